From an optimization exercise on the open Yosys and OpenROAD flow, aimed at a short achievable clock period and few clock cycles per item; shortcuts taken in it are not production practice. At most, simulation tests tie the RTL to the original design; equivalence was not proved. The runs stand in the order in which they began. Some may have run side by side, so a run need not build on the results above it, and the first need not be the original design. Not every run is shown, and edits may drop behaviour that the tests do not exercise. Function not checked in run 2: the RTL went through the layout flow alone.

File: flow/design.v
module tm_policer (
    input  wire        clk,
    input  wire        rst,
    input  wire        req_valid,
    output wire        req_ready,
    input  wire        req_write,          
    input  wire [2:0]  req_index,
    input  wire [31:0] req_time,
    input  wire [13:0] req_len,
    input  wire [1:0]  req_colour,
    input  wire [27:0] req_cir,
    input  wire [23:0] req_cbs,
    input  wire [27:0] req_pir,
    input  wire [23:0] req_pbs,
    input  wire [1:0]  req_mode,
    input  wire        req_colour_aware,
    input  wire        req_red_drop,
    output reg         rsp_valid,
    output reg  [1:0]  rsp_colour,
    output reg         rsp_drop,
    output reg         rsp_refused
);
    localparam [27:0] UNSHAPED = 28'hFFF_FFFF;
    localparam [1:0]  GREEN = 2'd0, YELLOW = 2'd1, RED = 2'd2;
    localparam signed [48:0] FLOOR = -(49'sd1 <<< 47);
    reg [27:0] cir  [0:7];
    reg [23:0] cbs  [0:7];
    reg [27:0] pir  [0:7];
    reg [23:0] pbs  [0:7];
    reg [1:0]  mode [0:7];
    reg        caw  [0:7];
    reg        rdrop[0:7];
    reg [47:0] lvl_c[0:7];
    reg [47:0] lvl_e[0:7];
    reg [31:0] t_last[0:7];
    reg        busy;
    reg        q_write;
    reg [2:0]  q_index;
    reg [31:0] q_time;
    reg [13:0] q_len;
    reg [1:0]  q_colour;
    reg [27:0] q_cir;
    reg [23:0] q_cbs;
    reg [27:0] q_pir;
    reg [23:0] q_pbs;
    reg [1:0]  q_mode;
    reg        q_caw;
    reg        q_rdrop;
    assign req_ready = !busy;
    wire [27:0] r_cir   = cir[q_index];
    wire [23:0] r_cbs   = cbs[q_index];
    wire [27:0] r_pir   = pir[q_index];
    wire [23:0] r_pbs   = pbs[q_index];
    wire [1:0]  r_mode  = mode[q_index];
    wire        r_caw   = caw[q_index];
    wire        r_rdrop = rdrop[q_index];
    wire [47:0] r_c     = lvl_c[q_index];
    wire [47:0] r_e     = lvl_e[q_index];
    wire [31:0] r_t     = t_last[q_index];
    wire        t_later = q_time > r_t;
    wire [31:0] dt      = t_later ? (q_time - r_t) : 32'd0;
    wire [31:0] t_fill  = t_later ? q_time : r_t;
    wire [59:0] prod_c = r_cir * dt;
    wire [59:0] prod_e = r_pir * dt;
    wire signed [61:0] sum_c = $signed({{14{r_c[47]}}, r_c}) + $signed({2'b00, prod_c});
    wire signed [61:0] sum_e = $signed({{14{r_e[47]}}, r_e}) + $signed({2'b00, prod_e});
    wire signed [61:0] cap_c = $signed({18'd0, r_cbs, 20'd0});
    wire signed [61:0] cap_e = $signed({18'd0, r_pbs, 20'd0});
    wire [47:0] fill_c = (r_cir == UNSHAPED) ? r_c :
                         (sum_c > cap_c) ? cap_c[47:0] : sum_c[47:0];
    wire [47:0] fill_e = (r_pir == UNSHAPED) ? r_e :
                         (sum_e > cap_e) ? cap_e[47:0] : sum_e[47:0];
    wire signed [48:0] units   = $signed({15'd0, q_len, 20'd0});
    wire               c_has   = (r_cir == UNSHAPED) || ($signed({fill_c[47], fill_c}) >= units);
    wire               e_has   = (r_pir == UNSHAPED) || ($signed({fill_e[47], fill_e}) >= units);
    wire signed [48:0] diff_c  = $signed({fill_c[47], fill_c}) - units;
    wire signed [48:0] diff_e  = $signed({fill_e[47], fill_e}) - units;
    wire [47:0] take_c = (r_cir == UNSHAPED) ? fill_c :
                         (diff_c < FLOOR) ? FLOOR[47:0] : diff_c[47:0];
    wire [47:0] take_e = (r_pir == UNSHAPED) ? fill_e :
                         (diff_e < FLOOR) ? FLOOR[47:0] : diff_e[47:0];
    wire [1:0] c_in  = (q_colour == 2'd3) ? RED : q_colour;
    wire [1:0] c_eff = r_caw ? c_in : GREEN;
    reg  [1:0]  m_colour;
    reg         m_drop;
    reg  [47:0] m_c;
    reg  [47:0] m_e;
    always @(*) begin
        m_colour = c_in;
        m_drop   = 1'b0;
        m_c      = fill_c;
        m_e      = fill_e;
        case (r_mode)
            2'd0: begin    
                if (c_eff == RED || r_pir == 28'd0 || !e_has) begin
                    m_colour = RED;
                end else if (c_eff == YELLOW || r_cir == 28'd0 || !c_has) begin
                    m_colour = YELLOW;
                    m_e      = take_e;
                end else begin
                    m_colour = GREEN;
                    m_c      = take_c;
                    m_e      = take_e;
                end
                m_drop = (m_colour == RED) && r_rdrop;
            end
            2'd1: begin    
                if (c_eff == GREEN && r_cir != 28'd0 && c_has) begin
                    m_colour = GREEN;
                    m_c      = take_c;
                end else if (c_eff != RED && r_pir != 28'd0 && e_has) begin
                    m_colour = YELLOW;
                    m_e      = take_e;
                end else begin
                    m_colour = RED;
                end
                m_drop = (m_colour == RED) && r_rdrop;
            end
            2'd2: begin    
                if (r_cir != 28'd0 && c_has) begin
                    m_colour = c_in;
                    m_c      = take_c;
                end else begin
                    m_drop   = 1'b1;
                end
            end
            default: begin    
                m_colour = c_in;
            end
        endcase
    end
    wire        w_refused = (q_mode != 2'd3) && (q_cbs == 24'd0 || q_pbs == 24'd0);
    wire [47:0] new_cap_c = {4'd0, q_cbs, 20'd0};
    wire [47:0] new_cap_e = {4'd0, q_pbs, 20'd0};
    wire [47:0] old_c     = (r_mode == 2'd3) ? r_c : fill_c;
    wire [47:0] old_e     = (r_mode == 2'd3) ? r_e : fill_e;
    wire [47:0] w_c = (q_mode != r_mode) ? new_cap_c :
                      ($signed(old_c) < $signed(new_cap_c)) ? old_c : new_cap_c;
    wire [47:0] w_e = (q_mode != r_mode) ? new_cap_e :
                      ($signed(old_e) < $signed(new_cap_e)) ? old_e : new_cap_e;
    integer i;
    always @(posedge clk) begin
        if (rst) begin
            busy        <= 1'b0;
            rsp_valid   <= 1'b0;
            rsp_colour  <= 2'd0;
            rsp_drop    <= 1'b0;
            rsp_refused <= 1'b0;
            for (i = 0; i < 8; i = i + 1) begin
                cir[i]    <= 28'd0;
                cbs[i]    <= 24'd0;
                pir[i]    <= 28'd0;
                pbs[i]    <= 24'd0;
                mode[i]   <= 2'd3;
                caw[i]    <= 1'b0;
                rdrop[i]  <= 1'b0;
                lvl_c[i]  <= 48'd0;
                lvl_e[i]  <= 48'd0;
                t_last[i] <= 32'd0;
            end
        end else begin
            rsp_valid <= 1'b0;
            if (!busy) begin
                if (req_valid) begin
                    busy     <= 1'b1;
                    q_write  <= req_write;
                    q_index  <= req_index;
                    q_time   <= req_time;
                    q_len    <= req_len;
                    q_colour <= req_colour;
                    q_cir    <= req_cir;
                    q_cbs    <= req_cbs;
                    q_pir    <= req_pir;
                    q_pbs    <= req_pbs;
                    q_mode   <= req_mode;
                    q_caw    <= req_colour_aware;
                    q_rdrop  <= req_red_drop;
                end
            end else begin
                busy      <= 1'b0;
                rsp_valid <= 1'b1;
                if (q_write) begin
                    rsp_colour  <= 2'd0;
                    rsp_drop    <= 1'b0;
                    rsp_refused <= w_refused;
                    if (!w_refused) begin
                        cir[q_index]    <= q_cir;
                        cbs[q_index]    <= q_cbs;
                        pir[q_index]    <= q_pir;
                        pbs[q_index]    <= q_pbs;
                        mode[q_index]   <= q_mode;
                        caw[q_index]    <= q_caw;
                        rdrop[q_index]  <= q_rdrop;
                        lvl_c[q_index]  <= w_c;
                        lvl_e[q_index]  <= w_e;
                        t_last[q_index] <= q_time;
                    end
                end else begin
                    rsp_colour  <= m_colour;
                    rsp_drop    <= m_drop;
                    rsp_refused <= 1'b0;
                    if (r_mode != 2'd3) begin
                        lvl_c[q_index]  <= m_c;
                        lvl_e[q_index]  <= m_e;
                        t_last[q_index] <= t_fill;
                    end
                end
            end
        end
    end
endmodule
File: flow/run.sh
#!/bin/bash
# synth_recipe.tcl (not shown) runs the flow's synth.tcl, then flattens the netlist and writes it again
# the make line also repeats each setting of config.mk as NAME=value (left out here)
make -C /OpenROAD-flow-scripts/flow DESIGN_CONFIG=/design/flow/config.mk WORK_HOME=/design/flow/orfs CLKGATE_MAP_FILE= SYNTH_SCRIPT=/design/flow/synth_recipe.tcl finish
File: flow/config.mk
export PLATFORM = sky130hd
export DESIGN_NAME = tm_policer
export DESIGN_NICKNAME = tm_policer
export VERILOG_FILES = /design/flow/design.v
export SDC_FILE = /design/flow/constraint.sdc
export NUM_CORES = 4
export LEC_CHECK = 0
export CAP_MARGIN = 20
export CORE_MARGIN = 2
export CORE_UTILIZATION = 40
export PLACE_DENSITY = 0.6
export SLEW_MARGIN = 20
File: flow/constraint.sdc
create_clock -name core_clock -period 22.0 [get_ports {clk}]
set_input_delay 4.4000 -clock core_clock [delete_from_list [all_inputs] [get_ports {clk}]]
set_output_delay 4.4000 -clock core_clock [all_outputs]
set_load 0.01 [all_outputs]
==> results of run 1 <==
==> metal layers <==
metal | GRT usage [%] | vias to the layer above | wire length, um
met4 | 12.5 | 14 | 31300
met2 | 44.0 | 6161 | 261000
met5 | 0 | - | 126
met3 | 4.61 | 1153 | 52500
met1 | 36.9 | 60800 | 223000
li1 | - | 50800 | -
==> area by class of cell <==
type / instances / area [um2] / area share [%]
Tap cell: 5287 / 6620 / 3.63
Sequential cell: 2057 / 61700 / 33.9
Antenna cell: 5 / 12.5 / 0.00687
Clock buffer: 265 / 5650 / 3.10
Multi-Input combinational cell: 9928 / 90700 / 49.8
Timing Repair Buffer: 960 / 8560 / 4.70
Inverter: 1998 / 7500 / 4.12
Clock inverter: 123 / 1380 / 0.755
==> cell families (layout without fill, tap and decap cells) <==
family | count (synthesis) | count (layout)
simple gates | 5076 | 5076
xor+xnor | 244 | 244
compound gates | 1557 | 1557
buf+inv | 2856 | 3346
flops | 2057 | 2057
mux | 782 | 782
fa+ha+maj | 2269 | 2269
other cells | 0 | 5
==> flip-flops by register name, summed over array words and instances (netlist names), 14 cells and up, named ones only <==
register,count
q_pir,28
cir,224
q_time,32
cbs,192
lvl_c,384
mode,16
q_cbs,24
q_cir,28
lvl_e,384
pbs,192
q_pbs,24
t_last,256
pir,224
q_len,14
==> worst max-delay path, delay by kind of cell, from the launching register on <==
family	cells	cell delay, ns
AO/OA/AOI/OAI	52	9.60
flip-flops	1	0.41
XOR/XNOR	2	0.35
adder cells (fa/ha/maj)	13	5.07
AND/OR/NAND/NOR	15	2.85
multiplexers	2	0.81
buffers and inverters	16	1.89
==> how the worst min path moves through the flow <==
stage	cells after the start	slack, ns	from	end
2_1_floorplan	1	0.52	rsp_colour[1]	rsp_colour[1]
3_3_place_gp	2	0.49	rsp_refused	rsp_refused
3_5_place_dp	1	0.48	rsp_colour[1]	rsp_colour[1]
4_1_cts	2	0.50	rsp_refused	rsp_refused
5_1_grt	1	0.52	rsp_colour[1]	rsp_colour[1]
6_report	2	0.50	rsp_refused	rsp_refused
==> Yosys cell counts, types with 15 or more instances <==
cell type     n  area share [%]
a211oi_1     40            0.19
a21boi_0     29            0.14
a21o_1      137            0.64
a21oi_1     419             1.3
a31oi_1      41            0.16
and2_1      197            0.76
and3_1      427             1.7
buf_1        91            0.21
buf_2        58            0.18
buf_4        15           0.070
clkbuf_1    692             1.6
clkinv_1     18           0.042
edfxtp_1   2048              38
fa_1       1561              19
ha_1        708             5.5
inv_1      1949             4.5
inv_2        31           0.072
mux2_2      103            0.72
mux2i_1     203             1.3
mux4_2      472             6.6
nand2_1    1333             3.1
nand2b_1    127            0.49
nand3_1      84            0.26
nand4_1     117            0.45
nor2_1     2337             5.4
nor2b_1      51            0.20
nor3_1      173            0.54
nor4_1       54            0.21
o211ai_1     58            0.27
o21a_1       44            0.20
o21ai_0     287            0.89
o21ai_1      21           0.065
o21bai_1     41            0.19
o22ai_1     196            0.76
o31ai_1      23            0.11
or2_2        26            0.10
or3_1        71            0.28
xnor2_1     153            0.83
xor2_1       91            0.49
==> what timing repair did <==
item / CTS / global route
pin swaps: 0 / 57
setup buffers: 5 / 31
endpoints found under the setup margin: 771 / 771
cloned: 0 / 5
resized for setup: 22 / 228
==> metrics by stage <==
stage	std cells	hold WS (ns)	TNS (ns)
finish	20600	0.500	0
global placement	20200	0.489	-396.79
floorplan	14800	0.522	-0.101
CTS	20600	0.501	0
detailed placement	20200	0.481	-535.88
global route	20600	0.521	-5.88
==> run summary, run 1 <==
* Slew @ Worst Pin at 1.23 ns
* Min cycle time layout at about 21 ns
* Max cap viols at 0
* Register-to-Register Path Depth at 100
* Synthesized area at ~160000 um2
* Clock latency on the worst-skew pair at between 0.9 and 1 ns
* Xor/xnor cell area share of the yosys netlist at 1.33%
* TritonCTS Buffers at approximately 210
* H-tree depth at 4
* Port bufs at 168
* Row cnt at about 230
* CTS tree: built
* Syn avg cell area at between 10 and 15 um2
* Cell at the slowest stage of the critical path: fa_1
* DRC at 0
* R2R setup slack at around 0.77 ns
* Clk pin slew, worst setup/hold paths at 0.07 ns
* Die Wd at ~640 um
* Worst setup EP type: register
* Dpl ws at -0.932 ns
* Adder-cell share of the synthesized area at approximately 25%
* Compound-Gate Fraction of Synth Area at 6.28%
* Max FO, Critical Path at 18
* Die Y-Extent at ~640 um
* CP Class: reg -> reg
* HP Class: reg -> reg
* Total grt overflow at 0
* Final #Nets at 17.6k
* WP data required at 22.77 ns
* Final Util at 45.3%
* Tcrit/Tclk final at 96.5%
* Most common cell after layout, fill and taps aside: nor2_1
* Total track usage at about 28%
* Via/cell ratio at 5.77
* Max Clock Freq at around 0.047 GHz
* Most frequent CP cell: o21ai_1
* Synthesis-to-layout area growth at 12.9%
* DR WL/cell at 27.5 um
* Fin worst setup slack at between 0.7 and 0.8 ns
* Pre-antenna DRT Iters at 6
* Global-route wire length before repair at roughly 830 mm
* Commonest non-fill, non-tap cells in the layout: nor2_1 (2320), edfxtp_1 (2048), inv_1 (1949)
* Status: complete, no violations
* Root Buffer Master: clkbuf_16
* End point of the critical path: lvl_c[1][3]
* Dpl hpwl at slightly above 400 mm
* Number of antenna violations at the first check in global routing at 20
* Full die area at just over 400000 um2
* Final hold violations at 0
* Multiplexer area fraction after synthesis at between 8 and 9%
* Final max-slew violation count at 0
* Fin Clk Skew at around 0.12 ns
* Antenna Violating Nets Remaining at 0
* Netlist cell types at 110
* Sequential fraction of the synthesis area at about two fifths
* Gate Count Post-Synth at 14.8k
* Synth Flop Type: edfxtp_1
* Vias in the first global route at 120k
* Share of async-settable or async-resettable flops after synthesis at 0%
* Largest family of logic cells by synthesized area: adder cells
* Post-synth EDFFs at a little over 2k
* Starting density of the core at 40.1%
* Synth Register Bits at 2057
* Post-CTS Hold Fix Bufs at 0
* Critical path startpoint category: register
* Fillers at 37.2k
* Worst slew margin at 17.2%
* YS warnings at 1
* Largest net degree at the start of global routing at approximately 220
* Final Cell Area at 182000 um2
* Worst EP arrival at 22.00 ns
* Core Area at ~400000 um2
* Syn Nets at approximately 17k
* CP max stage delay at ~0.55 ns
* Clock sink count at ~2.1k
* Simple-Gate Fraction of Synth Area at between 10% and 20%
* Detailed Route WL at between 500 and 600 mm
* GP Congestion at between 1 and 1.5
* Initial DRC count at 13.4k
* # IOs at ~170
* Share of cells above drive strength 1 at between 10% and 20%
* Endpoints failing setup at 0
* Maximum buffer depth of the clock tree at 4
* Placed cell area at around 170000 um2
* Capture point of the worst reg-to-reg path: lvl_c[1][3]
* DR vias at 119k
Testbench counts, summed over its fixed seeds: cycles 48,008, items 24,000.
Power of run 1 is left out: the tool's default activity adds up to more than one toggle a clock period on the data nets, which glitch-free logic cannot reach.
==> run 2, diff against run 1 <==
==> flow/design.v (replaced) <==
module tm_policer (
    input  wire        clk,
    input  wire        rst,
    input  wire        req_valid,
    output wire        req_ready,
    input  wire        req_write,          
    input  wire [2:0]  req_index,
    input  wire [31:0] req_time,
    input  wire [13:0] req_len,
    input  wire [1:0]  req_colour,
    input  wire [27:0] req_cir,
    input  wire [23:0] req_cbs,
    input  wire [27:0] req_pir,
    input  wire [23:0] req_pbs,
    input  wire [1:0]  req_mode,
    input  wire        req_colour_aware,
    input  wire        req_red_drop,
    output reg         rsp_valid,
    output reg  [1:0]  rsp_colour,
    output reg         rsp_drop,
    output reg         rsp_refused
);
    localparam [27:0] UNSHAPED = 28'hFFF_FFFF;
    localparam [1:0]  GREEN = 2'd0, YELLOW = 2'd1, RED = 2'd2;
    integer i;
    reg        rdy;
    assign req_ready = rdy;
    reg        rst_q;
    always @(posedge clk) rst_q <= rst;
    reg        v0;
    reg        w0;
    reg [2:0]  idx0;
    reg [31:0] t0;
    reg [13:0] len0;
    reg [1:0]  col0;
    reg [27:0] cir0, pir0;
    reg [23:0] cbs0, pbs0;
    reg [1:0]  mode0;
    reg        caw0, rd0;
    always @(posedge clk) begin
        rdy   <= !rst;
        v0    <= !rst && req_valid && rdy;
        w0    <= req_write;
        idx0  <= req_index;
        t0    <= req_time;
        len0  <= req_len;
        col0  <= req_colour;
        cir0  <= req_cir;
        cbs0  <= req_cbs;
        pir0  <= req_pir;
        pbs0  <= req_pbs;
        mode0 <= req_mode;
        caw0  <= req_colour_aware;
        rd0   <= req_red_drop;
    end
    reg [27:0] cir  [0:7];
    reg [23:0] cbs  [0:7];
    reg [27:0] pir  [0:7];
    reg [23:0] pbs  [0:7];
    reg [1:0]  mode [0:7];
    reg        caw  [0:7];
    reg        rdrop[0:7];
    reg [31:0] t_last[0:7];
    wire [27:0] o_cir   = cir[idx0];
    wire [23:0] o_cbs   = cbs[idx0];
    wire [27:0] o_pir   = pir[idx0];
    wire [23:0] o_pbs   = pbs[idx0];
    wire [1:0]  o_mode  = mode[idx0];
    wire        o_caw   = caw[idx0];
    wire        o_rdrop = rdrop[idx0];
    wire [31:0] o_t     = t_last[idx0];
    wire        t_later = t0 > o_t;
    wire [31:0] dt_0    = t_later ? (t0 - o_t) : 32'd0;
    wire        refused_0 = (mode0 != 2'd3) && (cbs0 == 24'd0 || pbs0 == 24'd0);
    reg        v1, w1, ref1;
    reg [2:0]  idx1;
    reg [13:0] len1;
    reg [1:0]  col1;
    reg [31:0] dt1;
    reg [27:0] ocir1, opir1;
    reg [23:0] ocbs1, opbs1, ncbs1, npbs1;
    reg [1:0]  omode1;
    reg        modechg1, ocaw1, ordrop1;
    always @(posedge clk) begin
        if (rst) v1 <= 1'b0;
        else     v1 <= v0;
        if (rst_q) begin
            for (i = 0; i < 8; i = i + 1) begin
                cir[i]    <= 28'd0;
                cbs[i]    <= 24'd0;
                pir[i]    <= 28'd0;
                pbs[i]    <= 24'd0;
                mode[i]   <= 2'd3;
                caw[i]    <= 1'b0;
                rdrop[i]  <= 1'b0;
                t_last[i] <= 32'd0;
            end
        end else begin
            if (v0) begin
                if (w0) begin
                    if (!refused_0) begin
                        cir[idx0]    <= cir0;
                        cbs[idx0]    <= cbs0;
                        pir[idx0]    <= pir0;
                        pbs[idx0]    <= pbs0;
                        mode[idx0]   <= mode0;
                        caw[idx0]    <= caw0;
                        rdrop[idx0]  <= rd0;
                        t_last[idx0] <= t0;
                    end
                end else if (o_mode != 2'd3 && t_later) begin
                    t_last[idx0] <= t0;
                end
            end
        end
        w1       <= w0;
        ref1     <= w0 && refused_0;
        idx1     <= idx0;
        len1     <= len0;
        col1     <= col0;
        dt1      <= dt_0;
        ocir1    <= o_cir;
        opir1    <= o_pir;
        ocbs1    <= o_cbs;
        opbs1    <= o_pbs;
        ncbs1    <= cbs0;
        npbs1    <= pbs0;
        omode1   <= o_mode;
        modechg1 <= mode0 != o_mode;
        ocaw1    <= o_caw;
        ordrop1  <= o_rdrop;
    end
    reg        v2, w2, ref2;
    reg [2:0]  idx2;
    reg [13:0] len2;
    reg [1:0]  col2;
    reg [35:0] ppc0, ppc1, ppc2, ppc3, ppe0, ppe1, ppe2, ppe3;
    reg [27:0] ocir2, opir2;
    reg [23:0] ocbs2, opbs2, ncbs2, npbs2;
    reg [1:0]  omode2;
    reg        modechg2, ocaw2, ordrop2;
    always @(posedge clk) begin
        if (rst) v2 <= 1'b0;
        else     v2 <= v1;
        w2       <= w1;
        ref2     <= ref1;
        idx2     <= idx1;
        len2     <= len1;
        col2     <= col1;
        ppc0     <= ocir1 * dt1[7:0];
        ppc1     <= ocir1 * dt1[15:8];
        ppc2     <= ocir1 * dt1[23:16];
        ppc3     <= ocir1 * dt1[31:24];
        ppe0     <= opir1 * dt1[7:0];
        ppe1     <= opir1 * dt1[15:8];
        ppe2     <= opir1 * dt1[23:16];
        ppe3     <= opir1 * dt1[31:24];
        ocir2    <= ocir1;
        opir2    <= opir1;
        ocbs2    <= ocbs1;
        opbs2    <= opbs1;
        ncbs2    <= ncbs1;
        npbs2    <= npbs1;
        omode2   <= omode1;
        modechg2 <= modechg1;
        ocaw2    <= ocaw1;
        ordrop2  <= ordrop1;
    end
    wire [59:0] prod_c = {24'd0, ppc0} + {16'd0, ppc1, 8'd0} + {8'd0, ppc2, 16'd0} + {ppc3, 24'd0};
    wire [59:0] prod_e = {24'd0, ppe0} + {16'd0, ppe1, 8'd0} + {8'd0, ppe2, 16'd0} + {ppe3, 24'd0};
    reg        v3, w3, ref3;
    reg [2:0]  idx3;
    reg [13:0] len3;
    reg [1:0]  col3;
    reg [44:0] pc3, pe3;
    reg [27:0] ocir3, opir3;
    reg [23:0] ocbs3, opbs3, ncbs3, npbs3;
    reg [1:0]  omode3;
    reg        modechg3, ocaw3, ordrop3;
    always @(posedge clk) begin
        if (rst) v3 <= 1'b0;
        else     v3 <= v2;
        w3       <= w2;
        ref3     <= ref2;
        idx3     <= idx2;
        len3     <= len2;
        col3     <= col2;
        pc3      <= (|prod_c[59:44]) ? {1'b1, 44'd0} : {1'b0, prod_c[43:0]};
        pe3      <= (|prod_e[59:44]) ? {1'b1, 44'd0} : {1'b0, prod_e[43:0]};
        ocir3    <= ocir2;
        opir3    <= opir2;
        ocbs3    <= ocbs2;
        opbs3    <= opbs2;
        ncbs3    <= ncbs2;
        npbs3    <= npbs2;
        omode3   <= omode2;
        modechg3 <= modechg2;
        ocaw3    <= ocaw2;
        ordrop3  <= ordrop2;
    end
    reg [43:0] lvl_c [0:7];
    reg [43:0] lvl_e [0:7];
    wire        mw_4    = w3 && !ref3;                  
    wire        live_4  = w3 ? !ref3 : (omode3 != 2'd3);
    wire        shr_c4  = ocir3 != UNSHAPED;            
    wire        shr_e4  = opir3 != UNSHAPED;
    wire        sh_c4   = shr_c4 && live_4 && omode3 != 2'd3;    
    wire        sh_e4   = shr_e4 && live_4 && omode3 != 2'd3;
    wire [44:0] peff_c4 = sh_c4 ? pc3 : 45'd0;
    wire [44:0] peff_e4 = sh_e4 ? pe3 : 45'd0;
    wire [45:0] ocap_c4 = {2'd0, ocbs3, 20'd0};
    wire [45:0] ocap_e4 = {2'd0, opbs3, 20'd0};
    wire [45:0] ncap_c4 = {2'd0, ncbs3, 20'd0};
    wire [45:0] ncap_e4 = {2'd0, npbs3, 20'd0};
    wire [45:0] u4      = {12'd0, len3, 20'd0};
    wire [45:0] sub_c4  = w3 ? ncap_c4 : u4;
    wire [45:0] sub_e4  = w3 ? ncap_e4 : u4;
    wire [1:0]  cin_4  = (col3 == 2'd3) ? RED : col3;
    wire [1:0]  ceff_4 = ocaw3 ? cin_4 : GREEN;
    wire        cir0_4 = ocir3 == 28'd0;
    wire        pir0_4 = opir3 == 28'd0;
    reg        v4, w4, ref4, mw4, modechg4, rd4;
    reg [2:0]  idx4;
    reg [1:0]  omode4, cin4;
    reg [44:0] pc4, pe4;
    reg [45:0] dc4, de4, bc4, be4;    
    reg [43:0] k1c4, k1e4, k2c4, k2e4;
    reg        sh_c, sh_e, shr_c, shr_e, capu_c, capu_e;
    reg        m0_red, m0_yel, m1_g, m1_y, m2_ok;
    reg [43:0] pre_c, pre_e;
    always @(posedge clk) begin
        if (rst) v4 <= 1'b0;
        else     v4 <= v3;
        w4       <= w3;
        ref4     <= ref3;
        mw4      <= mw_4;
        modechg4 <= modechg3;
        rd4      <= ordrop3;
        idx4     <= idx3;
        omode4   <= live_4 ? omode3 : 2'd3;
        cin4     <= cin_4;
        pc4      <= peff_c4;
        pe4      <= peff_e4;
        dc4      <= {1'b0, peff_c4} - ocap_c4 - 46'd1;
        de4      <= {1'b0, peff_e4} - ocap_e4 - 46'd1;
        bc4      <= {1'b0, peff_c4} - sub_c4;
        be4      <= {1'b0, peff_e4} - sub_e4;
        k1c4     <= w3 ? ncap_c4[43:0] : ocap_c4[43:0];
        k1e4     <= w3 ? ncap_e4[43:0] : ocap_e4[43:0];
        k2c4     <= w3 ? ((ocap_c4 < ncap_c4) ? ocap_c4[43:0] : ncap_c4[43:0])
                       : (ocap_c4[43:0] - u4[43:0]);
        k2e4     <= w3 ? ((ocap_e4 < ncap_e4) ? ocap_e4[43:0] : ncap_e4[43:0])
                       : (ocap_e4[43:0] - u4[43:0]);
        sh_c     <= sh_c4;
        sh_e     <= sh_e4;
        shr_c    <= shr_c4;
        shr_e    <= shr_e4;
        capu_c   <= ocap_c4 >= u4;
        capu_e   <= ocap_e4 >= u4;
        m0_red   <= ceff_4 == RED || pir0_4;
        m0_yel   <= ceff_4 == YELLOW || cir0_4;
        m1_g     <= ceff_4 == GREEN && !cir0_4;
        m1_y     <= ceff_4 != RED && !pir0_4;
        m2_ok    <= !cir0_4;
    end
    wire [43:0] l_c = pre_c;
    wire [43:0] l_e = pre_e;
    wire [44:0] a_c = {1'b0, l_c} + pc4;
    wire [44:0] a_e = {1'b0, l_e} + pe4;
    wire [45:0] b_c = {2'b0, l_c} + bc4;
    wire [45:0] b_e = {2'b0, l_e} + be4;
    wire [45:0] d_c = {2'b0, l_c} + dc4;
    wire [45:0] d_e = {2'b0, l_e} + de4;
    wire ovr_c  = sh_c && !d_c[45];       
    wire ovr_e  = sh_e && !d_e[45];
    wire bpos_c = !b_c[45];
    wire bpos_e = !b_e[45];
    wire has_c  = !shr_c || (ovr_c ? capu_c : bpos_c);
    wire has_e  = !shr_e || (ovr_e ? capu_e : bpos_e);
    reg [1:0] m_colour;
    reg       m_drop, tk_c, tk_e;
    always @(*) begin
        m_colour = cin4;
        m_drop   = 1'b0;
        tk_c     = 1'b0;
        tk_e     = 1'b0;
        case (omode4)
            2'd0: begin
                if (m0_red || !has_e) begin
                    m_colour = RED;
                end else if (m0_yel || !has_c) begin
                    m_colour = YELLOW;
                    tk_e     = 1'b1;
                end else begin
                    m_colour = GREEN;
                    tk_c     = 1'b1;
                    tk_e     = 1'b1;
                end
                m_drop = (m_colour == RED) && rd4;
            end
            2'd1: begin
                if (m1_g && has_c) begin
                    m_colour = GREEN;
                    tk_c     = 1'b1;
                end else if (m1_y && has_e) begin
                    m_colour = YELLOW;
                    tk_e     = 1'b1;
                end else begin
                    m_colour = RED;
                end
                m_drop = (m_colour == RED) && rd4;
            end
            2'd2: begin
                if (m2_ok && has_c) begin
                    tk_c = 1'b1;
                end else begin
                    m_drop = 1'b1;
                end
            end
            default: ;
        endcase
    end
    wire take_c = tk_c && shr_c && !w4;
    wire take_e = tk_e && shr_e && !w4;
    wire k1_c = mw4 ? (modechg4 || (!ovr_c && bpos_c)) : (!take_c && ovr_c);
    wire k2_c = mw4 ? (!modechg4 && ovr_c) : (take_c && ovr_c);
    wire sb_c = !mw4 && take_c && !ovr_c;
    wire k1_e = mw4 ? (modechg4 || (!ovr_e && bpos_e)) : (!take_e && ovr_e);
    wire k2_e = mw4 ? (!modechg4 && ovr_e) : (take_e && ovr_e);
    wire sb_e = !mw4 && take_e && !ovr_e;
    wire [43:0] n_c = k1_c ? k1c4 : k2_c ? k2c4 : sb_c ? b_c[43:0] : a_c[43:0];
    wire [43:0] n_e = k1_e ? k1e4 : k2_e ? k2e4 : sb_e ? b_e[43:0] : a_e[43:0];
    wire fwd = v4 && (idx4 == idx3);
    always @(posedge clk) begin
        pre_c <= fwd ? n_c : lvl_c[idx3];
        pre_e <= fwd ? n_e : lvl_e[idx3];
        if (rst_q) begin
            for (i = 0; i < 8; i = i + 1) begin
                lvl_c[i] <= 44'd0;
                lvl_e[i] <= 44'd0;
            end
        end else if (v4) begin
            lvl_c[idx4] <= n_c;
            lvl_e[idx4] <= n_e;
        end
        if (rst) rsp_valid <= 1'b0;
        else     rsp_valid <= v4;
        rsp_colour  <= w4 ? 2'd0 : m_colour;
        rsp_drop    <= w4 ? 1'b0 : m_drop;
        rsp_refused <= w4 && ref4;
    end
endmodule
==> flow/flow/run.sh (new file) <==
#!/bin/bash
# Standard layout, with timing repair asked to leave setup slack of at least
# SETUP_SLACK_MARGIN ns at the design's clock period, so that the paths are
# optimised well below the period.
set -euo pipefail
MARGIN=${MARGIN:-16.5}
bash standard.sh SETUP_SLACK_MARGIN=$MARGIN finish > standard_flow.log 2>&1
==> flow/standard.sh (new file) <==
#!/bin/bash
# synth_recipe.tcl (not shown) runs the flow's synth.tcl, then flattens the netlist and writes it again
# the make line also repeats each setting of config.mk as NAME=value (left out here)
make -C /OpenROAD-flow-scripts/flow DESIGN_CONFIG=/design/flow/config.mk WORK_HOME=/design/flow/orfs CLKGATE_MAP_FILE= SYNTH_SCRIPT=/design/flow/synth_recipe.tcl "${@:-finish}"
removed: flow/run.sh
==> run summary, run 2 <==
* Max FO, Critical Path at 2 (was 18)
* Largest family of logic cells by synthesized area: adder cells (unchanged)
* Adder-cell share of the synthesized area at 20.9% (was 24.9%)
* Dpl ws at 15.40 ns (was -0.932 ns)
* Simple-Gate Fraction of Synth Area at 15.0% (was 13.9%)
* Vias in the first global route at 134k (was 120k)
* Total grt overflow at 0 (unchanged)
* Maximum buffer depth of the clock tree at 4 (unchanged)
* Starting density of the core at 40.1% (about the same)
* Status: failed layout checks (was complete, no violations)
* Unrepaired setup endpoints after global routing: true
* Share of async-settable or async-resettable flops after synthesis at 0% (unchanged)
* # IOs at 169 (unchanged)
* Post-synth EDFFs at 1824 (was 2048)
* Clock sink count at 3379 (was 2057)
* DRC at 0 (unchanged)
* Critical path startpoint category: register (unchanged)
* Multiplexer area fraction after synthesis at 3.17% (was 8.60%)
* Compound-Gate Fraction of Synth Area at 9.23% (was 6.28%)
* Cell at the slowest stage of the critical path: dfxtp_2 (was fa_1)
* Port bufs at 168 (unchanged)
* Gate Count Post-Synth at 17.4k (was 14.8k)
* Clk pin slew, worst setup/hold paths at 0.06 ns (was 0.07 ns)
* CP Cell Sequence: buf_6
* Worst setup EP type: primary output (was register)
* Die Wd at 696 um (was 639 um)
* WP data required at 17.60 ns (was 22.77 ns)
* GP Congestion at 0.940 (was 1.01)
* TritonCTS Buffers at 346 (was 214)
* Routing usage on met1 at 32.5% (was 36.9%)
* Row cnt at 254 (was 233)
* Initial DRC count at 12.7k (was 13.4k)
* Commonest non-fill, non-tap cells in the layout: edfxtp_1 (1824), and2_1 (1672), nand2_1 (1625) (was nor2_1 (2320), edfxtp_1 (2048), inv_1 (1949))
* GR Layer Usage met3 at 3.15% (was 4.61%)
* Worst EP arrival at 1.39 ns (was 22.00 ns)
* Root Buffer Master: clkbuf_16 (unchanged)
* Fin Setup TNS at 0 ns (unchanged)
* Max cap viols at 1 (was 0)
* Share of cells above drive strength 1 at 11.1% (was 13.5%)
* Buf/Inv on CP at 1 (was 16)
* Largest net degree at the start of global routing at 171 (was 215)
* Full die area at 484000 um2 (was 408000 um2)
* Largest regs: lvl_c: 352 flops, lvl_e: 352 flops, t_last: 256 flops (was lvl_c: 384 flops, lvl_e: 384 flops, t_last: 256 flops)
* Top Family by Delay on Critical Path: flip-flops (was compound AO/OA/AOI/OAI gates)
* Fin Clk Skew at 0.0761 ns (was 0.120 ns)
* Count leader, synth: edfxtp_1 (was nor2_1)
* Multi-input logic area at 101000 um2 (was 90700 um2)
* Dpl hpwl at 383 mm (was 409 mm)
* Endpoints failing setup at 0 (unchanged)
* Synth Flop Type: edfxtp_1 (unchanged)
* Layout check faults: max-capacitance violations, max-slew violations
* Pre-antenna DRT Iters at 7 (was 6)
* Final Util at 46.0% (was 45.3%)
* Xor/xnor cell area share of the yosys netlist at 2.52% (was 1.33%)
* Syn avg cell area at 11.0 um2 (was 10.9 um2)
* Core Area at 478000 um2 (was 402000 um2)
* DR WL/cell at 24.9 um (was 27.5 um)
* Synthesized area at 192000 um2 (was 161000 um2)
* Global route hottest layer: met2 (unchanged)
* Fin worst setup slack at 16.21 ns (was 0.767 ns)
* Min cycle time layout at 5.79 ns (was 21.23 ns)
* Number of antenna violations at the first check in global routing at 56 (was 20)
* Synth area leaders: edfxtp_1 (29%), dfxtp_1 (16%), fa_1 (14%), ha_1 (6.9%), and2_1 (5.6%) (was edfxtp_1 (38%), fa_1 (19%), mux4_2 (6.6%), ha_1 (5.5%), nor2_1 (5.4%))
* Met2 usage at 39.4% (was 44.0%)
* Final max-slew violation count at 22 (was 0)
* Synth Register Bits at 3379 (was 2057)
* H-tree depth at 5 (was 4)
* CTS tree: built (unchanged)
* Syn Nets at 20.0k (was 17.3k)
* Worst slew margin at -3.53% (was 17.2%)
* Top cells by count, synth: edfxtp_1 (1824), and2_1 (1716), nand2_1 (1652), dfxtp_1 (1555), nor2_1 (1516) (was nor2_1 (2337), edfxtp_1 (2048), inv_1 (1949), fa_1 (1561), nand2_1 (1333))
* Leading area contributor after synthesis: edfxtp_1 (unchanged)
* Synthesis-to-layout area growth at 14.8% (was 12.9%)
* Post-synth top area share at 28.6% (was 38.1%)
* Die Y-Extent at 696 um (was 639 um)
* Slew @ Worst Pin at 1.55 ns (was 1.23 ns)
* CP max stage delay at 0.32 ns (was 0.55 ns)
* DR vias at 134k (was 119k)
* YS warnings at 1 (unchanged)
* Register area at 86100 um2 (was 61700 um2)
* Final hold violations at 0 (unchanged)
* Total track usage at 24.1% (was 27.6%)
* Via/cell ratio at 5.49 (was 5.77)
* Tcrit/Tclk final at 26.3% (was 96.5%)
* Most common cell after layout, fill and taps aside: edfxtp_1 (was nor2_1)
* Sequential fraction of the synthesis area at 44.9% (was 38.3%)
* Netlist cell types at 103 (was 110)
* Final #Nets at 20.2k (was 17.6k)
* Max Clock Freq at 0.173 GHz (was 0.0471 GHz)
* CP Class: reg -> out (was reg -> reg)
* Final hold slack at 0.306 ns (was 0.500 ns)
* Fillers at 43.4k (was 37.2k)
* Detailed Route WL at 607 mm (was 568 mm)
* HP Class: reg -> reg (unchanged)
* Antenna Violating Nets Remaining at 0 (unchanged)
* Global-route wire length before repair at 878 mm (was 827 mm)
* Clock latency on the worst-skew pair at 1.01 ns (was 0.98 ns)
## run 2: changes by cell type after synthesis, moves of 296 or more
cell,before,now
dfxtp_1,9,1555
nand2_1,1333,1652
and2_1,197,1716
nor2_1,2337,1516
inv_1,1949,1327
and3_1,427,86
a22oi_1,7,501
mux4_2,472,176
ha_1,708,1056
## run 2: metrics by stage
step,area (um2),std cells
floorplan,192000,17400
global placement,200000,23300
detailed placement,200000,23300
CTS,216000,24100
global route,220000,24300
finish,220000,24300
## run 2: cell type report
cell class / count / share of cell area (%)
Antenna cell: 53 / 0.0603
Clock buffer: 471 / 4.50
Clock inverter: 168 / 0.910
Inverter: 1327 / 2.27
Multi-Input combinational cell: 11900 / 45.8
Sequential cell: 3379 / 39.2
Tap cell: 6400 / 3.64
Timing Repair Buffer: 673 / 3.66
## run 2: worst paths after layout
| path | endpoint | slack [ns] | cells after the start | from |
|---|---|---|---|---|
| min | ncbs3[8] | 0.31 | 0 | ncbs2[8] |
| max | req_ready | 16.21 | 1 | rdy |
| max reg2reg | ppe0[30] | 16.35 | 21 | opir1[2] |
| min reg2reg | ncbs3[8] | 0.31 | 0 | ncbs2[8] |
## run 2: cells by family after synthesis
family	after synthesis
and+or+nand+nor	5886
adders and majority gates	2393
buffers and inverters	2203
DFF	3379
muxes	365
AOI/OAI and AO/OA	2647
xor gates and xnor gates	550
## run 2: timing repair
action,in CTS,in global routing
hold buffers,0,0
gates cloned,42,41
pin swaps,145,236
endpoints found under the setup margin,1262,1269
setup buffers,119,114
gates resized for setup,480,459
## run 2: worst reg2reg max path, cell delays in order, from the launching register on
cell	delay (ns)
dfxtp_4	0.43
buf_12	0.17
buf_4	0.14
nand2_1	0.07
fa_1	0.49
fa_1	0.59
fa_1	0.44
fa_1	0.51
inv_2	0.04
ha_4	0.15
or3_4	0.39
or4_4	0.45
nand3_4	0.11
a211oi_4	0.09
o31a_1	0.36
o21ba_4	0.22
nor3_4	0.13
o21ai_2	0.10
a31oi_4	0.25
o21ai_4	0.12
buf_6	0.14
xor2_2	0.13
## run 2: per-layer routing
| metal | part of all wire, % | vias up |
|---|---|---|
| met5 | 0.016 | - |
| met1 | 42 | 67600 |
| li1 | - | 59800 |
| met2 | 46 | 5110 |
| met3 | 7.4 | 1091 |
| met4 | 4.7 | 14 |
Power of run 2 is not shown: the default activity estimate is doubtful for this run.
--- run 3: outline of the changes from run 2 ---
flow/design.v: 352 -> 2211 lines; modules unchanged: 0
  tm_policer: edited, 352 -> 361 lines
  tm_policer_csa_mul: new, 1850 lines, shown in part
==> module tm_policer as of run 3 <==
module tm_policer (
    input  wire        clk,
    input  wire        rst,
    input  wire        req_valid,
    output wire        req_ready,
    input  wire        req_write,          
    input  wire [2:0]  req_index,
    input  wire [31:0] req_time,
    input  wire [13:0] req_len,
    input  wire [1:0]  req_colour,
    input  wire [27:0] req_cir,
    input  wire [23:0] req_cbs,
    input  wire [27:0] req_pir,
    input  wire [23:0] req_pbs,
    input  wire [1:0]  req_mode,
    input  wire        req_colour_aware,
    input  wire        req_red_drop,
    output reg         rsp_valid,
    output reg  [1:0]  rsp_colour,
    output reg         rsp_drop,
    output reg         rsp_refused
);
    localparam [27:0] UNSHAPED = 28'hFFF_FFFF;
    localparam [1:0]  GREEN = 2'd0, YELLOW = 2'd1, RED = 2'd2;
    integer i;
    reg        rdy;
    assign req_ready = rdy;
    reg        rst_q;
    always @(posedge clk) rst_q <= rst;
    reg        v0;
    reg        w0;
    reg [31:0] t0;
    reg [13:0] len0;
    reg [1:0]  col0;
    reg [27:0] cir0, pir0;
    reg [23:0] cbs0, pbs0;
    reg [1:0]  mode0;
    reg        caw0, rd0;
    reg [7:0]  oh0;                                 
    reg        ref0;                                
    always @(posedge clk) begin
        oh0   <= 8'd1 << req_index;
        ref0  <= (req_mode != 2'd3) && (req_cbs == 24'd0 || req_pbs == 24'd0);
        rdy   <= !rst;
        v0    <= !rst && req_valid && rdy;
        w0    <= req_write;
        t0    <= req_time;
        len0  <= req_len;
        col0  <= req_colour;
        cir0  <= req_cir;
        cbs0  <= req_cbs;
        pir0  <= req_pir;
        pbs0  <= req_pbs;
        mode0 <= req_mode;
        caw0  <= req_colour_aware;
        rd0   <= req_red_drop;
    end
    reg [27:0] cir  [0:7];
    reg [23:0] cbs  [0:7];
    reg [27:0] pir  [0:7];
    reg [23:0] pbs  [0:7];
    reg [1:0]  mode [0:7];
    reg        caw  [0:7];
    reg        rdrop[0:7];
    reg [31:0] t_last[0:7];
    reg [31:0] d_t  [0:7];
    reg [7:0]  gt_t;
    always @(*) begin
        for (i = 0; i < 8; i = i + 1) begin
            gt_t[i] = t0 > t_last[i];
            d_t[i]  = t0 - t_last[i];
        end
    end
    reg [27:0] o_cir, o_pir;
    reg [23:0] o_cbs, o_pbs;
    reg [1:0]  o_mode;
    reg        o_caw, o_rdrop, t_later;
    reg [31:0] dt_0;
    always @(*) begin
        o_cir = 28'd0; o_pir = 28'd0; o_cbs = 24'd0; o_pbs = 24'd0;
        o_mode = 2'd0; o_caw = 1'b0; o_rdrop = 1'b0; t_later = 1'b0;
        dt_0 = 32'd0;
        for (i = 0; i < 8; i = i + 1) begin
            o_cir   = o_cir   | ({28{oh0[i]}} & cir[i]);
            o_pir   = o_pir   | ({28{oh0[i]}} & pir[i]);
            o_cbs   = o_cbs   | ({24{oh0[i]}} & cbs[i]);
            o_pbs   = o_pbs   | ({24{oh0[i]}} & pbs[i]);
            o_mode  = o_mode  | ({2{oh0[i]}} & mode[i]);
            o_caw   = o_caw   | (oh0[i] & caw[i]);
            o_rdrop = o_rdrop | (oh0[i] & rdrop[i]);
            t_later = t_later | (oh0[i] & gt_t[i]);
            dt_0    = dt_0    | ({32{oh0[i] & gt_t[i]}} & d_t[i]);
        end
    end
    wire        refused_0 = ref0;
    reg        v1, w1, ref1;
    reg [7:0]  oh1;
    reg [13:0] len1;
    reg [1:0]  col1;
    reg [31:0] dt1;
    reg [27:0] ocir1, opir1;
    reg [23:0] ocbs1, opbs1, ncbs1, npbs1;
    reg [1:0]  omode1;
    reg        modechg1, ocaw1, ordrop1;
    reg        shr_c1, shr_e1, cir0_1, pir0_1;
    always @(posedge clk) begin
        if (rst) v1 <= 1'b0;
        else     v1 <= v0;
        if (rst_q) begin
            for (i = 0; i < 8; i = i + 1) begin
                cir[i]    <= 28'd0;
                cbs[i]    <= 24'd0;
                pir[i]    <= 28'd0;
                pbs[i]    <= 24'd0;
                mode[i]   <= 2'd3;
                caw[i]    <= 1'b0;
                rdrop[i]  <= 1'b0;
                t_last[i] <= 32'd0;
            end
        end else begin
            for (i = 0; i < 8; i = i + 1) begin
                if (v0 && oh0[i]) begin
                    if (w0) begin
                        if (!ref0) begin
                            cir[i]    <= cir0;
                            cbs[i]    <= cbs0;
                            pir[i]    <= pir0;
                            pbs[i]    <= pbs0;
                            mode[i]   <= mode0;
                            caw[i]    <= caw0;
                            rdrop[i]  <= rd0;
                            t_last[i] <= t0;
                        end
                    end else if (mode[i] != 2'd3 && gt_t[i]) begin
                        t_last[i] <= t0;
                    end
                end
            end
        end
        w1       <= w0;
        ref1     <= w0 && refused_0;
        oh1      <= oh0;
        len1     <= len0;
        col1     <= col0;
        dt1      <= dt_0;
        ocir1    <= o_cir;
        opir1    <= o_pir;
        ocbs1    <= o_cbs;
        opbs1    <= o_pbs;
        ncbs1    <= cbs0;
        npbs1    <= pbs0;
        omode1   <= o_mode;
        modechg1 <= mode0 != o_mode;
        ocaw1    <= o_caw;
        ordrop1  <= o_rdrop;
        shr_c1   <= o_cir != UNSHAPED;
        shr_e1   <= o_pir != UNSHAPED;
        cir0_1   <= o_cir == 28'd0;
        pir0_1   <= o_pir == 28'd0;
    end
    wire [59:0] ms_c, mc_c, ms_e, mc_e;
    tm_policer_csa_mul mul_c (.a(ocir1), .b(dt1), .s(ms_c), .c(mc_c));
    tm_policer_csa_mul mul_e (.a(opir1), .b(dt1), .s(ms_e), .c(mc_e));
    reg        v2, w2, ref2, fwd2;
    reg [7:0]  oh2;
    reg [13:0] len2;
    reg [1:0]  col2;
    reg [59:0] sc2, cc2, se2, ce2;
    reg [23:0] ocbs2, opbs2, ncbs2, npbs2;
    reg [1:0]  omode2;
    reg        modechg2, ocaw2, ordrop2, shr_c2, shr_e2, cir0_2, pir0_2;
    always @(posedge clk) begin
        if (rst) v2 <= 1'b0;
        else     v2 <= v1;
        w2       <= w1;
        ref2     <= ref1;
        oh2      <= oh1;
        fwd2     <= v2 && (oh2 == oh1);
        len2     <= len1;
        col2     <= col1;
        sc2      <= ms_c;
        cc2      <= mc_c;
        se2      <= ms_e;
        ce2      <= mc_e;
        ocbs2    <= ocbs1;
        opbs2    <= opbs1;
        ncbs2    <= ncbs1;
        npbs2    <= npbs1;
        omode2   <= omode1;
        modechg2 <= modechg1;
        ocaw2    <= ocaw1;
        ordrop2  <= ordrop1;
        shr_c2   <= shr_c1;
        shr_e2   <= shr_e1;
        cir0_2   <= cir0_1;
        pir0_2   <= pir0_1;
    end
    reg [43:0] lvl_c [0:7];
    reg [43:0] lvl_e [0:7];
    wire [59:0] prod_c = sc2 + cc2;
    wire [59:0] prod_e = se2 + ce2;
    wire [44:0] p_c3   = (|prod_c[59:44]) ? {1'b1, 44'd0} : {1'b0, prod_c[43:0]};
    wire [44:0] p_e3   = (|prod_e[59:44]) ? {1'b1, 44'd0} : {1'b0, prod_e[43:0]};
    wire        mw_3    = w2 && !ref2;                  
    wire        live_3  = w2 ? !ref2 : (omode2 != 2'd3);
    wire        sh_c3   = shr_c2 && live_3 && omode2 != 2'd3;    
    wire        sh_e3   = shr_e2 && live_3 && omode2 != 2'd3;
    wire [44:0] peff_c3 = sh_c3 ? p_c3 : 45'd0;
    wire [44:0] peff_e3 = sh_e3 ? p_e3 : 45'd0;
    wire [45:0] ocap_c3 = {2'd0, ocbs2, 20'd0};
    wire [45:0] ocap_e3 = {2'd0, opbs2, 20'd0};
    wire [45:0] ncap_c3 = {2'd0, ncbs2, 20'd0};
    wire [45:0] ncap_e3 = {2'd0, npbs2, 20'd0};
    wire [45:0] u3      = {12'd0, len2, 20'd0};
    wire [45:0] sub_c3  = w2 ? ncap_c3 : u3;
    wire [45:0] sub_e3  = w2 ? ncap_e3 : u3;
    wire [1:0]  cin_3  = (col2 == 2'd3) ? RED : col2;
    wire [1:0]  ceff_3 = ocaw2 ? cin_3 : GREEN;
    reg        v3, w3, ref3, mw3, modechg3, rd3;
    reg [7:0]  oh3;
    reg [1:0]  omode3, cin3;
    reg [44:0] pc3, pe3;
    reg [45:0] dc3, de3, bc3, be3;    
    reg [43:0] k1c3, k1e3, k2c3, k2e3;
    reg        sh_c, sh_e, shr_c, shr_e, capu_c, capu_e;
    reg        m0_red, m0_yel, m1_g, m1_y, m2_ok;
    reg [43:0] pre_c, pre_e;
    always @(posedge clk) begin
        if (rst) v3 <= 1'b0;
        else     v3 <= v2;
        w3       <= w2;
        ref3     <= ref2;
        mw3      <= mw_3;
        modechg3 <= modechg2;
        rd3      <= ordrop2;
        oh3      <= oh2;
        omode3   <= live_3 ? omode2 : 2'd3;
        cin3     <= cin_3;
        pc3      <= peff_c3;
        pe3      <= peff_e3;
        dc3      <= {1'b0, peff_c3} - ocap_c3 - 46'd1;
        de3      <= {1'b0, peff_e3} - ocap_e3 - 46'd1;
        bc3      <= {1'b0, peff_c3} - sub_c3;
        be3      <= {1'b0, peff_e3} - sub_e3;
        k1c3     <= w2 ? ncap_c3[43:0] : ocap_c3[43:0];
        k1e3     <= w2 ? ncap_e3[43:0] : ocap_e3[43:0];
        k2c3     <= w2 ? ((ocap_c3 < ncap_c3) ? ocap_c3[43:0] : ncap_c3[43:0])
                       : (ocap_c3[43:0] - u3[43:0]);
        k2e3     <= w2 ? ((ocap_e3 < ncap_e3) ? ocap_e3[43:0] : ncap_e3[43:0])
                       : (ocap_e3[43:0] - u3[43:0]);
        sh_c     <= sh_c3;
        sh_e     <= sh_e3;
        shr_c    <= shr_c2;
        shr_e    <= shr_e2;
        capu_c   <= ocap_c3 >= u3;
        capu_e   <= ocap_e3 >= u3;
        m0_red   <= ceff_3 == RED || pir0_2;
        m0_yel   <= ceff_3 == YELLOW || cir0_2;
        m1_g     <= ceff_3 == GREEN && !cir0_2;
        m1_y     <= ceff_3 != RED && !pir0_2;
        m2_ok    <= !cir0_2;
    end
    wire [43:0] l_c = pre_c;
    wire [43:0] l_e = pre_e;
    wire [44:0] a_c = {1'b0, l_c} + pc3;
    wire [44:0] a_e = {1'b0, l_e} + pe3;
    wire [45:0] b_c = {2'b0, l_c} + bc3;
    wire [45:0] b_e = {2'b0, l_e} + be3;
    wire [45:0] d_c = {2'b0, l_c} + dc3;
    wire [45:0] d_e = {2'b0, l_e} + de3;
    wire ovr_c  = sh_c && !d_c[45];       
    wire ovr_e  = sh_e && !d_e[45];
    wire bpos_c = !b_c[45];
    wire bpos_e = !b_e[45];
    wire has_c  = !shr_c || (ovr_c ? capu_c : bpos_c);
    wire has_e  = !shr_e || (ovr_e ? capu_e : bpos_e);
    reg [1:0] m_colour;
    reg       m_drop, tk_c, tk_e;
    always @(*) begin
        m_colour = cin3;
        m_drop   = 1'b0;
        tk_c     = 1'b0;
        tk_e     = 1'b0;
        case (omode3)
            2'd0: begin
                if (m0_red || !has_e) begin
                    m_colour = RED;
                end else if (m0_yel || !has_c) begin
                    m_colour = YELLOW;
                    tk_e     = 1'b1;
                end else begin
                    m_colour = GREEN;
                    tk_c     = 1'b1;
                    tk_e     = 1'b1;
                end
                m_drop = (m_colour == RED) && rd3;
            end
            2'd1: begin
                if (m1_g && has_c) begin
                    m_colour = GREEN;
                    tk_c     = 1'b1;
                end else if (m1_y && has_e) begin
                    m_colour = YELLOW;
                    tk_e     = 1'b1;
                end else begin
                    m_colour = RED;
                end
                m_drop = (m_colour == RED) && rd3;
            end
            2'd2: begin
                if (m2_ok && has_c) begin
                    tk_c = 1'b1;
                end else begin
                    m_drop = 1'b1;
                end
            end
            default: ;
        endcase
    end
    wire take_c = tk_c && shr_c && !w3;
    wire take_e = tk_e && shr_e && !w3;
    wire k1_c = mw3 ? (modechg3 || (!ovr_c && bpos_c)) : (!take_c && ovr_c);
    wire k2_c = mw3 ? (!modechg3 && ovr_c) : (take_c && ovr_c);
    wire sb_c = !mw3 && take_c && !ovr_c;
    wire k1_e = mw3 ? (modechg3 || (!ovr_e && bpos_e)) : (!take_e && ovr_e);
    wire k2_e = mw3 ? (!modechg3 && ovr_e) : (take_e && ovr_e);
    wire sb_e = !mw3 && take_e && !ovr_e;
    wire [43:0] n_c = k1_c ? k1c3 : k2_c ? k2c3 : sb_c ? b_c[43:0] : a_c[43:0];
    wire [43:0] n_e = k1_e ? k1e3 : k2_e ? k2e3 : sb_e ? b_e[43:0] : a_e[43:0];
    reg [43:0] st_c, st_e;
    always @(*) begin
        st_c = 44'd0;
        st_e = 44'd0;
        for (i = 0; i < 8; i = i + 1) begin
            st_c = st_c | ({44{oh2[i]}} & lvl_c[i]);
            st_e = st_e | ({44{oh2[i]}} & lvl_e[i]);
        end
    end
    always @(posedge clk) begin
        pre_c <= fwd2 ? n_c : st_c;
        pre_e <= fwd2 ? n_e : st_e;
        if (rst_q) begin
            for (i = 0; i < 8; i = i + 1) begin
                lvl_c[i] <= 44'd0;
                lvl_e[i] <= 44'd0;
            end
        end else begin
            for (i = 0; i < 8; i = i + 1) begin
                if (v3 && oh3[i]) begin
                    lvl_c[i] <= n_c;
                    lvl_e[i] <= n_e;
                end
            end
        end
        if (rst) rsp_valid <= 1'b0;
        else     rsp_valid <= v3;
        rsp_colour  <= w3 ? 2'd0 : m_colour;
        rsp_drop    <= w3 ? 1'b0 : m_drop;
        rsp_refused <= w3 && ref3;
    end
endmodule
==> module tm_policer_csa_mul as of run 3, first 27 of 1850 lines <==
module tm_policer_csa_mul (
    input  wire [27:0] a,
    input  wire [31:0] b,
    output wire [59:0] s,
    output wire [59:0] c
);
    wire [1721:0] x;
    assign x[0] = (a[2] & b[0]) ^ (a[1] & b[1]) ^ (a[0] & b[2]);
    assign x[1] = ((a[2] & b[0]) & (a[1] & b[1])) | ((a[0] & b[2]) & ((a[2] & b[0]) ^ (a[1] & b[1])));
    assign x[2] = (a[3] & b[0]) ^ (a[2] & b[1]) ^ (a[1] & b[2]);
    assign x[3] = ((a[3] & b[0]) & (a[2] & b[1])) | ((a[1] & b[2]) & ((a[3] & b[0]) ^ (a[2] & b[1])));
    assign x[4] = (a[4] & b[0]) ^ (a[3] & b[1]) ^ (a[2] & b[2]);
    assign x[5] = ((a[4] & b[0]) & (a[3] & b[1])) | ((a[2] & b[2]) & ((a[4] & b[0]) ^ (a[3] & b[1])));
    assign x[6] = (a[1] & b[3]) ^ (a[0] & b[4]);
    assign x[7] = (a[1] & b[3]) & (a[0] & b[4]);
    assign x[8] = (a[5] & b[0]) ^ (a[4] & b[1]) ^ (a[3] & b[2]);
    assign x[9] = ((a[5] & b[0]) & (a[4] & b[1])) | ((a[3] & b[2]) & ((a[5] & b[0]) ^ (a[4] & b[1])));
    assign x[10] = (a[2] & b[3]) ^ (a[1] & b[4]) ^ (a[0] & b[5]);
    assign x[11] = ((a[2] & b[3]) & (a[1] & b[4])) | ((a[0] & b[5]) & ((a[2] & b[3]) ^ (a[1] & b[4])));
    assign x[12] = (a[6] & b[0]) ^ (a[5] & b[1]) ^ (a[4] & b[2]);
    assign x[13] = ((a[6] & b[0]) & (a[5] & b[1])) | ((a[4] & b[2]) & ((a[6] & b[0]) ^ (a[5] & b[1])));
    assign x[14] = (a[3] & b[3]) ^ (a[2] & b[4]) ^ (a[1] & b[5]);
    assign x[15] = ((a[3] & b[3]) & (a[2] & b[4])) | ((a[1] & b[5]) & ((a[3] & b[3]) ^ (a[2] & b[4])));
    assign x[16] = (a[7] & b[0]) ^ (a[6] & b[1]) ^ (a[5] & b[2]);
    assign x[17] = ((a[7] & b[0]) & (a[6] & b[1])) | ((a[5] & b[2]) & ((a[7] & b[0]) ^ (a[6] & b[1])));
    assign x[18] = (a[4] & b[3]) ^ (a[3] & b[4]) ^ (a[2] & b[5]);
    assign x[19] = ((a[4] & b[3]) & (a[3] & b[4])) | ((a[2] & b[5]) & ((a[4] & b[3]) ^ (a[3] & b[4])));
==> flow/flow/run.sh (replaced) <==
#!/bin/bash
# Standard layout, with timing repair asked to leave setup slack of at least
# MARGIN ns at the design's clock period, so that the paths are optimised
# well below the period; sizing may change a cell's footprint. Gate cloning
# is off: its clones can be left driving more than their slew limit.
set -euo pipefail
MARGIN=16.5
bash standard.sh SETUP_SLACK_MARGIN=$MARGIN TNS_END_PERCENT=100 MATCH_CELL_FOOTPRINT=0 SKIP_GATE_CLONING=1 finish > standard_flow.log 2>&1
--- a/flow/config.mk
+++ b/flow/config.mk
@@ -5,8 +5,11 @@
 export SDC_FILE = /design/flow/constraint.sdc
 export NUM_CORES = 4
 export LEC_CHECK = 0
+export ABC_CLOCK_PERIOD_IN_PS = 5000
 export CAP_MARGIN = 20
 export CORE_MARGIN = 2
-export CORE_UTILIZATION = 40
-export PLACE_DENSITY = 0.6
+export CORE_UTILIZATION = 60
+export CTS_CLUSTER_DIAMETER = 100
+export CTS_CLUSTER_SIZE = 30
+export PLACE_DENSITY = 0.7
 export SLEW_MARGIN = 20
==> run summary, run 3 <==
* Status: complete, no violations (was failed layout checks)
* Synth Register Bits at 2990 (was 3379)
* DR vias at 158k (was 134k)
* Tcrit/Tclk final at 30.3% (was 26.3%)
* GP Congestion at 1.01 (was 0.940)
* Final #Nets at 23.8k (was 20.2k)
* Slew @ Worst Pin at 1.25 ns (was 1.55 ns)
* HP Class: reg -> reg (unchanged)
* Beginning of the worst hold path: omode1[0] (was ncbs2[8])
* Placed cell area at 193000 um2 (was 200000 um2)
* DR WL/cell at 25.5 um (was 24.9 um)
* Max cap viols at 0 (was 1)
* Clk pin slew, worst setup/hold paths at 0.11 ns (was 0.06 ns)
* WP data required at 22.85 ns (was 17.60 ns)
* Detailed Route WL at 648 mm (was 607 mm)
* Endpoints failing setup at 0 (unchanged)
* Die Wd at 565 um (was 696 um)
* Die Y-Extent at 565 um (was 696 um)
* Total grt overflow at 0 (unchanged)
* Dpl hpwl at 430 mm (was 383 mm)
* CTS tree: built (unchanged)
* Max FO, Critical Path at 7 (was 2)
* CP Launch Point: dt1[23] (was rdy)
* Starting density of the core at 60.2% (was 40.1%)
* Initial DRC count at 17.4k (was 12.7k)
* Clock sink count at 2990 (was 3379)
* Sequential fraction of the synthesis area at 31.6% (was 44.9%)
* Synth Flop Type: dfxtp_1 (was edfxtp_1)
* Core Area at 314000 um2 (was 478000 um2)
* Synthesis-to-layout area growth at 7.49% (was 14.8%)
* TritonCTS Buffers at 137 (was 346)
* Post-CTS Hold Fix Bufs at 0 (unchanged)
* Gate Count Post-Synth at 21.8k (was 17.4k)
* Post-synth EDFFs at 0 (was 1824)
* Top cells by count, synth: nand2_1 (3209), dfxtp_1 (2990), inv_1 (2080), a21oi_1 (1880), and2_1 (1631) (was edfxtp_1 (1824), and2_1 (1716), nand2_1 (1652), dfxtp_1 (1555), nor2_1 (1516))
* Final max-slew violation count at 0 (was 22)
* Largest regs: lvl_c: 352 flops, lvl_e: 352 flops, t_last: 256 flops (unchanged)
* Dpl ws at 14.53 ns (was 15.40 ns)
* Fin Setup TNS at 0 ns (unchanged)
* Row cnt at 206 (was 254)
* Port bufs at 168 (unchanged)
* DRC at 0 (unchanged)
* Fin Clk Skew at 0.0879 ns (was 0.0761 ns)
* Count leader, synth: nand2_1 (was edfxtp_1)
* Commonest non-fill, non-tap cells in the layout: nand2_1 (3182), dfxtp_1 (2905), inv_1 (2066) (was edfxtp_1 (1824), and2_1 (1672), nand2_1 (1625))
* Total track usage at 39.5% (was 24.1%)
* Min cycle time layout at 6.66 ns (was 5.79 ns)
* Synthesized area at 189000 um2 (was 192000 um2)
* Worst setup EP type: register (was primary output)
* Share of async-settable or async-resettable flops after synthesis at 0% (unchanged)
* CP Class: reg -> reg (was reg -> out)
* Largest net degree at the start of global routing at 246 (was 171)
* Via/cell ratio at 6.20 (was 5.49)
* Fin worst setup slack at 15.34 ns (was 16.21 ns)
* Vias in the first global route at 152k (was 134k)
* # IOs at 169 (unchanged)
* YS warnings at 12 (was 1)
* Full die area at 320000 um2 (was 484000 um2)
* Clock latency on the worst-skew pair at 0.95 ns (was 1.01 ns)
* H-tree depth at 4 (was 5)
* Antenna Violating Nets Remaining at 0 (unchanged)
* Syn Nets at 24.5k (was 20.0k)
* Netlist cell types at 96 (was 103)
* Leading area contributor after synthesis: dfxtp_1 (was edfxtp_1)
* Pre-antenna DRT Iters at 7 (unchanged)
* Critical path startpoint category: register (unchanged)
* Final Util at 64.7% (was 46.0%)
* Global-route wire length before repair at 959 mm (was 878 mm)
* Max Clock Freq at 0.150 GHz (was 0.173 GHz)
* Worst EP arrival at 7.51 ns (was 1.39 ns)
* Synth area leaders: dfxtp_1 (32%), fa_1 (17%), nand2_1 (6.4%), ha_1 (5.6%), and2_1 (5.4%) (was edfxtp_1 (29%), dfxtp_1 (16%), fa_1 (14%), ha_1 (6.9%), and2_1 (5.6%))
* Syn avg cell area at 8.66 um2 (was 11.0 um2)
* Root Buffer Master: clkbuf_16 (unchanged)
* Final Cell Area at 203000 um2 (was 220000 um2)
* Most common cell after layout, fill and taps aside: nand2_1 (was edfxtp_1)
* Number of antenna violations at the first check in global routing at 68 (was 56)
* Unrepaired setup endpoints after global routing: true (unchanged)
* Share of cells above drive strength 1 at 6.86% (was 11.1%)
* Maximum buffer depth of the clock tree at 4 (unchanged)
* Reg2Reg Launch Point: dt1[23] (was opir1[2])
* Final hold violations at 0 (unchanged)
* Post-synth top area share at 31.6% (was 28.6%)
* Worst slew margin at 16.9% (was -3.53%)
[run 3: cell count changes in the layout (fill, tap and decap cells not counted), moves of 236 or more]
| cell | before | now |
|---|---|---|
| a22oi_1 | 501 | 761 |
| dfxtp_1 | 1500 | 2905 |
| edfxtp_1 | 1824 | 0 |
| nor2_1 | 1500 | 1049 |
| inv_1 | 1299 | 2066 |
| a21oi_1 | 551 | 1825 |
| nand2_1 | 1625 | 3182 |
| clkbuf_16 | 378 | 142 |
[run 3: metal layers]
| layer | track usage (%) | up-vias | share of wire (%) |
|---|---|---|---|
| li1 | - | 70900 | - |
| met1 | 52.3 | 76800 | 39 |
| met2 | 61.6 | 8374 | 44 |
| met3 | 7.39 | 1813 | 10 |
| met4 | 21.2 | 32 | 6.2 |
| met5 | 0 | - | 0.033 |
[run 3: worst paths after layout]
kind / endpoint / slack (ns) / cells past startpoint
max: se2[47] / 15.34 / 19
min: omode2[0] / 0.32 / 0
max reg2reg: se2[47] / 15.34 / 19
min reg2reg: omode2[0] / 0.32 / 0
[run 3: worst max-delay path, stage by stage (launching register included)]
cell	delay, ns
dfxtp_2	0.34
buf_12	0.13
buf_16	0.15
buf_4	0.14
and2_1	0.14
fa_1	0.47
inv_1	0.05
fa_1	0.54
fa_2	0.46
fa_1	0.40
fa_1	0.41
inv_1	0.10
fa_1	0.42
fa_2	0.36
fa_2	0.36
fa_2	0.39
fa_2	0.37
fa_2	0.36
fa_2	0.46
fa_2	0.55
[run 3: layout make-up]
class | instances | area [um2]
multi-input combinational | 15300 | 119000
fill | 26600 | 111000
sequential | 2990 | 60100
inverter | 2082 | 7830
timing repair buffer | 710 | 7240
tap | 4160 | 5200
clock buffer | 146 | 3550
clock inverter | 47 | 663
antenna | 48 | 120
[run 3: per-stage QoR]
step / hold slack [ns] / std cells
2_1_floorplan: 0.310 / 21800
3_3_place_gp: 0.311 / 24900
3_5_place_dp: 0.312 / 24900
4_1_cts: 0.324 / 25300
5_1_grt: 0.332 / 25400
6_report: 0.322 / 25500
[run 3: cells by family (layout without fill, tap and decap cells)]
group	Yosys count	after routing	share of synthesized area, %
other	0	48	0
buffers and inverters	3580	2985	7.33
xor gates and xnor gates	541	541	2.50
and+or+nand+nor	7282	7282	18.3
DFF	2990	2990	31.6
AOI/OAI and AO/OA	4693	4693	16.0
muxes	296	296	1.58
adders and majority gates	2460	2460	22.7
[run 3: timing repair]
item,in CTS,in global routing
pin swaps,145,183
gates resized for setup,509,359
endpoints found under the setup margin,619,618
setup buffers,185,87
Testbench counts for the RTL of run 3, summed over its fixed seeds: cycles 24,040, items 24,000.
Power of run 3 is not shown: the default activity estimate is doubtful for this run.
==> run 4: too many edits to list; what changed since run 3 <==
flow/design.v: 2211 -> 2132 lines; modules unchanged: 0
  tm_policer: edited, 361 -> 392 lines
  tm_policer_csa_mul: edited, 1850 -> 1740 lines, shown in part
==> module tm_policer, changes in run 4 <==
@@ -161,7 +161,7 @@
     wire [59:0] ms_c, mc_c, ms_e, mc_e;
     tm_policer_csa_mul mul_c (.a(ocir1), .b(dt1), .s(ms_c), .c(mc_c));
     tm_policer_csa_mul mul_e (.a(opir1), .b(dt1), .s(ms_e), .c(mc_e));
-    reg        v2, w2, ref2, fwd2;
+    reg        v2, w2, ref2;
     reg [7:0]  oh2;
     reg [13:0] len2;
     reg [1:0]  col2;
@@ -175,7 +175,6 @@
         w2       <= w1;
         ref2     <= ref1;
         oh2      <= oh1;
-        fwd2     <= v2 && (oh2 == oh1);
         len2     <= len1;
         col2     <= col1;
         sc2      <= ms_c;
@@ -195,27 +194,59 @@
         cir0_2   <= cir0_1;
         pir0_2   <= pir0_1;
     end
-    reg [43:0] lvl_c [0:7];
-    reg [43:0] lvl_e [0:7];
     wire [59:0] prod_c = sc2 + cc2;
     wire [59:0] prod_e = se2 + ce2;
-    wire [44:0] p_c3   = (|prod_c[59:44]) ? {1'b1, 44'd0} : {1'b0, prod_c[43:0]};
-    wire [44:0] p_e3   = (|prod_e[59:44]) ? {1'b1, 44'd0} : {1'b0, prod_e[43:0]};
-    wire        mw_3    = w2 && !ref2;                  
-    wire        live_3  = w2 ? !ref2 : (omode2 != 2'd3);
-    wire        sh_c3   = shr_c2 && live_3 && omode2 != 2'd3;    
-    wire        sh_e3   = shr_e2 && live_3 && omode2 != 2'd3;
+    reg        v2b, w2b, ref2b, fwd2b;
+    reg [7:0]  oh2b;
+    reg [13:0] len2b;
+    reg [1:0]  col2b;
+    reg [44:0] p_c2b, p_e2b;
+    reg [23:0] ocbs2b, opbs2b, ncbs2b, npbs2b;
+    reg [1:0]  omode2b;
+    reg        modechg2b, ocaw2b, ordrop2b, shr_c2b, shr_e2b, cir0_2b, pir0_2b;
+    always @(posedge clk) begin
+        if (rst) v2b <= 1'b0;
+        else     v2b <= v2;
+        w2b       <= w2;
+        ref2b     <= ref2;
+        oh2b      <= oh2;
+        fwd2b     <= v2b && (oh2b == oh2);
+        len2b     <= len2;
+        col2b     <= col2;
+        p_c2b     <= (|prod_c[59:44]) ? {1'b1, 44'd0} : {1'b0, prod_c[43:0]};
+        p_e2b     <= (|prod_e[59:44]) ? {1'b1, 44'd0} : {1'b0, prod_e[43:0]};
+        ocbs2b    <= ocbs2;
+        opbs2b    <= opbs2;
+        ncbs2b    <= ncbs2;
+        npbs2b    <= npbs2;
+        omode2b   <= omode2;
+        modechg2b <= modechg2;
+        ocaw2b    <= ocaw2;
+        ordrop2b  <= ordrop2;
+        shr_c2b   <= shr_c2;
+        shr_e2b   <= shr_e2;
+        cir0_2b   <= cir0_2;
+        pir0_2b   <= pir0_2;
+    end
+    reg [43:0] lvl_c [0:7];
+    reg [43:0] lvl_e [0:7];
+    wire [44:0] p_c3   = p_c2b;
+    wire [44:0] p_e3   = p_e2b;
+    wire        mw_3    = w2b && !ref2b;                  
+    wire        live_3  = w2b ? !ref2b : (omode2b != 2'd3);
+    wire        sh_c3   = shr_c2b && live_3 && omode2b != 2'd3;    
+    wire        sh_e3   = shr_e2b && live_3 && omode2b != 2'd3;
     wire [44:0] peff_c3 = sh_c3 ? p_c3 : 45'd0;
     wire [44:0] peff_e3 = sh_e3 ? p_e3 : 45'd0;
-    wire [45:0] ocap_c3 = {2'd0, ocbs2, 20'd0};
-    wire [45:0] ocap_e3 = {2'd0, opbs2, 20'd0};
-    wire [45:0] ncap_c3 = {2'd0, ncbs2, 20'd0};
-    wire [45:0] ncap_e3 = {2'd0, npbs2, 20'd0};
-    wire [45:0] u3      = {12'd0, len2, 20'd0};
-    wire [45:0] sub_c3  = w2 ? ncap_c3 : u3;
-    wire [45:0] sub_e3  = w2 ? ncap_e3 : u3;
-    wire [1:0]  cin_3  = (col2 == 2'd3) ? RED : col2;
-    wire [1:0]  ceff_3 = ocaw2 ? cin_3 : GREEN;
+    wire [45:0] ocap_c3 = {2'd0, ocbs2b, 20'd0};
+    wire [45:0] ocap_e3 = {2'd0, opbs2b, 20'd0};
+    wire [45:0] ncap_c3 = {2'd0, ncbs2b, 20'd0};
+    wire [45:0] ncap_e3 = {2'd0, npbs2b, 20'd0};
+    wire [45:0] u3      = {12'd0, len2b, 20'd0};
+    wire [45:0] sub_c3  = w2b ? ncap_c3 : u3;
+    wire [45:0] sub_e3  = w2b ? ncap_e3 : u3;
+    wire [1:0]  cin_3  = (col2b == 2'd3) ? RED : col2b;
+    wire [1:0]  ceff_3 = ocaw2b ? cin_3 : GREEN;
     reg        v3, w3, ref3, mw3, modechg3, rd3;
     reg [7:0]  oh3;
     reg [1:0]  omode3, cin3;
@@ -227,14 +258,14 @@
     reg [43:0] pre_c, pre_e;
     always @(posedge clk) begin
         if (rst) v3 <= 1'b0;
-        else     v3 <= v2;
-        w3       <= w2;
-        ref3     <= ref2;
+        else     v3 <= v2b;
+        w3       <= w2b;
+        ref3     <= ref2b;
         mw3      <= mw_3;
-        modechg3 <= modechg2;
-        rd3      <= ordrop2;
-        oh3      <= oh2;
-        omode3   <= live_3 ? omode2 : 2'd3;
+        modechg3 <= modechg2b;
+        rd3      <= ordrop2b;
+        oh3      <= oh2b;
+        omode3   <= live_3 ? omode2b : 2'd3;
         cin3     <= cin_3;
         pc3      <= peff_c3;
         pe3      <= peff_e3;
@@ -242,23 +273,23 @@
         de3      <= {1'b0, peff_e3} - ocap_e3 - 46'd1;
         bc3      <= {1'b0, peff_c3} - sub_c3;
         be3      <= {1'b0, peff_e3} - sub_e3;
-        k1c3     <= w2 ? ncap_c3[43:0] : ocap_c3[43:0];
-        k1e3     <= w2 ? ncap_e3[43:0] : ocap_e3[43:0];
-        k2c3     <= w2 ? ((ocap_c3 < ncap_c3) ? ocap_c3[43:0] : ncap_c3[43:0])
+        k1c3     <= w2b ? ncap_c3[43:0] : ocap_c3[43:0];
+        k1e3     <= w2b ? ncap_e3[43:0] : ocap_e3[43:0];
+        k2c3     <= w2b ? ((ocap_c3 < ncap_c3) ? ocap_c3[43:0] : ncap_c3[43:0])
                        : (ocap_c3[43:0] - u3[43:0]);
-        k2e3     <= w2 ? ((ocap_e3 < ncap_e3) ? ocap_e3[43:0] : ncap_e3[43:0])
+        k2e3     <= w2b ? ((ocap_e3 < ncap_e3) ? ocap_e3[43:0] : ncap_e3[43:0])
                        : (ocap_e3[43:0] - u3[43:0]);
         sh_c     <= sh_c3;
         sh_e     <= sh_e3;
-        shr_c    <= shr_c2;
-        shr_e    <= shr_e2;
+        shr_c    <= shr_c2b;
+        shr_e    <= shr_e2b;
         capu_c   <= ocap_c3 >= u3;
         capu_e   <= ocap_e3 >= u3;
-        m0_red   <= ceff_3 == RED || pir0_2;
-        m0_yel   <= ceff_3 == YELLOW || cir0_2;
-        m1_g     <= ceff_3 == GREEN && !cir0_2;
-        m1_y     <= ceff_3 != RED && !pir0_2;
-        m2_ok    <= !cir0_2;
+        m0_red   <= ceff_3 == RED || pir0_2b;
+        m0_yel   <= ceff_3 == YELLOW || cir0_2b;
+        m1_g     <= ceff_3 == GREEN && !cir0_2b;
+        m1_y     <= ceff_3 != RED && !pir0_2b;
+        m2_ok    <= !cir0_2b;
     end
     wire [43:0] l_c = pre_c;
     wire [43:0] l_e = pre_e;
@@ -332,13 +363,13 @@
         st_c = 44'd0;
         st_e = 44'd0;
         for (i = 0; i < 8; i = i + 1) begin
-            st_c = st_c | ({44{oh2[i]}} & lvl_c[i]);
-            st_e = st_e | ({44{oh2[i]}} & lvl_e[i]);
+            st_c = st_c | ({44{oh2b[i]}} & lvl_c[i]);
+            st_e = st_e | ({44{oh2b[i]}} & lvl_e[i]);
         end
     end
     always @(posedge clk) begin
-        pre_c <= fwd2 ? n_c : st_c;
-        pre_e <= fwd2 ? n_e : st_e;
+        pre_c <= fwd2b ? n_c : st_c;
+        pre_e <= fwd2b ? n_e : st_e;
         if (rst_q) begin
             for (i = 0; i < 8; i = i + 1) begin
                 lvl_c[i] <= 44'd0;
==> module tm_policer_csa_mul as of run 4, first 28 of 1740 lines <==
module tm_policer_csa_mul (
    input  wire [27:0] a,
    input  wire [31:0] b,
    output wire [59:0] s,
    output wire [59:0] c
);
    wire [1611:0] x;
    assign x[0] = (a[19] & b[0]) ^ (a[18] & b[1]);
    assign x[1] = (a[19] & b[0]) & (a[18] & b[1]);
    assign x[2] = (a[20] & b[0]) ^ (a[19] & b[1]) ^ (a[18] & b[2]);
    assign x[3] = ((a[20] & b[0]) & (a[19] & b[1])) | ((a[18] & b[2]) & ((a[20] & b[0]) ^ (a[19] & b[1])));
    assign x[4] = (a[17] & b[3]) ^ (a[16] & b[4]);
    assign x[5] = (a[17] & b[3]) & (a[16] & b[4]);
    assign x[6] = (a[21] & b[0]) ^ (a[20] & b[1]) ^ (a[19] & b[2]);
    assign x[7] = ((a[21] & b[0]) & (a[20] & b[1])) | ((a[19] & b[2]) & ((a[21] & b[0]) ^ (a[20] & b[1])));
    assign x[8] = (a[18] & b[3]) ^ (a[17] & b[4]) ^ (a[16] & b[5]);
    assign x[9] = ((a[18] & b[3]) & (a[17] & b[4])) | ((a[16] & b[5]) & ((a[18] & b[3]) ^ (a[17] & b[4])));
    assign x[10] = (a[15] & b[6]) ^ (a[14] & b[7]);
    assign x[11] = (a[15] & b[6]) & (a[14] & b[7]);
    assign x[12] = (a[22] & b[0]) ^ (a[21] & b[1]) ^ (a[20] & b[2]);
    assign x[13] = ((a[22] & b[0]) & (a[21] & b[1])) | ((a[20] & b[2]) & ((a[22] & b[0]) ^ (a[21] & b[1])));
    assign x[14] = (a[19] & b[3]) ^ (a[18] & b[4]) ^ (a[17] & b[5]);
    assign x[15] = ((a[19] & b[3]) & (a[18] & b[4])) | ((a[17] & b[5]) & ((a[19] & b[3]) ^ (a[18] & b[4])));
    assign x[16] = (a[16] & b[6]) ^ (a[15] & b[7]) ^ (a[14] & b[8]);
    assign x[17] = ((a[16] & b[6]) & (a[15] & b[7])) | ((a[14] & b[8]) & ((a[16] & b[6]) ^ (a[15] & b[7])));
    assign x[18] = (a[13] & b[9]) ^ (a[12] & b[10]);
    assign x[19] = (a[13] & b[9]) & (a[12] & b[10]);
    assign x[20] = (a[23] & b[0]) ^ (a[22] & b[1]) ^ (a[21] & b[2]);
--- a/flow/config.mk
+++ b/flow/config.mk
@@ -5,7 +5,7 @@
 export SDC_FILE = /design/flow/constraint.sdc
 export NUM_CORES = 4
 export LEC_CHECK = 0
-export ABC_CLOCK_PERIOD_IN_PS = 5000
+export ABC_CLOCK_PERIOD_IN_PS = 4000
 export CAP_MARGIN = 20
 export CORE_MARGIN = 2
 export CORE_UTILIZATION = 60
==> run summary, run 4 <==
* Share of async-settable or async-resettable flops after synthesis at 0% (unchanged)
* Register-to-Register Path Depth at 15 (was 19)
* Row cnt at 208 (was 206)
* End point of the critical path: req_ready (was se2[47])
* WP data required at 17.60 ns (was 22.85 ns)
* Fin Setup TNS at 0 ns (unchanged)
* Final #Nets at 23.8k (about the same)
* CP Launch Point: rdy (was dt1[23])
* GP Congestion at 0.998 (was 1.01)
* Buf/Inv on CP at 1 (was 5)
* Post-synth EDFFs at 0 (unchanged)
* Share of cells above drive strength 1 at 3.78% (was 6.86%)
* Top Family by Delay on Critical Path: flip-flops (was adder cells)
* Max cap viols at 0 (unchanged)
* Reg2Reg Launch Point: pre_c[1] (was dt1[23])
* CP Cell Sequence: buf_6 (was buf_12, buf_16, buf_4, and2_1, fa_1, inv_1, fa_1, fa_2, fa_1, fa_1, inv_1, fa_1, fa_2, fa_2, fa_2, fa_2, fa_2, fa_2, fa_2)
* Post-CTS Hold Fix Bufs at 0 (unchanged)
* Leading area contributor after synthesis: dfxtp_1 (unchanged)
* Multiplexer area fraction after synthesis at 1.19% (was 1.58%)
* Xor/xnor cell area share of the yosys netlist at 2.50% (about the same)
* Tcrit/Tclk final at 26.8% (was 30.3%)
* Cell at the slowest stage of the critical path: dfxtp_4 (was fa_2)
* Synth Flop Type: dfxtp_1 (unchanged)
* Compound-Gate Fraction of Synth Area at 15.6% (was 16.0%)
* Synth area leaders: dfxtp_1 (34%), fa_1 (16%), nand2_1 (5.9%), and2_1 (5.7%), ha_1 (5.3%) (was dfxtp_1 (32%), fa_1 (17%), nand2_1 (6.4%), ha_1 (5.6%), and2_1 (5.4%))
* Worst slew margin at 16.4% (was 16.9%)
* Netlist cell types at 106 (was 96)
* Final max-slew violation count at 0 (unchanged)
* TritonCTS Buffers at 149 (was 137)
* Die Wd at 572 um (was 565 um)
* # IOs at 169 (unchanged)
* CTS tree: built (unchanged)
* Antenna Violating Nets Remaining at 0 (unchanged)
* Unrepaired setup endpoints after global routing: true (unchanged)
* Via/cell ratio at 6.14 (was 6.20)
* Count leader, synth: dfxtp_1 (was nand2_1)
* Maximum buffer depth of the clock tree at 4 (unchanged)
* DR vias at 157k (was 158k)
* Port bufs at 168 (unchanged)
* Vias in the first global route at 151k (was 152k)
* YS warnings at 12 (unchanged)
* Max Clock Freq at 0.170 GHz (was 0.150 GHz)
* R2R setup slack at 16.49 ns (was 15.34 ns)
* Largest regs: lvl_c: 352 flops, lvl_e: 352 flops, t_last: 256 flops (unchanged)
* Clock latency on the worst-skew pair at 0.93 ns (was 0.95 ns)
* Syn avg cell area at 8.74 um2 (was 8.66 um2)
* Root Buffer Master: clkbuf_16 (unchanged)
* Starting density of the core at 60.3% (was 60.2%)
* Capture point of the worst reg-to-reg path: lvl_c[1][21] (was se2[47])
* Top cells by count, synth: dfxtp_1 (3252), nand2_1 (3065), inv_1 (2157), a21oi_1 (1980), and2_1 (1759) (was nand2_1 (3209), dfxtp_1 (2990), inv_1 (2080), a21oi_1 (1880), and2_1 (1631))
* Worst setup EP type: primary output (was register)
* Sequential fraction of the synthesis area at 33.7% (was 31.6%)
* Largest family of logic cells by synthesized area: adder cells (unchanged)
* Final hold violations at 0 (unchanged)
* DRC at 0 (unchanged)
* DR WL/cell at 24.4 um (was 25.5 um)
* H-tree depth at 4 (unchanged)
* Die Y-Extent at 572 um (was 565 um)
* Status: complete, no violations (unchanged)
* Post-synth top area share at 33.7% (was 31.6%)
* Total track usage at 37.7% (was 39.5%)
* Fin Clk Skew at 0.112 ns (was 0.0879 ns)
* Gate Count Post-Synth at 22.1k (was 21.8k)
* Commonest non-fill, non-tap cells in the layout: dfxtp_1 (3161), nand2_1 (3048), inv_1 (2156) (was nand2_1 (3182), dfxtp_1 (2905), inv_1 (2066))
* Syn Nets at 24.7k (was 24.5k)
* Worst EP arrival at 1.49 ns (was 7.51 ns)
* Clock sink count at 3252 (was 2990)
* Min cycle time layout at 5.89 ns (was 6.66 ns)
* Synth Register Bits at 3252 (was 2990)
* Initial DRC count at 18.9k (was 17.4k)
* Slew @ Worst Pin at 1.25 ns (about the same)
* Clk pin slew, worst setup/hold paths at 0.11 ns (about the same)
* Full die area at 327000 um2 (was 320000 um2)
* CP max stage delay at 0.46 ns (was 0.55 ns)
* Detailed Route WL at 625 mm (was 648 mm)
* Synthesized area at 193000 um2 (was 189000 um2)
* Simple-Gate Fraction of Synth Area at 18.2% (was 18.3%)
* Endpoints failing setup at 0 (unchanged)
* Largest net degree at the start of global routing at 241 (was 246)
* HP Class: reg -> reg (unchanged)
* Synthesis-to-layout area growth at 4.48% (was 7.49%)
* Most common cell after layout, fill and taps aside: dfxtp_1 (was nand2_1)
* Pre-antenna DRT Iters at 8 (was 7)
* Dpl hpwl at 403 mm (was 430 mm)
* Max FO, Critical Path at 2 (was 7)
* Core Area at 321000 um2 (was 314000 um2)
* Total grt overflow at 0 (unchanged)
* Adder-cell share of the synthesized area at 21.6% (was 22.7%)
* Critical path startpoint category: register (unchanged)
* CP Class: reg -> out (was reg -> reg)
* Global-route wire length before repair at 941 mm (was 959 mm)
* Number of antenna violations at the first check in global routing at 46 (was 68)
* Crit path depth at 1 (was 19)
[run 4: changes by cell type after synthesis, moves of 77 or more]
cell and change:
inv_1 +77, nor2_1 +150, dfxtp_1 +262, clkbuf_1 -77
nand2_1 -144, a22oi_1 -95, nand3_1 -79, and2_1 +128
a21oi_1 +100
[run 4: cell families after synthesis]
| group | count (synthesis) |
|---|---|
| compound gates | 4721 |
| xor+xnor | 551 |
| fa+ha+maj | 2392 |
| buf+inv | 3636 |
| flops | 3252 |
| mux | 225 |
| simple gates | 7360 |
[run 4: cell type report]
class | instances | area, um2
clock buffer | 167 | 3900
multi-input combinational | 15200 | 115000
sequential | 3252 | 65300
clock inverter | 48 | 816
tap | 4305 | 5390
fill | 27800 | 119000
antenna | 30 | 75.1
timing repair buffer | 421 | 3730
inverter | 2158 | 8100
[run 4: timing repair]
action | 4_1_cts | 5_1_grt
setup endpoints to repair | 625 | 621
gates resized for setup | 55 | 72
setup buffers | 1 | 7
pin swaps | 1 | 5
endpoints found under the hold margin | 0 | 0
[run 4: routing by layer]
layer / vias to the layer above / track usage [%] / wire, um
li1: 70800 / - / -
met1: 76700 / 53.4 / 258000
met2: 8497 / 56.5 / 267000
met3: 1399 / 8.20 / 73000
met4: 22 / 14.1 / 26400
met5: - / 0 / 138
[run 4: worst register-to-register path: stages, from the launching register on]
cell and delay, ns:
dfxtp_1 0.42, ha_1 0.27, a211oi_1 0.24, nor2_1 0.14
o211ai_1 0.27, a31o_2 0.30, nand2_1 0.26, a21oi_1 0.62
o41a_1 0.35, nand2_1 0.10, a2111oi_1 0.74, a21boi_4 0.10
buf_4 0.32, nor2_2 0.55, a21oi_1 0.40, a211oi_1 0.30
[run 4: stage by stage]
| step | utilization, % | cells | hold WS [ns] | cell area, um2 | setup slack, ns |
|---|---|---|---|---|---|
| 6_report | 63.0 | 25600 | 0.304 | 202000 | 16.11 |
| 5_1_grt | 62.9 | 25600 | 0.311 | 202000 | 16.08 |
| 4_1_cts | 62.8 | 25600 | 0.304 | 202000 | 16.07 |
| 3_5_place_dp | 61.3 | 25400 | 0.312 | 197000 | 15.54 |
| 3_3_place_gp | 61.3 | 25400 | 0.310 | 197000 | 15.64 |
| 2_1_floorplan | - | 22100 | 0.310 | 193000 | 16.93 |
[run 4: worst min-delay path by stage]
| stage | start | end | slack [ns] | cells after the start |
|---|---|---|---|---|
| 5_1_grt | ncbs1[4] | ncbs2[4] | 0.31 | 0 |
| 4_1_cts | ocbs2[2] | ocbs2b[2] | 0.30 | 0 |
| 3_5_place_dp | len2[13] | len2b[13] | 0.31 | 0 |
| 3_3_place_gp | npbs1[4] | npbs2[4] | 0.31 | 0 |
| 6_report | ncbs1[4] | ncbs2[4] | 0.30 | 0 |
| 2_1_floorplan | cir0_1 | cir0_2 | 0.31 | 0 |
Testbench counts for the RTL of run 4, summed over its fixed seeds: cycles 24,048, items 24,000.
Power of run 4 is not shown: the default activity estimate is doubtful for this run.
==> run 5, diff against run 4 <==
--- a/flow/design.v
+++ b/flow/design.v
@@ -42,7 +42,7 @@
         oh0   <= 8'd1 << req_index;
         ref0  <= (req_mode != 2'd3) && (req_cbs == 24'd0 || req_pbs == 24'd0);
         rdy   <= !rst;
-        v0    <= !rst && req_valid && rdy;
+        v0    <= !rst && req_valid && !rst_q;    
         w0    <= req_write;
         t0    <= req_time;
         len0  <= req_len;
==> run summary, run 5 <==
* Status: complete, no violations (unchanged)
* Synth Register Bits at 3252 (unchanged)
* Sequential fraction of the synthesis area at 33.4% (was 33.7%)
* Top Family by Delay on Critical Path: flip-flops (unchanged)
* Critical path startpoint category: register (unchanged)
* Die Y-Extent at 574 um (was 572 um)
* Syn Nets at 24.8k (was 24.7k)
* Gate Count Post-Synth at 22.2k (was 22.1k)
* Clk pin slew, worst setup/hold paths at 0.11 ns (about the same)
* Global-route wire length before repair at 950 mm (was 941 mm)
* Starting density of the core at 60.2% (was 60.3%)
* DR WL/cell at 24.5 um (was 24.4 um)
* CP Class: reg -> out (unchanged)
* TritonCTS Buffers at 146 (was 149)
* Largest net degree at the start of global routing at 191 (was 241)
* Top cells by count, synth: dfxtp_1 (3252), nand2_1 (3061), inv_1 (2166), a21oi_1 (1926), and2_1 (1770) (was dfxtp_1 (3252), nand2_1 (3065), inv_1 (2157), a21oi_1 (1980), and2_1 (1759))
* Fin Clk Skew at 0.105 ns (was 0.112 ns)
* Adder-cell share of the synthesized area at 21.4% (was 21.6%)
* Final hold violations at 0 (unchanged)
* Post-synth top area share at 33.4% (was 33.7%)
* Count leader, synth: dfxtp_1 (unchanged)
* Max FO, Critical Path at 1 (was 2)
* Final #Nets at 23.9k (was 23.8k)
* Post-synth EDFFs at 0 (unchanged)
* # IOs at 169 (unchanged)
* Placed insts at 25.5k (was 25.4k)
* Total grt overflow at 0 (unchanged)
* HP Class: reg -> reg (unchanged)
* Number of antenna violations at the first check in global routing at 36 (was 46)
* Synth area leaders: dfxtp_1 (33%), fa_1 (16%), nand2_1 (5.9%), and2_1 (5.7%), ha_1 (5.2%) (was dfxtp_1 (34%), fa_1 (16%), nand2_1 (5.9%), and2_1 (5.7%), ha_1 (5.3%))
* Core Area at 324000 um2 (was 321000 um2)
* Via/cell ratio at 6.17 (was 6.14)
* Synthesis-to-layout area growth at 4.36% (was 4.48%)
* Max cap viols at 0 (unchanged)
* Share of cells above drive strength 1 at 3.77% (was 3.78%)
* Initial DRC count at 18.3k (was 18.9k)
* Share of async-settable or async-resettable flops after synthesis at 0% (unchanged)
* Final max-slew violation count at 0 (unchanged)
* Most common cell after layout, fill and taps aside: dfxtp_1 (unchanged)
* Total track usage at 37.4% (was 37.7%)
* Xor/xnor cell area share of the yosys netlist at 2.40% (was 2.50%)
* Row cnt at 209 (was 208)
* Largest family of logic cells by synthesized area: adder cells (unchanged)
* Slew @ Worst Pin at 1.20 ns (was 1.25 ns)
* Maximum buffer depth of the clock tree at 4 (unchanged)
* Clock latency on the worst-skew pair at 0.92 ns (was 0.93 ns)
* Netlist cell types at 120 (was 106)
* Worst setup EP type: primary output (unchanged)
* Buf/Inv on CP at 1 (unchanged)
* Antenna Violating Nets Remaining at 0 (unchanged)
* H-tree depth at 4 (unchanged)
* Compound-Gate Fraction of Synth Area at 15.9% (was 15.6%)
* Synth Flop Type: dfxtp_1 (unchanged)
* Die Wd at 574 um (was 572 um)
* Commonest non-fill, non-tap cells in the layout: dfxtp_1 (3167), nand2_1 (3044), inv_1 (2162) (was dfxtp_1 (3161), nand2_1 (3048), inv_1 (2156))
* Simple-Gate Fraction of Synth Area at 18.2% (about the same)
* GP Congestion at 1.01 (was 0.998)
* Worst EP arrival at 1.37 ns (was 1.49 ns)
* Full die area at 330000 um2 (was 327000 um2)
* Pre-antenna DRT Iters at 7 (was 8)
* Largest regs: lvl_c: 352 flops, lvl_e: 352 flops, t_last: 256 flops (unchanged)
* Non-filler cells in the finished layout at 25.7k (was 25.6k)
* Max Clock Freq at 0.173 GHz (was 0.170 GHz)
* CP Cell Sequence: buf_2 (was buf_6)
* Cell at the slowest stage of the critical path: dfxtp_1 (was dfxtp_4)
* Detailed Route WL at 629 mm (was 625 mm)
* Clock sink count at 3252 (unchanged)
* Worst slew margin at 20.0% (was 16.4%)
* DR vias at 159k (was 157k)
* Unrepaired setup endpoints after global routing: true (unchanged)
* Tcrit/Tclk final at 26.2% (was 26.8%)
* Syn avg cell area at 8.78 um2 (was 8.74 um2)
* Root Buffer Master: clkbuf_16 (unchanged)
* CP max stage delay at 0.33 ns (was 0.46 ns)
* Vias in the first global route at 153k (was 151k)
* Port bufs at 168 (unchanged)
* Fin Setup TNS at 0 ns (unchanged)
* DRC at 0 (unchanged)
* Leading area contributor after synthesis: dfxtp_1 (unchanged)
* CTS tree: built (unchanged)
* Dpl hpwl at 407 mm (was 403 mm)
* Synthesized area at 195000 um2 (was 193000 um2)
* Min cycle time layout at 5.77 ns (was 5.89 ns)
* Endpoints failing setup at 0 (unchanged)
* Multiplexer area fraction after synthesis at 1.44% (was 1.19%)
* YS warnings at 12 (unchanged)
* WP data required at 17.60 ns (about the same)
[run 5: metrics by stage]
stage | util, % | instance area, um2 | hold WS, ns | setup slack, ns
2_1_floorplan | - | 195000 | 0.310 | 16.93
3_3_place_gp | 61.2 | 198000 | 0.310 | 15.26
3_5_place_dp | 61.3 | 198000 | 0.312 | 15.29
4_1_cts | 62.7 | 203000 | 0.293 | 16.19
5_1_grt | 62.9 | 203000 | 0.304 | 16.19
6_report | 62.9 | 204000 | 0.285 | 16.23
[run 5: cell type report]
| class | instances | area (um2) |
|---|---|---|
| Antenna cell | 24 | 60.1 |
| Clock buffer | 165 | 3930 |
| Clock inverter | 41 | 637 |
| Fill cell | 28100 | 120000 |
| Inverter | 2167 | 8150 |
| Multi-Input combinational cell | 15300 | 116000 |
| Sequential cell | 3252 | 65300 |
| Tap cell | 4325 | 5410 |
| Timing Repair Buffer | 427 | 3800 |
[run 5: repair_timing]
| action | in CTS | in global routing |
|---|---|---|
| hold buffers | 0 | 0 |
| resized for setup | 44 | 52 |
| setup endpoints to repair | 937 | 709 |
| setup buffers | 8 | 12 |
| pin swaps | 3 | 5 |
[run 5: metal layers]
metal	wire length [um]	vias to the layer above	GRT usage, %
met5	138	-	0
met4	26700	20	14.4
met3	69700	1406	7.29
met2	274000	8436	57.2
met1	259000	77400	52.4
li1	-	71400	-
[run 5: worst paths after layout]
| check | from | end | cells past startpoint | slack (ns) |
|---|---|---|---|---|
| max | rsp_colour[1] | rsp_colour[1] | 1 | 16.23 |
| min | modechg2b | modechg3 | 0 | 0.28 |
| max reg2reg | pre_c[41] | pre_e[41] | 15 | 16.55 |
| min reg2reg | modechg2b | modechg3 | 0 | 0.28 |
[run 5: cells by family after synthesis]
family | Yosys count
AO/OA/AOI/OAI | 4828
buffers and inverters | 3638
AND/OR/NAND/NOR | 7296
adder cells (fa/ha/maj) | 2392
multiplexers | 276
XOR/XNOR | 535
flip-flops | 3252
Testbench counts for the RTL of run 5, summed over its fixed seeds: cycles 24,048, items 24,000.
Power of run 5 is not shown: the default activity estimate is doubtful for this run.
==> run 6, diff against run 5 <==
--- a/flow/config.mk
+++ b/flow/config.mk
@@ -8,8 +8,8 @@
 export ABC_CLOCK_PERIOD_IN_PS = 4000
 export CAP_MARGIN = 20
 export CORE_MARGIN = 2
-export CORE_UTILIZATION = 60
+export CORE_UTILIZATION = 70
 export CTS_CLUSTER_DIAMETER = 100
 export CTS_CLUSTER_SIZE = 30
-export PLACE_DENSITY = 0.7
+export PLACE_DENSITY = 0.78
 export SLEW_MARGIN = 20
==> run summary, run 6 <==
* Multiplexer area fraction after synthesis at 1.44% (unchanged)
* Status: complete, no violations (unchanged)
* Post-CTS Hold Fix Bufs at 0 (unchanged)
* Port bufs at 168 (unchanged)
* Netlist cell types at 120 (unchanged)
* H-tree depth at 4 (unchanged)
* Pre-antenna DRT Iters at 8 (was 7)
* WP data required at 17.60 ns (about the same)
* Unrepaired setup endpoints after global routing: true (unchanged)
* Initial DRC count at 19.2k (was 18.3k)
* Hold Path Stages at 0 (unchanged)
* Syn Nets at 24.8k (unchanged)
* Post-synth top area share at 33.4% (unchanged)
* Worst slew margin at 18.1% (was 20.0%)
* Post-synth EDFFs at 0 (unchanged)
* Xor/xnor cell area share of the yosys netlist at 2.40% (unchanged)
* Die Wd at 532 um (was 574 um)
* Final hold violations at 0 (unchanged)
* CP max stage delay at 0.33 ns (about the same)
* Synthesized area at 195000 um2 (unchanged)
* Vias in the first global route at 157k (was 153k)
* Dpl hpwl at 408 mm (was 407 mm)
* TritonCTS Buffers at 146 (unchanged)
* Max FO, Critical Path at 1 (unchanged)
* Compound-Gate Fraction of Synth Area at 15.9% (unchanged)
* Simple-Gate Fraction of Synth Area at 18.2% (unchanged)
* Most common cell after layout, fill and taps aside: dfxtp_1 (unchanged)
* GP Congestion at 1.02 (was 1.01)
* Tcrit/Tclk final at 26.2% (about the same)
* # IOs at 169 (unchanged)
* Beginning of the worst hold path: ncbs1[16] (was modechg2b)
* Root Buffer Master: clkbuf_16 (unchanged)
* Global-route wire length before repair at 947 mm (was 950 mm)
* Capture point of the worst reg-to-reg path: sc2[31] (was pre_e[41])
* Endpoints failing setup at 0 (unchanged)
* Critical path startpoint category: register (unchanged)
* Leading area contributor after synthesis: dfxtp_1 (unchanged)
* Count leader, synth: dfxtp_1 (unchanged)
* Slew @ Worst Pin at 1.22 ns (was 1.20 ns)
* Worst setup EP type: primary output (unchanged)
* Final #Nets at 23.9k (about the same)
* Antenna Violating Nets Remaining at 0 (unchanged)
* Synth Register Bits at 3252 (unchanged)
* Commonest non-fill, non-tap cells in the layout: dfxtp_1 (3165), nand2_1 (3044), inv_1 (2164) (was dfxtp_1 (3167), nand2_1 (3044), inv_1 (2162))
* Top Family by Delay on Critical Path: flip-flops (unchanged)
* DR vias at 161k (was 159k)
* Max cap viols at 0 (unchanged)
* Gate Count Post-Synth at 22.2k (unchanged)
* Largest family of logic cells by synthesized area: adder cells (unchanged)
* Maximum buffer depth of the clock tree at 4 (unchanged)
* Buf/Inv on CP at 1 (unchanged)
* R2R setup slack at 16.51 ns (was 16.55 ns)
* Largest regs: lvl_c: 352 flops, lvl_e: 352 flops, t_last: 256 flops (unchanged)
* Register-to-Register Path Depth at 11 (was 15)
* Starting density of the core at 70.5% (was 60.2%)
* Max Clock Freq at 0.174 GHz (was 0.173 GHz)
* Clk pin slew, worst setup/hold paths at 0.11 ns (about the same)
* Syn avg cell area at 8.78 um2 (unchanged)
* Die Y-Extent at 532 um (was 574 um)
* Share of cells above drive strength 1 at 3.70% (was 3.77%)
* DR WL/cell at 24.9 um (was 24.5 um)
* Core Area at 277000 um2 (was 324000 um2)
* Cell at the slowest stage of the critical path: dfxtp_2 (was dfxtp_1)
* Clock latency on the worst-skew pair at 0.93 ns (was 0.92 ns)
* Synth area leaders: dfxtp_1 (33%), fa_1 (16%), nand2_1 (5.9%), and2_1 (5.7%), ha_1 (5.2%) (unchanged)
* Largest net degree at the start of global routing at 193 (was 191)
* CP Cell Sequence: buf_6 (was buf_2)
* Adder-cell share of the synthesized area at 21.4% (unchanged)
* Full die area at 283000 um2 (was 330000 um2)
* Number of antenna violations at the first check in global routing at 43 (was 36)
* YS warnings at 12 (unchanged)
* Synth Flop Type: dfxtp_1 (unchanged)
* Worst EP arrival at 1.36 ns (was 1.37 ns)
* CTS tree: built (unchanged)
* Clock sink count at 3252 (unchanged)
* Via/cell ratio at 6.42 (was 6.17)
* Total track usage at 43.4% (was 37.4%)
* Total grt overflow at 0 (unchanged)
* Final max-slew violation count at 0 (unchanged)
* Top cells by count, synth: dfxtp_1 (3252), nand2_1 (3061), inv_1 (2166), a21oi_1 (1926), and2_1 (1770) (unchanged)
* Fin Setup TNS at 0 ns (unchanged)
* HP Class: reg -> reg (unchanged)
* Hold Path Sink: ncbs2[16] (was modechg3)
* Share of async-settable or async-resettable flops after synthesis at 0% (unchanged)
* Fin Clk Skew at 0.0819 ns (was 0.105 ns)
* CP Class: reg -> out (unchanged)
* Min cycle time layout at 5.76 ns (was 5.77 ns)
* Sequential fraction of the synthesis area at 33.4% (unchanged)
* Synthesis-to-layout area growth at 3.87% (was 4.36%)
* Detailed Route WL at 626 mm (was 629 mm)
* Reg2Reg Launch Point: dt1[27] (was pre_c[41])
* DRC at 0 (unchanged)
* Row cnt at 193 (was 209)
## run 6: cell type report
| type | count | area [um2] |
|---|---|---|
| Multi-Input combinational cell | 15300 | 116000 |
| Tap cell | 3705 | 4640 |
| Fill cell | 21400 | 74200 |
| Timing Repair Buffer | 430 | 3820 |
| Sequential cell | 3252 | 65300 |
| Clock buffer | 157 | 3770 |
| Inverter | 2167 | 8140 |
| Antenna cell | 39 | 97.6 |
| Clock inverter | 49 | 697 |
## run 6: through the flow
step           util [%]  hold slack [ns]  instances  setup WS, ns  instance area (um2)
2_1_floorplan         -            0.310      22200         16.93               195000
3_3_place_gp       71.4            0.310      24900         15.37               198000
3_5_place_dp       71.4            0.312      24900         15.71               198000
4_1_cts            73.0            0.295      25100         16.19               202000
5_1_grt            73.2            0.311      25100         16.20               202000
6_report           73.2            0.297      25100         16.24               203000
## run 6: timing repair
| action | in CTS | in global routing |
|---|---|---|
| pin swaps | 2 | 10 |
| setup buffers | 5 | 13 |
| gates resized for setup | 37 | 47 |
| setup endpoints to repair | 402 | 515 |
## run 6: metal layers
layer | vias up | GRT usage [%] | wire (um)
met3 | 2103 | 10.7 | 81800
met5 | - | 0 | 249
met4 | 34 | 22.2 | 37000
met2 | 10100 | 65.4 | 269000
met1 | 77600 | 58.0 | 238000
li1 | 71500 | - | -
## run 6: worst max path at each step
stage,start,end,slack (ns),depth (start not counted)
4_1_cts,rsp_refused,rsp_refused,16.19,1
2_1_floorplan,req_cbs[19],ref0,16.93,5
5_1_grt,rsp_refused,rsp_refused,16.20,1
3_5_place_dp,req_cbs[19],ref0,15.71,6
6_report,rsp_refused,rsp_refused,16.24,1
3_3_place_gp,pre_e[12],lvl_c[2][21],15.37,13
## run 6: kinds of logic (layout without fill, tap and decap cells)
| kind of cell | count (synthesis) | in the layout |
|---|---|---|
| compound gates | 4828 | 4828 |
| xor+xnor | 535 | 535 |
| fa+ha+maj | 2392 | 2392 |
| buf+inv | 3638 | 2803 |
| flops | 3252 | 3252 |
| mux | 276 | 276 |
| other cells | 0 | 39 |
| simple gates | 7296 | 7296 |
Power of run 6 is not shown: the default activity estimate is doubtful for this run.
==> run 7, diff against run 6 <==
--- a/flow/config.mk
+++ b/flow/config.mk
@@ -8,8 +8,8 @@
 export ABC_CLOCK_PERIOD_IN_PS = 4000
 export CAP_MARGIN = 20
 export CORE_MARGIN = 2
-export CORE_UTILIZATION = 70
-export CTS_CLUSTER_DIAMETER = 100
-export CTS_CLUSTER_SIZE = 30
-export PLACE_DENSITY = 0.78
+export CORE_UTILIZATION = 60
+export CTS_CLUSTER_DIAMETER = 80
+export CTS_CLUSTER_SIZE = 20
+export PLACE_DENSITY = 0.7
 export SLEW_MARGIN = 20
==> run summary, run 7 <==
* Via/cell ratio at 6.18 (was 6.42)
* Final max-slew violation count at 0 (unchanged)
* Total track usage at 37.5% (was 43.4%)
* Vias in the first global route at 153k (was 157k)
* Clk pin slew, worst setup/hold paths at 0.08 ns (was 0.11 ns)
* Synth Flop Type: dfxtp_1 (unchanged)
* Routing usage on met1 at 52.5% (was 58.0%)
* Max FO, Critical Path at 1 (unchanged)
* Pre-antenna DRT Iters at 7 (was 8)
* Top cells by count, synth: dfxtp_1 (3252), nand2_1 (3061), inv_1 (2166), a21oi_1 (1926), and2_1 (1770) (unchanged)
* Top Family by Delay on Critical Path: flip-flops (unchanged)
* Min cycle time layout at 5.77 ns (was 5.76 ns)
* Root Buffer Master: clkbuf_16 (unchanged)
* Cell at the slowest stage of the critical path: dfxtp_1 (was dfxtp_2)
* Count leader, synth: dfxtp_1 (unchanged)
* DRC at 0 (unchanged)
* Sequential fraction of the synthesis area at 33.4% (unchanged)
* DR WL/cell at 24.5 um (was 24.9 um)
* Largest net degree at the start of global routing at 191 (was 193)
* Initial DRC count at 18.1k (was 19.2k)
* Global-route wire length before repair at 953 mm (was 947 mm)
* Max Clock Freq at 0.173 GHz (was 0.174 GHz)
* Final hold violations at 0 (unchanged)
* Syn Nets at 24.8k (unchanged)
* GP Congestion at 1.01 (was 1.02)
* Core Area at 324000 um2 (was 277000 um2)
* Global route hottest layer: met2 (unchanged)
* Fin Clk Skew at 0.0722 ns (was 0.0819 ns)
* Post-synth EDFFs at 0 (unchanged)
* Leading area contributor after synthesis: dfxtp_1 (unchanged)
* Buf/Inv on CP at 1 (unchanged)
* CTS tree: built (unchanged)
* WP data required at 17.60 ns (about the same)
* Fin Setup TNS at 0 ns (unchanged)
* Largest regs: lvl_c: 352 flops, lvl_e: 352 flops, t_last: 256 flops (unchanged)
* Slew @ Worst Pin at 1.22 ns (about the same)
* Worst setup EP type: primary output (unchanged)
* Worst slew margin at 19.0% (was 18.1%)
* H-tree depth at 4 (unchanged)
* Clock latency on the worst-skew pair at 0.97 ns (was 0.93 ns)
* # IOs at 169 (unchanged)
* Final #Nets at 23.9k (about the same)
* Die Wd at 574 um (was 532 um)
* Total grt overflow at 0 (unchanged)
* GR Layer Usage met3 at 7.25% (was 10.7%)
* Max cap viols at 0 (unchanged)
* CP Class: reg -> out (unchanged)
* Port bufs at 168 (unchanged)
* Syn avg cell area at 8.78 um2 (unchanged)
* Gate Count Post-Synth at 22.2k (unchanged)
* Starting density of the core at 60.2% (was 70.5%)
* Dpl hpwl at 407 mm (was 408 mm)
* Post-synth top area share at 33.4% (unchanged)
* Die Y-Extent at 574 um (was 532 um)
* Netlist cell types at 120 (unchanged)
* Fillers at 28.0k (was 21.4k)
* DR vias at 159k (was 161k)
* Synth Register Bits at 3252 (unchanged)
* CP max stage delay at 0.32 ns (was 0.33 ns)
* CP Cell Sequence: buf_2 (was buf_6)
* HP Class: reg -> reg (unchanged)
* Number of antenna violations at the first check in global routing at 36 (was 43)
* YS warnings at 12 (unchanged)
* Full die area at 330000 um2 (was 283000 um2)
* Synth area leaders: dfxtp_1 (33%), fa_1 (16%), nand2_1 (5.9%), and2_1 (5.7%), ha_1 (5.2%) (unchanged)
* Final hold slack at 0.315 ns (was 0.297 ns)
* Row cnt at 209 (was 193)
* Maximum buffer depth of the clock tree at 4 (unchanged)
* Tcrit/Tclk final at 26.2% (about the same)
* Clock sink count at 3252 (unchanged)
* TritonCTS Buffers at 202 (was 146)
* Synthesized area at 195000 um2 (unchanged)
* Antenna Violating Nets Remaining at 0 (unchanged)
* Met2 usage at 57.1% (was 65.4%)
* Critical path startpoint category: register (unchanged)
* Detailed Route WL at 631 mm (was 626 mm)
* Share of async-settable or async-resettable flops after synthesis at 0% (unchanged)
* Share of cells above drive strength 1 at 4.04% (was 3.70%)
* Placed cell area at 198000 um2 (about the same)
* Unrepaired setup endpoints after global routing: true (unchanged)
* Endpoints failing setup at 0 (unchanged)
* Worst EP arrival at 1.37 ns (was 1.36 ns)
* Synthesis-to-layout area growth at 5.03% (was 3.87%)
* Most common cell after layout, fill and taps aside: dfxtp_1 (unchanged)
* Commonest non-fill, non-tap cells in the layout: dfxtp_1 (3167), nand2_1 (3044), inv_1 (2164) (was dfxtp_1 (3165), nand2_1 (3044), inv_1 (2164))
* Final Cell Area at 205000 um2 (was 203000 um2)
* Status: complete, no violations (unchanged)
==> run 7: cell counts after synthesis <==
No cell type changed its count.
==> run 7: kinds of logic after synthesis <==
kind of cell / Yosys count / share of synthesized area [%]
buffers and inverters: 3638 / 7.27
AOI/OAI and AO/OA: 4828 / 15.9
adders and majority gates: 2392 / 21.4
muxes: 276 / 1.44
xor gates and xnor gates: 535 / 2.40
DFF: 3252 / 33.4
and+or+nand+nor: 7296 / 18.2
==> run 7: final cells by class <==
class,instances,area [um2],area share [%]
Antenna cell,22,55.1,0.0269
Clock buffer,220,5180,2.53
Clock inverter,54,748,0.365
Inverter,2167,8140,3.97
Multi-Input combinational cell,15300,116000,56.7
Sequential cell,3252,65300,31.9
Tap cell,4325,5410,2.64
Timing Repair Buffer,428,3790,1.85
==> run 7: layer usage <==
metal  part of all wire (%)  up-vias
met5                  0.018        -
met1                     41    77700
li1                       -    71600
met3                     11     1491
met2                     43     8595
met4                    4.7       16
==> run 7: per-stage QoR <==
step	std cells	utilization [%]	setup slack (ns)
after floorplan	22200	-	16.93
after global placement	25500	61.2	15.26
after detailed placement	25500	61.3	15.29
after CTS	25800	63.2	16.18
after global routing	25800	63.3	16.20
final	25800	63.3	16.23
==> run 7: what timing repair did <==
item                                    in CTS  in global routing
pin swaps                                    3                  6
hold buffers                                 0                  0
setup buffers                                9                 12
endpoints found under the setup margin     818                719
gates resized for setup                     45                 45
==> run 7: path summary, 6_finish.rpt <==
kind / from / to / slack [ns] / cells past startpoint
setup / recovery: rsp_colour[1] / rsp_colour[1] / 16.23 / 1
hold / removal: opbs2[1] / opbs2b[1] / 0.31 / 0
setup reg to reg: dt1[28] / ce2[32] / 16.57 / 11
hold reg to reg: opbs2[1] / opbs2b[1] / 0.31 / 0
Power of run 7 is not shown: the default activity estimate is doubtful for this run.

what the ideal ports hide:
The flow's constraints put no driver on any port. The routed layouts listed below were extracted and timed again, unchanged, in two steps. Step 1: set_driving_cell puts a clkbuf_16 on clk and a buf_2 on each other input, an assumption about the parent block. Step 2, shift: input delay + t, output delay - t, t = (earliest + latest rising clock arrival at the registers) / 2. This alone moves slack from input paths to output paths. Slacks: no drivers / after step 1 / after step 2; pairs: no drivers / after step 1.
run	shift t [ns]	setup slack, ns	worst setup path after step 2
run 1	1.026	0.767 / 0.767 / 0.767	register to register
run 2	1.101	16.206 / 16.075 / 16.209	input to register
run 3	1.026	15.336 / 15.336 / 15.336	register to register
run 4	0.988	16.115 / 16.002 / 15.880	input to register
run 5	0.992	16.233 / 16.119 / 15.717	input to register
run 6	1.008	16.238 / 16.118 / 15.681	input to register
run 7	1.048	16.226 / 16.110 / 15.668	input to register
For run 7, which loses most, drivers alone change the setup slack by -0.116 ns; drivers and shift together by -0.558 ns.
